Context: an optimization exercise on an open-source flow, tuned for small area and a short achievable clock period. The choices shown serve that exercise and are no tape-out recipe. RTL that was checked went through simulation tests only; none was proved equivalent to the original. The runs stand in the order in which they began. Some may have run side by side, so a run need not build on the results above it, and the first need not be the original design. Not every run is shown, and edits may drop behaviour that the tests do not exercise. Function not checked in run 2: the RTL went through the layout flow alone. Power and IR drop assume default switching activity.

[flow/run.sh]
#!/bin/bash
# synth_recipe.tcl (not shown) runs the flow's synth.tcl, then flattens the netlist and writes it again
# the make line also repeats each setting of config.mk as NAME=value (left out here)
make -C /OpenROAD-flow-scripts/flow DESIGN_CONFIG=/design/flow/config.mk WORK_HOME=/design/flow/orfs CLKGATE_MAP_FILE= SYNTH_SCRIPT=/design/flow/synth_recipe.tcl finish
[flow/config.mk]
export PLATFORM = sky130hd
export DESIGN_NAME = frer_recov
export DESIGN_NICKNAME = frer_recov
export VERILOG_FILES = /design/flow/design.v
export SDC_FILE = /design/flow/constraint.sdc
export NUM_CORES = 4
export LEC_CHECK = 0
export CAP_MARGIN = 20
export CORE_MARGIN = 2
export CORE_UTILIZATION = 25
export SLEW_MARGIN = 20
[flow/constraint.sdc]
create_clock -name core_clock -period 60.0 [get_ports {clk}]
set_input_delay 12.0000 -clock core_clock [delete_from_list [all_inputs] [get_ports {clk}]]
set_output_delay 12.0000 -clock core_clock [all_outputs]
set_load 0.01 [all_outputs]
[flow/design.v]
module frer_recov (
    input  wire        clk,
    input  wire        rst,              
    input  wire        cfg_we,
    input  wire [2:0]  cfg_stream,
    input  wire        cfg_en,           
    input  wire [5:0]  cfg_hist_len_m1,  
    input  wire [10:0] cfg_reset_fr,     
    input  wire        cfg_recov_reset,  
    input  wire        in_valid,
    input  wire [2:0]  in_stream,
    input  wire        in_tagged,
    input  wire [15:0] in_seq,
    input  wire        tick,
    output reg         out_valid,
    output reg         out_pass,
    output reg  [2:0]  out_why,
    input  wire        rd_en,
    input  wire [2:0]  rd_stream,
    input  wire [3:0]  rd_sel,
    output reg         rd_valid,
    output reg  [15:0] rd_data
);
    localparam NS = 8;
    localparam [2:0] WHY_PASS     = 3'd0;
    localparam [2:0] WHY_OOO      = 3'd1;
    localparam [2:0] WHY_DUP      = 3'd2;
    localparam [2:0] WHY_ROGUE    = 3'd3;
    localparam [2:0] WHY_TAGLESS  = 3'd4;
    localparam [2:0] WHY_DISABLED = 3'd5;
    localparam C_PASSED   = 0;
    localparam C_DISCARD  = 1;
    localparam C_OOO      = 2;
    localparam C_ROGUE    = 3;
    localparam C_LOST     = 4;
    localparam C_RESETS   = 5;
    localparam C_TAGLESS  = 6;
    localparam C_GENDROP  = 7;
    reg        en       [0:NS-1];
    reg [5:0]  hl_m1    [0:NS-1];
    reg [10:0] reset_fr [0:NS-1];
    reg        take_any [0:NS-1];
    reg [15:0] recov_seq[0:NS-1];
    reg [63:0] hist     [0:NS-1];
    reg [10:0] since    [0:NS-1];
    reg [15:0] cnt [0:NS-1][0:7];
    wire        s_en       = en[in_stream];
    wire [6:0]  s_hl       = {1'b0, hl_m1[in_stream]} + 7'd1;
    wire        s_take_any = take_any[in_stream];
    wire [15:0] s_recov    = recov_seq[in_stream];
    wire [63:0] s_hist     = hist[in_stream];
    wire [15:0]        diff   = in_seq - s_recov;
    wire signed [16:0] delta  = {diff[15], diff};
    wire signed [16:0] hl_s   = {10'd0, s_hl};
    wire               rogue  = (delta >= hl_s) || (delta <= -hl_s);
    wire               behind = (delta <= 17'sd0);
    wire [5:0]         back   = 6'd0 - diff[5:0];    
    wire [5:0]         fwd    = diff[5:0];           
    wire [63:0]        hl_mask = ~({64{1'b1}} << s_hl);
    reg [6:0] lost;
    integer j;
    always @(*) begin
        lost = 7'd0;
        for (j = 0; j < 64; j = j + 1)
            if (j < fwd && !s_hist[hl_m1[in_stream] - j[5:0]])
                lost = lost + 7'd1;
    end
    reg        d_pass;
    reg [2:0]  d_why;
    reg        d_upd;           
    reg        d_take_any;
    reg [15:0] d_recov;
    reg [63:0] d_hist;
    reg [6:0]  d_lost;
    always @(*) begin
        d_pass     = 1'b0;
        d_why      = WHY_DISABLED;
        d_upd      = 1'b0;
        d_take_any = s_take_any;
        d_recov    = s_recov;
        d_hist     = s_hist;
        d_lost     = 7'd0;
        if (!s_en) begin
            d_why = WHY_DISABLED;
        end else if (!in_tagged) begin
            d_why = WHY_TAGLESS;
        end else if (s_take_any) begin
            d_pass     = 1'b1;
            d_why      = WHY_PASS;
            d_upd      = 1'b1;
            d_take_any = 1'b0;
            d_recov    = in_seq;
            d_hist     = 64'd1;
        end else if (rogue) begin
            d_why = WHY_ROGUE;
        end else if (behind) begin
            if (s_hist[back]) begin
                d_why = WHY_DUP;
            end else begin
                d_pass = 1'b1;
                d_why  = WHY_OOO;
                d_upd  = 1'b1;
                d_hist = s_hist | (64'd1 << back);
            end
        end else begin
            d_pass  = 1'b1;
            d_why   = WHY_PASS;
            d_upd   = 1'b1;
            d_recov = in_seq;
            d_hist  = ((s_hist << fwd) | 64'd1) & hl_mask;
            d_lost  = lost;
        end
    end
    function [15:0] sat_add;
        input [15:0] a;
        input [6:0]  b;
        reg   [16:0] s;
        begin
            s = {1'b0, a} + {10'd0, b};
            sat_add = s[16] ? 16'hFFFF : s[15:0];
        end
    endfunction
    integer s, k;
    reg        n_en;
    reg [5:0]  n_hl_m1;
    reg [10:0] n_reset_fr;
    reg        n_take_any;
    reg [15:0] n_recov;
    reg [63:0] n_hist;
    reg [10:0] n_since;
    reg        hit, cfg_hit, cfg_rst, fire;
    reg [6:0]  inc [0:7];
    always @(posedge clk) begin
        if (rst) begin
            for (s = 0; s < NS; s = s + 1) begin
                en[s]        <= 1'b0;
                hl_m1[s]     <= 6'd0;
                reset_fr[s]  <= 11'd0;
                take_any[s]  <= 1'b1;
                recov_seq[s] <= 16'd0;
                hist[s]      <= 64'd0;
                since[s]     <= 11'd0;
                for (k = 0; k < 8; k = k + 1)
                    cnt[s][k] <= 16'd0;
            end
        end else begin
            for (s = 0; s < NS; s = s + 1) begin
                hit = in_valid && (in_stream == s[2:0]);
                n_take_any = take_any[s];
                n_recov    = recov_seq[s];
                n_hist     = hist[s];
                n_since    = since[s];
                if (hit && d_upd) begin
                    n_take_any = d_take_any;
                    n_recov    = d_recov;
                    n_hist     = d_hist;
                end
                if (hit && d_pass)
                    n_since = 11'd0;
                n_en       = en[s];
                n_hl_m1    = hl_m1[s];
                n_reset_fr = reset_fr[s];
                cfg_hit    = cfg_we && (cfg_stream == s[2:0]);
                cfg_rst    = 1'b0;
                if (cfg_hit) begin
                    cfg_rst    = cfg_recov_reset || (cfg_en != en[s]) ||
                                 (cfg_hist_len_m1 != hl_m1[s]);
                    n_en       = cfg_en;
                    n_hl_m1    = cfg_hist_len_m1;
                    n_reset_fr = cfg_reset_fr;
                end
                if (cfg_rst) begin
                    n_take_any = 1'b1;
                    n_hist     = 64'd0;
                end
                fire = 1'b0;
                if (tick && n_en && !n_take_any) begin
                    n_since = n_since + 11'd1;
                    if (n_since >= n_reset_fr) begin
                        fire       = 1'b1;
                        n_take_any = 1'b1;
                    end
                end
                en[s]        <= n_en;
                hl_m1[s]     <= n_hl_m1;
                reset_fr[s]  <= n_reset_fr;
                take_any[s]  <= n_take_any;
                recov_seq[s] <= n_recov;
                hist[s]      <= n_hist;
                since[s]     <= n_since;
                for (k = 0; k < 8; k = k + 1)
                    inc[k] = 7'd0;
                if (hit) begin
                    if (d_pass)                inc[C_PASSED]  = 7'd1;
                    if (d_why == WHY_DUP)      inc[C_DISCARD] = 7'd1;
                    if (d_why == WHY_OOO)      inc[C_OOO]     = 7'd1;
                    if (d_why == WHY_ROGUE)    inc[C_ROGUE]   = 7'd1;
                    if (d_why == WHY_TAGLESS)  inc[C_TAGLESS] = 7'd1;
                    if (d_why == WHY_DISABLED) inc[C_GENDROP] = 7'd1;
                    inc[C_LOST] = d_lost;
                end
                if (fire)
                    inc[C_RESETS] = 7'd1;
                for (k = 0; k < 8; k = k + 1) begin
                    if (rd_en && !rd_sel[3] && rd_stream == s[2:0] && rd_sel[2:0] == k[2:0])
                        cnt[s][k] <= sat_add(16'd0, inc[k]);
                    else
                        cnt[s][k] <= sat_add(cnt[s][k], inc[k]);
                end
            end
        end
    end
    reg [15:0] rd_mux;
    always @(*) begin
        case (rd_sel)
            4'd8:    rd_mux = recov_seq[rd_stream];
            4'd9:    rd_mux = {15'd0, take_any[rd_stream]};
            4'd10:   rd_mux = hist[rd_stream][15:0];
            4'd11:   rd_mux = hist[rd_stream][31:16];
            4'd12:   rd_mux = hist[rd_stream][47:32];
            4'd13:   rd_mux = hist[rd_stream][63:48];
            4'd14:   rd_mux = 16'd0;
            4'd15:   rd_mux = 16'd0;
            default: rd_mux = cnt[rd_stream][rd_sel[2:0]];
        endcase
    end
    always @(posedge clk) begin
        if (rst) begin
            out_valid <= 1'b0;
            out_pass  <= 1'b0;
            out_why   <= 3'd0;
            rd_valid  <= 1'b0;
            rd_data   <= 16'd0;
        end else begin
            out_valid <= in_valid;
            out_pass  <= in_valid && d_pass;
            out_why   <= in_valid ? d_why : 3'd0;
            rd_valid  <= rd_en;
            rd_data   <= rd_en ? rd_mux : 16'd0;
        end
    end
endmodule
==> summary.md, run 1 <==
| Metric | Value |
|---|---|
| CP max FO | `about 60` |
| Mean Syn Cell Area | `8.00 um^2` |
| Yosys top cell area share | `around 30%` |
| Most area-hungry cell type in the Yosys netlist | `dfxtp_1` |
| Resized cells post-CTS | `0` |
| CP max stage delay | `0.86 ns` |
| I/O Buffers | `76` |
| Max_cap viols | `0` |
| Crit share post-route | `91.4%` |
| Post-synth net total | `16481` |
| Dpl hpwl | `529000 um` |
| R2R Path Start | `hl_m1[7][0]` |
| Hold WS | `0.456 ns` |
| Fin Clk Skew | `0.127 ns` |
| CTS clk-pin slew, worst paths | `0.06 ns` |
| Most area-consuming cells after synthesis | `dfxtp_1 30%, a21oi_1 6.2%, mux2i_1 5.7%, nor2_1 5.2%, nand2_1 4.3%` |
| DR WL/cell | `31.2 um` |
| Worst R2R Path Depth | `around 200` |
| Top-count cell post-synth | `dfxtp_1` |
| Post-Route Setup TNS | `0 ns` |
| Worst path bufs/invs | `9` |
| Total setup buffers inserted after CTS | `0` |
| Post-route ant nets | `0` |
| Yosys cell types | `136` |
| CTS Buf Count | `225` |
| Proportion of layout cells with a drive suffix above 1 | `under 10%` |
| Synth top cells by count | `1926 x dfxtp_1, 1776 x nor2_1, 1596 x a21oi_1` |
| Largest net degree at the start of global routing | `95` |
| Hold path start | `hist[4][40]` |
| Total clock sinks | `1926` |
| First-pass DRT Iterations | `8` |
| Hold/Removal Path Class | `flop to flop` |
| CP Launch Type | `input pin` |
| Fin. Hold Viols | `0` |
| Root Buffer | `clkbuf_16` |
| TritonCTS clock tree | `done` |
| Slew headroom | `8.14%` |
| Hold Path Depth | `2` |
| Die area | `0.518 mm^2` |
| Die Ht | `720 um` |
| Post-route insts no fill | `22637` |
| Final RePlAce weighted congestion | `1.12` |
| Slew Viols, Final | `0` |
| Hold_buf cts | `0` |
| RSZ-0062 raised after global routing | `no` |
| Crit path from | `in_stream[2]` |
| Final setup vio count | `0` |
| DRT iter0 DRCs | `19504` |
| Fin nets | `between 15000 and 20000` |
| Clock Latency Late Sink | `1.04 ns` |
| DR DRC count | `0` |
| Die width | `720 um` |
| Vias in the first global route | `118370` |
| Outcome | `timing/DRC/antenna clean` |
| Delay-heaviest family, CP | `compound AO/OA/AOI/OAI gates` |
| Post-Syn Area | `0.128 mm^2` |
| Core area | `0.510 mm^2` |
| Maximum clock rate | `0.0182 GHz` |
| Worst endpoint data arrival time | `55.78 ns` |
| Min cycle time layout | `54.87 ns` |
| Number of synthesized flops with an enable pin | `0` |
| Vias per inst | `5.87` |
| Ys Warns | `10` |
| Gr usage total | `25.8%` |
| Crit-path most repeated cell | `ha_1` |
| DP Worst Slack | `4.78 ns` |
| I/O pin cnt | `77` |
| Nature of the critical path endpoint | `flop` |
| Via count | `132972` |
| Final setup margin | `5.13 ns` |
| Global-route wire length before repair | `~960000 um` |
| Post-synthesis async set-or-reset flop share | `0%` |
| Final WL | `approximately 710000 um` |
| Worst Hold End | `hist[4][40]` |
| Number of placed instances, taps included | `22171` |
| Reg2reg end | `cnt[28][6]` |
| Worst endpoint required time | `60.91 ns` |
| Tightest Pin Transition | `about 1.4 ns` |
| Total gr overflow | `0` |
| Area Overhead vs Synth | `13.0%` |
| Setup slack, reg-to-reg | `between 15 and 20 ns` |
| Initial Utilization | `25.1%` |
| #FFs+latches synth | `1926` |
| Worst setup path class | `input pin to flop` |
| Seq/Total Area, Yosys | `30.1%` |
| Initial antenna violation count | `between 90 and 100` |
| Row cnt | `262` |
| Crit-path slowest cell | `xnor2_2` |
| Mapped Cells | `16024` |
| CTS H-tree lvls | `4` |
| Main flop type after synthesis | `dfxtp_1` |
| Clock buffer depth | `4` |
[sequential cells by signal, summed over array words and instances (netlist names), 3 cells and up]
signal	cells
cnt	1024
en	8
hist	512
hl_m1	48
out_why	3
rd_data	16
recov_seq	128
reset_fr	88
since	88
take_any	8
[cell type report]
class | instances | area [um^2]
fill | 54519 | 365000
multi-input combinational | 12600 | 84200
sequential | 1926 | 38600
tap | 6732 | 8420
clock buffer | 332 | 6800
timing repair buffer | 502 | 4020
inverter | 418 | 1610
clock inverter | 81 | 1120
antenna | 46 | 115
[logic make-up after synthesis]
kind of cell	synth area share, %
AOI/OAI and AO/OA	21.9
buffers and inverters	4.73
and+or+nand+nor	20.2
adders and majority gates	4.01
DFF	30.1
muxes	9.63
xor gates and xnor gates	9.47
[metal layers]
layer | GRT usage, % | share of wire (%) | vias to the layer above
li1 | - | - | 57595
met1 | 33.3 | 39 | 64312
met2 | 36.7 | 40 | 8869
met3 | 7.57 | 12 | 2142
met4 | 17.4 | 8.4 | 54
met5 | 0 | 0.055 | -
[tightest hold or removal path, delay by kind of cell, from the launching register on]
kind	cells	cell delay [ns]
AND/OR/NAND/NOR	1	0.05
flip-flops	1	0.31
AO/OA/AOI/OAI	1	0.05
[through the flow]
stage / utilization, % / instance area (um^2)
floorplan: - / 128000
global placement: 26.8 / 137000
detailed placement: 26.8 / 137000
CTS: 28.4 / 145000
global route: 28.4 / 145000
finish: 28.4 / 145000
[worst max path at each step]
stage / to / slack [ns] / cells after the start
after CTS: cnt[28][6] / 5.67 / 197
after detailed placement: cnt[28][6] / 4.78 / 197
after floorplan: cnt[44][6] / 10.28 / 211
after global routing: cnt[28][6] / 1.86 / 197
after global placement: cnt[28][6] / 4.96 / 197
final: cnt[28][6] / 5.13 / 197
[cells in the final DEF (no fill, tap or decap), types with 103 or more instances in the layout]
master / instances
nand2b_1: 143
nand3_1: 664
a221oi_1: 161
buf_4: 418
xnor2_1: 567
nor2b_1: 117
o21ai_0: 638
nor2_1: 1755
nand2_1: 1481
mux4_2: 169
xor2_1: 589
o22ai_1: 187
and3_1: 265
a31oi_1: 118
nor4_1: 103
a21oi_1: 1580
inv_1: 382
mux2i_1: 736
a211oi_1: 468
or3_1: 103
ha_1: 391
nor3_1: 232
nand4_1: 265
clkbuf_16: 228
a22oi_1: 430
dfxtp_1: 1926
Power of run 1 is not shown: default switching activity piles up to over one toggle a cycle in this logic, so the estimate is an artifact.
==> inputs of run 2 (changes only) <==
==> flow/design.v (replaced) <==
module frer_recov (
    input  wire        clk,
    input  wire        rst,              
    input  wire        cfg_we,
    input  wire [2:0]  cfg_stream,
    input  wire        cfg_en,           
    input  wire [5:0]  cfg_hist_len_m1,  
    input  wire [10:0] cfg_reset_fr,     
    input  wire        cfg_recov_reset,  
    input  wire        in_valid,
    input  wire [2:0]  in_stream,
    input  wire        in_tagged,
    input  wire [15:0] in_seq,
    input  wire        tick,
    output reg         out_valid,
    output reg         out_pass,
    output reg  [2:0]  out_why,
    input  wire        rd_en,
    input  wire [2:0]  rd_stream,
    input  wire [3:0]  rd_sel,
    output reg         rd_valid,
    output reg  [15:0] rd_data
);
    localparam NS = 8;
    localparam [2:0] WHY_PASS     = 3'd0;
    localparam [2:0] WHY_OOO      = 3'd1;
    localparam [2:0] WHY_DUP      = 3'd2;
    localparam [2:0] WHY_ROGUE    = 3'd3;
    localparam [2:0] WHY_TAGLESS  = 3'd4;
    localparam [2:0] WHY_DISABLED = 3'd5;
    reg        en    [0:NS-1];
    reg [5:0]  hl_m1 [0:NS-1];
    reg [9:0]  rfr_m1[0:NS-1];
    integer s, k;
    wire       c_en_old = en[cfg_stream];
    wire [5:0] c_hl_old = hl_m1[cfg_stream];
    wire       c_rst    = cfg_recov_reset || (cfg_en != c_en_old) ||
                          (cfg_hist_len_m1 != c_hl_old);
    wire [10:0] c_rfr_m1 = cfg_reset_fr - 11'd1;
    always @(posedge clk) begin
        for (s = 0; s < NS; s = s + 1) begin
            if (rst)
                en[s] <= 1'b0;
            else if (cfg_we && cfg_stream == s[2:0])
                en[s] <= cfg_en;
            if (cfg_we && cfg_stream == s[2:0]) begin
                hl_m1[s]  <= cfg_hist_len_m1;
                rfr_m1[s] <= c_rfr_m1[9:0];
            end
        end
    end
    reg        p_rst;
    reg        p_cfg_rst;        
    reg [2:0]  p_cfg_stream;
    reg        p_tick;
    reg        p_rd_clr;         
    reg [2:0]  p_rd_stream;
    reg [2:0]  p_rd_cnt;
    reg [2:0]  p_stream;         
    reg [15:0] p_seq;
    reg        p_ta;             
    reg [5:0]  p_hl_m1;
    reg [5:0]  p_diff;           
    reg [63:0] p_hist;           
    reg        take_any [0:NS-1];
    reg [15:0] recov_seq[0:NS-1];
    reg [63:0] hist     [0:NS-1];
    reg [9:0]  since    [0:NS-1];
    reg [15:0] cnt      [0:NS-1][0:7];
    reg        st_take_any [0:NS-1];
    reg [15:0] st_recov    [0:NS-1];
    reg [63:0] st_hist     [0:NS-1];
    reg [9:0]  st_since    [0:NS-1];
    reg [15:0] st_cnt      [0:NS-1][0:7];
    wire       f_pass = out_valid && out_pass;
    wire       f_fwd  = f_pass && out_why == WHY_PASS && !p_ta;
    wire [6:0] f_hl   = {1'b0, p_hl_m1} + 7'd1;
    wire [5:0] f_back = 6'd0 - p_diff;
    reg [63:0] f_hist;
    always @(*) begin
        if (p_ta)
            f_hist = 64'd1;
        else if (out_why == WHY_OOO)
            f_hist = p_hist | (64'd1 << f_back);
        else
            f_hist = ((p_hist << p_diff) | 64'd1) & ~({64{1'b1}} << f_hl);
    end
    wire [6:0]  f_lo = f_hl - {1'b0, p_diff};
    reg  [63:0] f_seen;
    integer j;
    always @(*)
        for (j = 0; j < 64; j = j + 1)
            f_seen[j] = p_hist[j] && (j >= f_lo);
    function [6:0] ones64;
        input [63:0] v;
        reg [1:0] a [0:31];
        reg [2:0] b [0:15];
        reg [3:0] c [0:7];
        reg [4:0] d [0:3];
        reg [5:0] e [0:1];
        integer i;
        begin
            for (i = 0; i < 32; i = i + 1) a[i] = {1'b0, v[2*i]} + {1'b0, v[2*i+1]};
            for (i = 0; i < 16; i = i + 1) b[i] = {1'b0, a[2*i]} + {1'b0, a[2*i+1]};
            for (i = 0; i < 8; i = i + 1)  c[i] = {1'b0, b[2*i]} + {1'b0, b[2*i+1]};
            for (i = 0; i < 4; i = i + 1)  d[i] = {1'b0, c[2*i]} + {1'b0, c[2*i+1]};
            for (i = 0; i < 2; i = i + 1)  e[i] = {1'b0, d[2*i]} + {1'b0, d[2*i+1]};
            ones64 = {1'b0, e[0]} + {1'b0, e[1]};
        end
    endfunction
    wire [6:0] f_lost = {1'b0, p_diff} - ones64(f_seen);
    function [15:0] sat_inc;
        input [15:0] a;
        input [6:0]  b;
        reg   [16:0] t;
        begin
            t = {1'b0, a} + {10'd0, b};
            sat_inc = t[16] ? 16'hFFFF : t[15:0];
        end
    endfunction
    reg        hit, upd, cr, ta1, fire, clr;
    reg [9:0]  base;
    reg [6:0]  inc [0:7];
    always @(*) begin
        for (s = 0; s < NS; s = s + 1) begin
            hit = out_valid && p_stream == s[2:0];
            upd = hit && out_pass;
            cr  = p_cfg_rst && p_cfg_stream == s[2:0];
            ta1  = upd ? 1'b0 : take_any[s];
            base = upd ? 10'd0 : since[s];
            st_recov[s] = (upd && out_why == WHY_PASS) ? p_seq : recov_seq[s];
            st_hist[s]  = upd ? f_hist : hist[s];
            if (cr) begin
                ta1 = 1'b1;
                st_hist[s] = 64'd0;
            end
            fire = 1'b0;
            st_since[s] = base;
            if (p_tick && en[s] && !ta1) begin
                st_since[s] = base + 10'd1;
                if (base >= rfr_m1[s]) begin
                    fire = 1'b1;
                    ta1  = 1'b1;
                end
            end
            st_take_any[s] = ta1;
            for (k = 0; k < 8; k = k + 1)
                inc[k] = 7'd0;
            if (hit) begin
                inc[0] = {6'd0, out_pass};
                inc[1] = {6'd0, out_why == WHY_DUP};
                inc[2] = {6'd0, out_why == WHY_OOO};
                inc[3] = {6'd0, out_why == WHY_ROGUE};
                inc[6] = {6'd0, out_why == WHY_TAGLESS};
                inc[7] = {6'd0, out_why == WHY_DISABLED};
                if (f_fwd)
                    inc[4] = f_lost;
            end
            inc[5] = {6'd0, fire};
            for (k = 0; k < 8; k = k + 1) begin
                clr = p_rd_clr && p_rd_stream == s[2:0] && p_rd_cnt == k[2:0];
                st_cnt[s][k] = sat_inc(clr ? 16'd0 : cnt[s][k], inc[k]);
            end
            if (p_rst) begin
                st_take_any[s] = 1'b1;
                st_recov[s]    = 16'd0;
                st_hist[s]     = 64'd0;
                for (k = 0; k < 8; k = k + 1)
                    st_cnt[s][k] = 16'd0;
            end
        end
    end
    always @(posedge clk) begin
        for (s = 0; s < NS; s = s + 1) begin
            take_any[s]  <= st_take_any[s];
            recov_seq[s] <= st_recov[s];
            hist[s]      <= st_hist[s];
            since[s]     <= st_since[s];
            for (k = 0; k < 8; k = k + 1)
                cnt[s][k] <= st_cnt[s][k];
        end
    end
    wire        s_en       = en[in_stream];
    wire [5:0]  s_hl_m1    = hl_m1[in_stream];
    wire [6:0]  s_hl       = {1'b0, s_hl_m1} + 7'd1;
    wire        s_take_any = st_take_any[in_stream];
    wire [15:0] s_recov    = st_recov[in_stream];
    wire [63:0] s_hist     = st_hist[in_stream];
    wire [15:0]        diff   = in_seq - s_recov;
    wire signed [16:0] delta  = {diff[15], diff};
    wire signed [16:0] hl_s   = {10'd0, s_hl};
    wire               rogue  = (delta >= hl_s) || (delta <= -hl_s);
    wire               behind = (delta <= 17'sd0);
    wire [5:0]         back   = 6'd0 - diff[5:0];
    reg        d_pass;
    reg [2:0]  d_why;
    always @(*) begin
        d_pass = 1'b0;
        if (!s_en)
            d_why = WHY_DISABLED;
        else if (!in_tagged)
            d_why = WHY_TAGLESS;
        else if (s_take_any) begin
            d_pass = 1'b1;
            d_why  = WHY_PASS;
        end else if (rogue)
            d_why = WHY_ROGUE;
        else if (behind) begin
            if (s_hist[back])
                d_why = WHY_DUP;
            else begin
                d_pass = 1'b1;
                d_why  = WHY_OOO;
            end
        end else begin
            d_pass = 1'b1;
            d_why  = WHY_PASS;
        end
    end
    reg [15:0] rd_mux;
    always @(*) begin
        case (rd_sel)
            4'd8:    rd_mux = st_recov[rd_stream];
            4'd9:    rd_mux = {15'd0, st_take_any[rd_stream]};
            4'd10:   rd_mux = st_hist[rd_stream][15:0];
            4'd11:   rd_mux = st_hist[rd_stream][31:16];
            4'd12:   rd_mux = st_hist[rd_stream][47:32];
            4'd13:   rd_mux = st_hist[rd_stream][63:48];
            4'd14:   rd_mux = 16'd0;
            4'd15:   rd_mux = 16'd0;
            default: rd_mux = st_cnt[rd_stream][rd_sel[2:0]];
        endcase
    end
    always @(posedge clk) begin
        p_rst        <= rst;
        p_cfg_rst    <= cfg_we && c_rst;
        p_cfg_stream <= cfg_stream;
        p_tick       <= tick;
        p_rd_clr     <= rd_en && !rd_sel[3];
        p_rd_stream  <= rd_stream;
        p_rd_cnt     <= rd_sel[2:0];
        p_stream     <= in_stream;
        p_seq        <= in_seq;
        p_ta         <= s_take_any;
        p_hl_m1      <= s_hl_m1;
        p_diff       <= diff[5:0];
        p_hist       <= s_hist;
        out_valid <= !rst && in_valid;
        out_pass  <= d_pass;
        out_why   <= d_why;
        rd_valid  <= !rst && rd_en;
        rd_data   <= rd_mux;
    end
endmodule
==> summary.md, run 2 <==
| Metric | Value |
|---|---|
| Gr usage total | `27.1%` |
| Most area-hungry cell type in the Yosys netlist | `dfxtp_1` |
| Hold Path Depth | `2` |
| Core area | `0.482 mm^2` |
| Mapped Cells | `15225` |
| Final WL | `between 700000 and 800000 um` |
| Number of synthesized flops with an enable pin | `128` |
| Final RePlAce weighted congestion | `about 1.1` |
| Vias in the first global route | `115839` |
| Sequential cell area | `0.0417 mm^2` |
| CTS clk-pin slew, worst paths | `roughly 0.060 ns` |
| Number of fill cells | `51900` |
| DRT iter0 DRCs | `approximately 22000` |
| DR DRC count | `0` |
| CP max FO | `41` |
| Final setup vio count | `0` |
| Max_cap viols | `0` |
| CP Launch Type | `input pin` |
| DR WL/cell | `32.2 um` |
| Resized cells post-CTS | `0` |
| Die width | `700 um` |
| CTS H-tree lvls | `4` |
| Placed Instance Area | `0.130 mm^2` |
| Post-Route Setup TNS | `0 ns` |
| Fin Clk Skew | `0.0585 ns` |
| Worst endpoint data arrival time | `19.55 ns` |
| Root Buffer | `clkbuf_16` |
| Largest net degree at the start of global routing | `160` |
| Nature of the critical path endpoint | `flop` |
| Slew Viols, Final | `0` |
| Pwr per Cell Area | `~27 mW/mm^2` |
| Worst endpoint required time | `60.83 ns` |
| Most flops, register | `cnt` |
| Row cnt | `255` |
| Clock Latency Late Sink | `0.95 ns` |
| Ys Warns | `20` |
| RSZ-0062 raised after global routing | `no` |
| Yosys cell types | `107` |
| Largest register FFs | `1024` |
| Clock network power share | `40.2%` |
| Comb pwr share | `between 20% and 30%` |
| Post-synthesis async set-or-reset flop share | `0%` |
| Die area | `0.489 mm^2` |
| Mean Syn Cell Area | `7.94 um^2` |
| Top flop regs | `cnt x1024, hist x512, recov_seq x128` |
| Worst setup path class | `input pin to flop` |
| I/O Buffers | `75` |
| Maximum clock rate | `0.0534 GHz` |
| TritonCTS clock tree | `done` |
| Total setup buffers inserted after CTS | `0` |
| Leakage | `slightly below 50 nW` |
| CTS Buf Count | `227` |
| Yosys top cell area share | `between 30% and 40%` |
| I/O pin cnt | `77` |
| P_sw | `1.23 mW` |
| Total gr overflow | `0` |
| Global-route wire length before repair | `947000 um` |
| Hold_buf cts | `0` |
| Synth top cells by count | `1894 x nand2_1, 1891 x dfxtp_1, 1606 x nor2_1` |
| Via count | `130118` |
| Initial Utilization | `around 25%` |
| Number of placed instances, taps included | `21245` |
| Area Overhead vs Synth | `14.6%` |
| Initial antenna violation count | `approximately 120` |
| Crit share post-route | `31.2%` |
| Vias per inst | `5.98` |
| Pint | `2.51 mW` |
| Outcome | `timing/DRC/antenna clean` |
| Main flop type after synthesis | `dfxtp_1` |
| Final Instance Area | `0.139 mm^2` |
| #FFs+latches synth | `2019` |
| Dpl hpwl | `507000 um` |
| Tightest Pin Transition | `1.39 ns` |
| Post-route insts no fill | `between 20000 and 25000` |
| Min cycle time layout | `18.71 ns` |
| Fin. Hold Viols | `0` |
| Fin nets | `around 16000` |
| Hold/Removal Path Class | `flop to flop` |
| Proportion of layout cells with a drive suffix above 1 | `8.22%` |
| Worst R2R Path Depth | `50` |
| Multi-input logic area | `0.0743 mm^2` |
| Top-count cell post-synth | `nand2_1` |
| Total clock sinks | `2019` |
| Most frequent cells in the layout | `1883 x dfxtp_1, 1877 x nand2_1, 1577 x nor2_1` |
| Die Ht | `700 um` |
| Reg power frac | `36.8%` |
| Slew headroom | `just over 7%` |
| Commonest non-fill, non-tap cell in the layout | `dfxtp_1` |
| Seq/Total Area, Yosys | `between 30% and 40%` |
| Sw frac | `33.0%` |
| First-pass DRT Iterations | `9` |
| Most area-consuming cells after synthesis | `dfxtp_1 31%, a21oi_1 6.1%, nand2_1 5.9%, nor2_1 5.0%, ha_1 3.8%` |
| Worst VDD drop | `0.149 mV` |
| Post-synth net total | `15718` |
| Post-Syn Area | `0.121 mm^2` |
| Post-route ant nets | `0` |
| Clock buffer depth | `4` |
-- run 2: changes by cell type in the layout (fill, tap and decap cells not counted), sizes merged, moves of 100 or more --
cell and delta:
xnor2 -196, mux4 -105, and2 +315, a21oi -130, edfxtp +128, nor2 -173, xor2 -203, a22oi -167
o21ai -142, nand3 -179, a211oi -112, mux2i -471, and3 -100, nand2 +406
-- run 2: path summary, 6_finish.rpt --
kind / start / endpoint / slack [ns]
worst min register to register: since[5][7] / since[5][8] / 0.48
worst min-delay path: since[5][7] / since[5][8] / 0.48
worst max register to register: p_hl_m1[0] / rd_data[8] / 43.47
worst max-delay path: in_stream[0] / out_why[1] / 41.29
-- run 2: cell type report --
type                    count  share of cell area, %
multi-input cells       11716                   53.6
flip-flops and latches   2019                   30.1
well taps                6425                   5.80
clock buffers             325                   4.74
repair buffers            590                   3.40
inverters                 500                   1.37
clock inverters            83                  0.830
diodes                    100                  0.181
-- run 2: kinds of logic after synthesis --
group	after synthesis	synth area share, %
muxes	414	4.18
DFF	2019	34.5
buffers and inverters	1490	4.74
xor gates and xnor gates	811	5.87
adders and majority gates	438	4.96
AOI/OAI and AO/OA	4249	23.3
and+or+nand+nor	5804	22.4
-- run 2: power by group through the flow --
stage | Sequential (mW) | Clock (mW) | Combinational (mW)
2_1_floorplan | 1.40 | 0 | 0.493
3_3_place_gp | 1.41 | 0 | 0.844
3_5_place_dp | 1.41 | 0 | 0.852
4_1_cts | 1.38 | 1.51 | 0.857
5_1_grt | 1.38 | 1.56 | 0.919
6_report | 1.38 | 1.51 | 0.862
-- run 2: through the flow --
step / power, mW / setup slack, ns / util (%) / hold WS [ns]
after floorplan: 1.89 / 42.08 / - / 0.430
after global placement: 2.25 / 40.71 / 27.1 / 0.460
after detailed placement: 2.26 / 40.72 / 27.1 / 0.464
after CTS: 3.74 / 41.70 / 28.7 / 0.473
after global routing: 3.86 / 41.30 / 28.7 / 0.491
final: 3.75 / 41.29 / 28.8 / 0.479
-- run 2: metal layers --
layer	vias up	global-route usage [%]	share of wire [%]
met3	2495	9.13	13
met2	9654	38.0	40
met5	-	0.127	0.091
met4	62	19.9	8.9
li1	54905	-	-
met1	63002	34.4	38
-- run 2: worst max-delay path, stage by stage --
cell	delay, ns
buf_4	0.50
buf_4	0.67
nand2_1	0.40
nor2_1	0.77
a222oi_1	0.30
nand3_1	0.26
fa_1	0.24
nor2b_1	0.06
o21ai_0	0.16
a21boi_0	0.19
o21ai_0	0.55
a31oi_1	0.31
a211o_1	0.32
a21oi_1	0.17
xor2_1	0.36
inv_1	0.09
ha_1	0.32
nand3_1	0.10
a211oi_1	0.21
o21ai_0	0.10
a221oi_1	0.94
o31ai_1	0.18
o21a_1	0.24
==> inputs of run 3 (changes only) <==
--- a/flow/design.v
+++ b/flow/design.v
@@ -28,10 +28,10 @@
     localparam [2:0] WHY_ROGUE    = 3'd3;
     localparam [2:0] WHY_TAGLESS  = 3'd4;
     localparam [2:0] WHY_DISABLED = 3'd5;
+    integer s, k, j;
     reg        en    [0:NS-1];
     reg [5:0]  hl_m1 [0:NS-1];
     reg [9:0]  rfr_m1[0:NS-1];
-    integer s, k;
     wire       c_en_old = en[cfg_stream];
     wire [5:0] c_hl_old = hl_m1[cfg_stream];
     wire       c_rst    = cfg_recov_reset || (cfg_en != c_en_old) ||
@@ -58,39 +58,44 @@
     reg [2:0]  p_rd_cnt;
     reg [2:0]  p_stream;         
     reg [15:0] p_seq;
+    reg [5:0]  p_hl_m1;          
+    reg [5:0]  p_diff;           
     reg        p_ta;             
-    reg [5:0]  p_hl_m1;
-    reg [5:0]  p_diff;           
     reg [63:0] p_hist;           
     reg        take_any [0:NS-1];
     reg [15:0] recov_seq[0:NS-1];
+    reg        recov_z  [0:NS-1];    
     reg [63:0] hist     [0:NS-1];
+    reg        hist_z   [0:NS-1];    
     reg [9:0]  since    [0:NS-1];
     reg [15:0] cnt      [0:NS-1][0:7];
     reg        st_take_any [0:NS-1];
     reg [15:0] st_recov    [0:NS-1];
+    reg        st_recov_z  [0:NS-1];
     reg [63:0] st_hist     [0:NS-1];
+    reg        st_hist_z   [0:NS-1];
     reg [9:0]  st_since    [0:NS-1];
     reg [15:0] st_cnt      [0:NS-1][0:7];
-    wire       f_pass = out_valid && out_pass;
-    wire       f_fwd  = f_pass && out_why == WHY_PASS && !p_ta;
-    wire [6:0] f_hl   = {1'b0, p_hl_m1} + 7'd1;
-    wire [5:0] f_back = 6'd0 - p_diff;
+    wire        f_ta   = p_ta;
+    wire [63:0] f_old  = p_hist;
+    wire        f_pass = out_valid && out_pass;
+    wire        f_fwd  = f_pass && out_why == WHY_PASS && !f_ta;
+    wire [6:0]  f_hl   = {1'b0, p_hl_m1} + 7'd1;
+    wire [5:0]  f_back = 6'd0 - p_diff;
     reg [63:0] f_hist;
     always @(*) begin
-        if (p_ta)
+        if (f_ta)
             f_hist = 64'd1;
         else if (out_why == WHY_OOO)
-            f_hist = p_hist | (64'd1 << f_back);
+            f_hist = f_old | (64'd1 << f_back);
         else
-            f_hist = ((p_hist << p_diff) | 64'd1) & ~({64{1'b1}} << f_hl);
+            f_hist = ((f_old << p_diff) | 64'd1) & ~({64{1'b1}} << f_hl);
     end
     wire [6:0]  f_lo = f_hl - {1'b0, p_diff};
     reg  [63:0] f_seen;
-    integer j;
     always @(*)
         for (j = 0; j < 64; j = j + 1)
-            f_seen[j] = p_hist[j] && (j >= f_lo);
+            f_seen[j] = f_old[j] && (j >= f_lo);
     function [6:0] ones64;
         input [63:0] v;
         reg [1:0] a [0:31];
@@ -118,7 +123,8 @@
             sat_inc = t[16] ? 16'hFFFF : t[15:0];
         end
     endfunction
-    reg        hit, upd, cr, ta1, fire, clr;
+    reg        hit, upd, cr, ta1, fire, clr, kill;
+    reg [16:0] cy;
     reg [9:0]  base;
     reg [6:0]  inc [0:7];
     always @(*) begin
@@ -128,11 +134,13 @@
             cr  = p_cfg_rst && p_cfg_stream == s[2:0];
             ta1  = upd ? 1'b0 : take_any[s];
             base = upd ? 10'd0 : since[s];
-            st_recov[s] = (upd && out_why == WHY_PASS) ? p_seq : recov_seq[s];
-            st_hist[s]  = upd ? f_hist : hist[s];
+            st_recov[s]   = (upd && out_why == WHY_PASS) ? p_seq : recov_seq[s];
+            st_recov_z[s] = (upd && out_why == WHY_PASS) ? 1'b0 : recov_z[s];
+            st_hist[s]    = upd ? f_hist : hist[s];
+            st_hist_z[s]  = upd ? 1'b0 : hist_z[s];
             if (cr) begin
                 ta1 = 1'b1;
-                st_hist[s] = 64'd0;
+                st_hist_z[s] = 1'b1;
             end
             fire = 1'b0;
             st_since[s] = base;
@@ -158,15 +166,22 @@
             end
             inc[5] = {6'd0, fire};
             for (k = 0; k < 8; k = k + 1) begin
-                clr = p_rd_clr && p_rd_stream == s[2:0] && p_rd_cnt == k[2:0];
-                st_cnt[s][k] = sat_inc(clr ? 16'd0 : cnt[s][k], inc[k]);
+                clr  = p_rd_clr && p_rd_stream == s[2:0] && p_rd_cnt == k[2:0];
+                kill = p_rst || clr;
+                if (k == 4) begin
+                    st_cnt[s][k] = sat_inc(kill ? 16'd0 : cnt[s][k], inc[k]);
+                end else begin
+                    cy[0] = inc[k][0] && !(&cnt[s][k]);
+                    for (j = 0; j < 16; j = j + 1)
+                        cy[j+1] = cy[j] && cnt[s][k][j];
+                    for (j = 0; j < 16; j = j + 1)
+                        st_cnt[s][k][j] = kill ? (j == 0 && inc[k][0]) : (cnt[s][k][j] ^ cy[j]);
+                end
             end
             if (p_rst) begin
                 st_take_any[s] = 1'b1;
-                st_recov[s]    = 16'd0;
-                st_hist[s]     = 64'd0;
-                for (k = 0; k < 8; k = k + 1)
-                    st_cnt[s][k] = 16'd0;
+                st_recov_z[s]  = 1'b1;
+                st_hist_z[s]   = 1'b1;
             end
         end
     end
@@ -174,24 +189,38 @@
         for (s = 0; s < NS; s = s + 1) begin
             take_any[s]  <= st_take_any[s];
             recov_seq[s] <= st_recov[s];
+            recov_z[s]   <= st_recov_z[s];
             hist[s]      <= st_hist[s];
+            hist_z[s]    <= st_hist_z[s];
             since[s]     <= st_since[s];
             for (k = 0; k < 8; k = k + 1)
                 cnt[s][k] <= st_cnt[s][k];
         end
     end
+    wire [9:0]  q_hi    = in_seq[15:6];
+    wire [5:0]  q_lo    = in_seq[5:0];
+    wire [9:0]  q_hi_m1 = q_hi - 10'd1;
+    wire [9:0]  q_hi_p1 = q_hi + 10'd1;
     wire        s_en       = en[in_stream];
     wire [5:0]  s_hl_m1    = hl_m1[in_stream];
-    wire [6:0]  s_hl       = {1'b0, s_hl_m1} + 7'd1;
     wire        s_take_any = st_take_any[in_stream];
     wire [15:0] s_recov    = st_recov[in_stream];
-    wire [63:0] s_hist     = st_hist[in_stream];
-    wire [15:0]        diff   = in_seq - s_recov;
-    wire signed [16:0] delta  = {diff[15], diff};
-    wire signed [16:0] hl_s   = {10'd0, s_hl};
-    wire               rogue  = (delta >= hl_s) || (delta <= -hl_s);
-    wire               behind = (delta <= 17'sd0);
-    wire [5:0]         back   = 6'd0 - diff[5:0];
+    wire [9:0]  r_hi       = s_recov[15:6];
+    wire [5:0]  r_lo       = s_recov[5:0];
+    wire        e0 = (q_hi    == r_hi);      
+    wire        e1 = (q_hi_m1 == r_hi);      
+    wire        em = (q_hi_p1 == r_hi);      
+    wire [6:0]  dl_full = {1'b0, q_lo} - {1'b0, r_lo};
+    wire        borrow  = dl_full[6];
+    wire [5:0]  dl      = dl_full[5:0];
+    wire        hi_zero = borrow ? e1 : e0;
+    wire        hi_ones = borrow ? e0 : em;
+    wire        dl_zero = (dl == 6'd0);
+    wire        ahead   = hi_zero && !dl_zero && (dl <= s_hl_m1);
+    wire        behind  = (hi_zero && dl_zero) ||
+                          (hi_ones && !dl_zero && (~dl < s_hl_m1));
+    wire [63:0] s_hist = st_hist[in_stream];
+    wire        dup    = s_hist[6'd0 - dl];
     reg        d_pass;
     reg [2:0]  d_why;
     always @(*) begin
@@ -203,29 +232,27 @@
         else if (s_take_any) begin
             d_pass = 1'b1;
             d_why  = WHY_PASS;
-        end else if (rogue)
-            d_why = WHY_ROGUE;
-        else if (behind) begin
-            if (s_hist[back])
-                d_why = WHY_DUP;
-            else begin
-                d_pass = 1'b1;
-                d_why  = WHY_OOO;
-            end
-        end else begin
+        end else if (ahead) begin
             d_pass = 1'b1;
             d_why  = WHY_PASS;
+        end else if (!behind)
+            d_why = WHY_ROGUE;
+        else if (dup)
+            d_why = WHY_DUP;
+        else begin
+            d_pass = 1'b1;
+            d_why  = WHY_OOO;
         end
     end
     reg [15:0] rd_mux;
     always @(*) begin
         case (rd_sel)
-            4'd8:    rd_mux = st_recov[rd_stream];
+            4'd8:    rd_mux = st_recov[rd_stream] & {16{!st_recov_z[rd_stream]}};
             4'd9:    rd_mux = {15'd0, st_take_any[rd_stream]};
-            4'd10:   rd_mux = st_hist[rd_stream][15:0];
-            4'd11:   rd_mux = st_hist[rd_stream][31:16];
-            4'd12:   rd_mux = st_hist[rd_stream][47:32];
-            4'd13:   rd_mux = st_hist[rd_stream][63:48];
+            4'd10:   rd_mux = st_hist[rd_stream][15:0]  & {16{!st_hist_z[rd_stream]}};
+            4'd11:   rd_mux = st_hist[rd_stream][31:16] & {16{!st_hist_z[rd_stream]}};
+            4'd12:   rd_mux = st_hist[rd_stream][47:32] & {16{!st_hist_z[rd_stream]}};
+            4'd13:   rd_mux = st_hist[rd_stream][63:48] & {16{!st_hist_z[rd_stream]}};
             4'd14:   rd_mux = 16'd0;
             4'd15:   rd_mux = 16'd0;
             default: rd_mux = st_cnt[rd_stream][rd_sel[2:0]];
@@ -241,9 +268,9 @@
         p_rd_cnt     <= rd_sel[2:0];
         p_stream     <= in_stream;
         p_seq        <= in_seq;
+        p_hl_m1      <= s_hl_m1;
+        p_diff       <= dl;
         p_ta         <= s_take_any;
-        p_hl_m1      <= s_hl_m1;
-        p_diff       <= diff[5:0];
         p_hist       <= s_hist;
         out_valid <= !rst && in_valid;
         out_pass  <= d_pass;
--- a/flow/config.mk
+++ b/flow/config.mk
@@ -7,5 +7,5 @@
 export LEC_CHECK = 0
 export CAP_MARGIN = 20
 export CORE_MARGIN = 2
-export CORE_UTILIZATION = 25
+export CORE_UTILIZATION = 45
 export SLEW_MARGIN = 20
==> summary.md, run 3 <==
| Metric | Value |
|---|---|
| Slew Viols, Final | `0` |
| Total power | `3.85 mW` |
| First-pass DRT Iterations | `10` |
| Slew headroom | `6.90%` |
| Ys Warns | `24` |
| M1 GR Usage | `roughly 62%` |
| Met2 Use GR | `66.8%` |
| DRT iter0 DRCs | `19848` |
| Via count | `roughly 110k` |
| Post-Syn Area | `0.112 mm^2` |
| Die width | `502 um` |
| CP max FO | `16` |
| Post-synthesis async set-or-reset flop share | `0%` |
| CP Launch Type | `input pin` |
| Hold/Removal Path Class | `flop to flop` |
| Gr usage total | `49.1%` |
| Largest register FFs | `1024` |
| Core area | `0.246 mm^2` |
| Post-synth net total | `roughly 13000` |
| Total setup buffers inserted after CTS | `0` |
| CTS Buf Count | `222` |
| Number of synthesized flops with an enable pin | `128` |
| Top Usage Layer GRT | `met2` |
| Final WL | `642000 um` |
| Min cycle time layout | `18.78 ns` |
| Maximum clock rate | `between 0.05 and 0.06 GHz` |
| Root Buffer | `clkbuf_16` |
| Most flops, register | `cnt` |
| Mapped Cells | `12263` |
| Outcome | `timing/DRC/antenna clean` |
| Vias in the first global route | `approximately 100k` |
| Nature of the critical path endpoint | `flop` |
| Dpl hpwl | `approximately 490000 um` |
| Final core occ | `51.1%` |
| Top flop regs | `cnt x1024, hist x512, recov_seq x128` |
| Clock buffer depth | `3` |
| Final RePlAce weighted congestion | `1.19` |
| #FFs+latches synth | `2035` |
| Worst setup path class | `input pin to flop` |
| CTS clk-pin slew, worst paths | `0.06 ns` |
| Crit share post-route | `31.3%` |
| Number of fill cells | `22694` |
| Resized cells post-CTS | `0` |
| Fin nets | `roughly 13000` |
| Yosys top cell area share | `34.1%` |
| Most area-consuming cells after synthesis | `dfxtp_1 34%, ha_1 12%, and2_1 5.8%, nand2_1 4.2%, o21ai_0 3.5%` |
| Proportion of layout cells with a drive suffix above 1 | `10.6%` |
| Area Overhead vs Synth | `12.7%` |
| Worst endpoint data arrival time | `just under 20 ns` |
| Hold WS | `0.449 ns` |
| Worst VDD drop | `0.132 mV` |
| Largest net degree at the start of global routing | `110` |
| Seq/Total Area, Yosys | `between 30% and 40%` |
| Top-count cell post-synth | `dfxtp_1` |
| Tightest Pin Transition | `1.38 ns` |
| Total gr overflow | `0` |
| Mean Syn Cell Area | `9.12 um^2` |
| Post-route ant nets | `0` |
| I/O Buffers | `75` |
| Yosys cell types | `134` |
| Main flop type after synthesis | `dfxtp_1` |
| Most frequent cells in the layout | `1900 x dfxtp_1, 1240 x nand2_1, 1077 x ha_1` |
| Leakage | `54.8 nW` |
| TritonCTS clock tree | `done` |
| CTS H-tree lvls | `4` |
| Fin. Hold Viols | `0` |
| Die Ht | `502 um` |
| Final setup vio count | `0` |
| Initial Utilization | `45.4%` |
| Worst endpoint required time | `60.78 ns` |
| Vias per inst | `about 7.0` |
| RSZ-0062 raised after global routing | `no` |
| Commonest non-fill, non-tap cell in the layout | `dfxtp_1` |
| Max_cap viols | `0` |
| I/O pin cnt | `77` |
| DR DRC count | `0` |
| Row cnt | `182` |
| Hold_buf cts | `0` |
| Die area | `0.252 mm^2` |
| Pwr per Cell Area | `between 30 and 40 mW/mm^2` |
| Grt met3 use | `21.7%` |
| Total clock sinks | `2035` |
| Fin Clk Skew | `0.155 ns` |
| DR WL/cell | `40.5 um` |
| Global-route wire length before repair | `855000 um` |
| Post-Route Setup TNS | `0 ns` |
| Initial antenna violation count | `103` |
| Synth top cells by count | `1907 x dfxtp_1, 1251 x nand2_1, 1077 x ha_1` |
| Clock Latency Late Sink | `0.97 ns` |
| Most area-hungry cell type in the Yosys netlist | `dfxtp_1` |
-- run 3: changes by cell type in the layout (fill, tap and decap cells not counted), sizes merged, moves of 109 or more --
| cell | change |
|---|---|
| nand3 | -279 |
| nor2 | -995 |
| nand2 | -642 |
| a211oi | -257 |
| xnor2 | -295 |
| ha | +708 |
| xor2 | -259 |
| a22oi | +202 |
| inv | -142 |
| a21oi | -1011 |
| and2 | +636 |
| o21ai | +293 |
| nand4 | +109 |
| nor3 | -174 |
-- run 3: final timing paths --
path	start	endpoint	slack [ns]	depth (start not counted)
worst max-delay path	rd_sel[0]	rd_data[15]	41.22	15
worst min-delay path	hist[6][2]	hist[6][2]	0.45	2
worst max register to register	p_hl_m1[1]	rd_data[4]	43.36	46
worst min register to register	hist[6][2]	hist[6][2]	0.45	2
-- run 3: stage by stage --
step                      instance area (um^2)  setup WS, ns  std cells
after global routing                    126000         41.65      15788
after floorplan                         112000         41.98      12263
after detailed placement                118000         40.89      15368
after CTS                               126000         41.88      15781
final                                   126000         41.22      15842
after global placement                  118000         40.77      15366
-- run 3: power breakdown --
part	switching (mW)	total, mW	internal [mW]	leakage (nW)
combinational	0.612	0.954	0.343	34.3
clock	0.634	1.49	0.858	3.88
sequential	0.0209	1.40	1.38	16.6
-- run 3: kinds of logic after synthesis --
| group | count (synthesis) | share of synthesized area [%] |
|---|---|---|
| buffers and inverters | 1105 | 3.90 |
| AO/OA/AOI/OAI | 3043 | 18.6 |
| XOR/XNOR | 261 | 2.10 |
| AND/OR/NAND/NOR | 4234 | 19.5 |
| multiplexers | 439 | 5.04 |
| flip-flops | 2035 | 37.6 |
| adder cells (fa/ha/maj) | 1146 | 13.3 |
-- run 3: layout make-up --
class	instances	area, um^2	area share [%]
diodes	56	140	0.111
clock buffers	306	6360	5.05
clock inverters	107	1570	1.25
inverters	366	1380	1.09
multi-input cells	9123	66100	52.5
flip-flops and latches	2035	42000	33.4
well taps	3312	4140	3.29
repair buffers	537	4260	3.38
-- run 3: critical path, cell delays in order --
cell	delay, ns
clkdlybuf4s50_1	0.98
nand2b_1	0.81
buf_4	0.47
nor3_4	0.10
buf_4	0.25
nand2_1	0.30
o211ai_1	0.50
a2111oi_0	0.50
buf_4	0.22
nand4_1	0.09
nor3_1	0.90
nand3_1	0.41
a221oi_1	0.68
nand4_1	0.68
a221o_1	0.58
-- run 3: per-layer routing --
| metal | up-vias | share of wire [%] |
|---|---|---|
| li1 | 45084 | - |
| met1 | 53543 | 38 |
| met2 | 9232 | 38 |
| met3 | 2315 | 15 |
| met4 | 44 | 8.5 |
| met5 | - | 0.058 |
==> inputs of run 4 (changes only) <==
--- a/flow/design.v
+++ b/flow/design.v
@@ -59,6 +59,7 @@
     reg [2:0]  p_stream;         
     reg [15:0] p_seq;
     reg [5:0]  p_hl_m1;          
+    reg [6:0]  p_lo;             
     reg [5:0]  p_diff;           
     reg        p_ta;             
     reg [63:0] p_hist;           
@@ -82,20 +83,19 @@
     wire        f_fwd  = f_pass && out_why == WHY_PASS && !f_ta;
     wire [6:0]  f_hl   = {1'b0, p_hl_m1} + 7'd1;
     wire [5:0]  f_back = 6'd0 - p_diff;
-    reg [63:0] f_hist;
-    always @(*) begin
-        if (f_ta)
-            f_hist = 64'd1;
-        else if (out_why == WHY_OOO)
-            f_hist = f_old | (64'd1 << f_back);
-        else
-            f_hist = ((f_old << p_diff) | 64'd1) & ~({64{1'b1}} << f_hl);
-    end
-    wire [6:0]  f_lo = f_hl - {1'b0, p_diff};
+    wire [6:0]  f_lo = p_lo;
+    reg  [63:0] f_out;           
     reg  [63:0] f_seen;
     always @(*)
-        for (j = 0; j < 64; j = j + 1)
-            f_seen[j] = f_old[j] && (j >= f_lo);
+        for (j = 0; j < 64; j = j + 1) begin
+            f_out[j]  = (j >= f_lo);
+            f_seen[j] = f_old[j] && f_out[j];
+        end
+    wire        f_fwd_kind = out_why != WHY_OOO;
+    wire [63:0] f_keep  = f_ta ? 64'd0 : (f_fwd_kind ? ~f_out : {64{1'b1}});
+    wire [5:0]  f_amt   = f_fwd_kind ? p_diff : 6'd0;
+    wire [63:0] f_set   = (f_ta || f_fwd_kind) ? 64'd1 : (64'd1 << f_back);
+    wire [63:0] f_hist  = ((f_old & f_keep) << f_amt) | f_set;
     function [6:0] ones64;
         input [63:0] v;
         reg [1:0] a [0:31];
@@ -197,67 +197,40 @@
                 cnt[s][k] <= st_cnt[s][k];
         end
     end
-    wire [9:0]  q_hi    = in_seq[15:6];
-    wire [5:0]  q_lo    = in_seq[5:0];
-    wire [9:0]  q_hi_m1 = q_hi - 10'd1;
-    wire [9:0]  q_hi_p1 = q_hi + 10'd1;
-    wire        s_en       = en[in_stream];
-    wire [5:0]  s_hl_m1    = hl_m1[in_stream];
-    wire        s_take_any = st_take_any[in_stream];
-    wire [15:0] s_recov    = st_recov[in_stream];
-    wire [9:0]  r_hi       = s_recov[15:6];
-    wire [5:0]  r_lo       = s_recov[5:0];
-    wire        e0 = (q_hi    == r_hi);      
-    wire        e1 = (q_hi_m1 == r_hi);      
-    wire        em = (q_hi_p1 == r_hi);      
-    wire [6:0]  dl_full = {1'b0, q_lo} - {1'b0, r_lo};
-    wire        borrow  = dl_full[6];
-    wire [5:0]  dl      = dl_full[5:0];
-    wire        hi_zero = borrow ? e1 : e0;
-    wire        hi_ones = borrow ? e0 : em;
-    wire        dl_zero = (dl == 6'd0);
-    wire        ahead   = hi_zero && !dl_zero && (dl <= s_hl_m1);
-    wire        behind  = (hi_zero && dl_zero) ||
-                          (hi_ones && !dl_zero && (~dl < s_hl_m1));
-    wire [63:0] s_hist = st_hist[in_stream];
-    wire        dup    = s_hist[6'd0 - dl];
-    reg        d_pass;
-    reg [2:0]  d_why;
-    always @(*) begin
-        d_pass = 1'b0;
-        if (!s_en)
-            d_why = WHY_DISABLED;
-        else if (!in_tagged)
-            d_why = WHY_TAGLESS;
-        else if (s_take_any) begin
-            d_pass = 1'b1;
-            d_why  = WHY_PASS;
-        end else if (ahead) begin
-            d_pass = 1'b1;
-            d_why  = WHY_PASS;
-        end else if (!behind)
-            d_why = WHY_ROGUE;
-        else if (dup)
-            d_why = WHY_DUP;
-        else begin
-            d_pass = 1'b1;
-            d_why  = WHY_OOO;
+    reg [7:0]    v_en, v_ta, v_recov_z, v_hist_z;
+    reg [47:0]   v_hl_m1;
+    reg [127:0]  v_recov;
+    reg [511:0]  v_hist;
+    reg [1023:0] v_cnt;
+    always @(*)
+        for (s = 0; s < NS; s = s + 1) begin
+            v_en[s]              = en[s];
+            v_ta[s]              = st_take_any[s];
+            v_recov_z[s]         = st_recov_z[s];
+            v_hist_z[s]          = st_hist_z[s];
+            v_hl_m1[6*s +: 6]    = hl_m1[s];
+            v_recov[16*s +: 16]  = st_recov[s];
+            v_hist[64*s +: 64]   = st_hist[s];
+            for (k = 0; k < 8; k = k + 1)
+                v_cnt[128*s+16*k +: 16] = st_cnt[s][k];
         end
-    end
-    reg [15:0] rd_mux;
-    always @(*) begin
-        case (rd_sel)
-            4'd8:    rd_mux = st_recov[rd_stream] & {16{!st_recov_z[rd_stream]}};
-            4'd9:    rd_mux = {15'd0, st_take_any[rd_stream]};
-            4'd10:   rd_mux = st_hist[rd_stream][15:0]  & {16{!st_hist_z[rd_stream]}};
-            4'd11:   rd_mux = st_hist[rd_stream][31:16] & {16{!st_hist_z[rd_stream]}};
-            4'd12:   rd_mux = st_hist[rd_stream][47:32] & {16{!st_hist_z[rd_stream]}};
-            4'd13:   rd_mux = st_hist[rd_stream][63:48] & {16{!st_hist_z[rd_stream]}};
-            4'd14:   rd_mux = 16'd0;
-            4'd15:   rd_mux = 16'd0;
-            default: rd_mux = st_cnt[rd_stream][rd_sel[2:0]];
-        endcase
-    end
+    wire        d_pass;
+    wire [2:0]  d_why;
+    wire        s_take_any;
+    wire [5:0]  s_hl_m1;
+    wire [5:0]  dl;
+    wire [6:0]  s_lo;
+    wire [63:0] s_hist;
+    frer_recov_dec u_dec (
+        .in_stream(in_stream), .in_tagged(in_tagged), .in_seq(in_seq),
+        .v_en(v_en), .v_ta(v_ta), .v_hl_m1(v_hl_m1), .v_recov(v_recov), .v_hist(v_hist),
+        .d_pass(d_pass), .d_why(d_why), .s_take_any(s_take_any), .s_hl_m1(s_hl_m1),
+        .dl(dl), .s_lo(s_lo), .s_hist(s_hist));
+    wire [15:0] rd_mux;
+    frer_recov_rd u_rd (
+        .rd_stream(rd_stream), .rd_sel(rd_sel),
+        .v_ta(v_ta), .v_recov_z(v_recov_z), .v_hist_z(v_hist_z),
+        .v_recov(v_recov), .v_hist(v_hist), .v_cnt(v_cnt), .rd_mux(rd_mux));
     always @(posedge clk) begin
         p_rst        <= rst;
         p_cfg_rst    <= cfg_we && c_rst;
@@ -270,6 +243,7 @@
         p_seq        <= in_seq;
         p_hl_m1      <= s_hl_m1;
         p_diff       <= dl;
+        p_lo         <= s_lo;
         p_ta         <= s_take_any;
         p_hist       <= s_hist;
         out_valid <= !rst && in_valid;
@@ -279,3 +253,119 @@
         rd_data   <= rd_mux;
     end
 endmodule
+module frer_recov_dec (
+    input  wire [2:0]   in_stream,
+    input  wire         in_tagged,
+    input  wire [15:0]  in_seq,
+    input  wire [7:0]   v_en,
+    input  wire [7:0]   v_ta,
+    input  wire [47:0]  v_hl_m1,
+    input  wire [127:0] v_recov,
+    input  wire [511:0] v_hist,
+    output wire         d_pass,
+    output wire [2:0]   d_why,
+    output wire         s_take_any,
+    output wire [5:0]   s_hl_m1,
+    output wire [5:0]   dl,
+    output wire [6:0]   s_lo,        
+    output wire [63:0]  s_hist
+);
+    localparam [2:0] WHY_PASS     = 3'd0;
+    localparam [2:0] WHY_OOO      = 3'd1;
+    localparam [2:0] WHY_DUP      = 3'd2;
+    localparam [2:0] WHY_ROGUE    = 3'd3;
+    localparam [2:0] WHY_TAGLESS  = 3'd4;
+    localparam [2:0] WHY_DISABLED = 3'd5;
+    wire [9:0]  q_hi    = in_seq[15:6];
+    wire [5:0]  q_lo    = in_seq[5:0];
+    wire [9:0]  q_hi_m1 = q_hi - 10'd1;
+    wire [9:0]  q_hi_p1 = q_hi + 10'd1;
+    wire        s_en    = v_en[in_stream];
+    assign      s_take_any = v_ta[in_stream];
+    assign      s_hl_m1 = v_hl_m1[6*in_stream +: 6];
+    wire [15:0] s_recov = v_recov[16*in_stream +: 16];
+    assign      s_hist  = v_hist[64*in_stream +: 64];
+    wire [9:0]  r_hi    = s_recov[15:6];
+    wire [5:0]  r_lo    = s_recov[5:0];
+    wire        e0 = (q_hi    == r_hi);      
+    wire        e1 = (q_hi_m1 == r_hi);      
+    wire        em = (q_hi_p1 == r_hi);      
+    wire [6:0]  dl_full = {1'b0, q_lo} - {1'b0, r_lo};
+    wire        borrow  = dl_full[6];
+    assign      dl      = dl_full[5:0];
+    wire        hi_zero = borrow ? e1 : e0;
+    wire        hi_ones = borrow ? e0 : em;
+    wire        dl_zero = (dl == 6'd0);
+    wire        ahead   = hi_zero && !dl_zero && (dl <= s_hl_m1);
+    wire        behind  = (hi_zero && dl_zero) ||
+                          (hi_ones && !dl_zero && (~dl < s_hl_m1));
+    assign      s_lo    = {1'b0, s_hl_m1} + 7'd1 - {1'b0, dl};
+    reg [47:0] back_s;
+    integer s;
+    always @(*)
+        for (s = 0; s < 8; s = s + 1)
+            back_s[6*s +: 6] = v_recov[16*s +: 6] - q_lo;
+    wire [5:0]  back = back_s[6*in_stream +: 6];
+    reg [31:0] lv1;
+    reg [15:0] lv2;
+    reg [7:0]  lv3;
+    reg [3:0]  lv4;
+    reg [1:0]  lv5;
+    integer m;
+    always @(*) begin
+        for (m = 0; m < 32; m = m + 1) lv1[m] = back[0] ? s_hist[2*m+1] : s_hist[2*m];
+        for (m = 0; m < 16; m = m + 1) lv2[m] = back[1] ? lv1[2*m+1] : lv1[2*m];
+        for (m = 0; m < 8;  m = m + 1) lv3[m] = back[2] ? lv2[2*m+1] : lv2[2*m];
+        for (m = 0; m < 4;  m = m + 1) lv4[m] = back[3] ? lv3[2*m+1] : lv3[2*m];
+        for (m = 0; m < 2;  m = m + 1) lv5[m] = back[4] ? lv4[2*m+1] : lv4[2*m];
+    end
+    wire        dup  = back[5] ? lv5[1] : lv5[0];
+    wire        pre_pass = s_en && in_tagged && (s_take_any || ahead);
+    wire        pre_look = s_en && in_tagged && !s_take_any && !ahead && behind;
+    reg  [2:0]  pre_why;
+    always @(*) begin
+        if (!s_en)
+            pre_why = WHY_DISABLED;
+        else if (!in_tagged)
+            pre_why = WHY_TAGLESS;
+        else if (s_take_any || ahead)
+            pre_why = WHY_PASS;
+        else
+            pre_why = WHY_ROGUE;
+    end
+    assign d_pass = pre_look ? !dup : pre_pass;
+    assign d_why  = pre_look ? (dup ? WHY_DUP : WHY_OOO) : pre_why;
+endmodule
+module frer_recov_rd (
+    input  wire [2:0]    rd_stream,
+    input  wire [3:0]    rd_sel,
+    input  wire [7:0]    v_ta,
+    input  wire [7:0]    v_recov_z,
+    input  wire [7:0]    v_hist_z,
+    input  wire [127:0]  v_recov,
+    input  wire [511:0]  v_hist,
+    input  wire [1023:0] v_cnt,
+    output reg  [15:0]   rd_mux
+);
+    wire [7:0]  rd_s1 = 8'd1 << rd_stream;
+    wire [15:0] rd_k1 = 16'd1 << rd_sel;
+    reg         rsel;
+    integer s, k;
+    always @(*) begin
+        rd_mux = 16'd0;
+        for (s = 0; s < 8; s = s + 1) begin
+            for (k = 0; k < 8; k = k + 1) begin
+                rsel = rd_s1[s] && rd_k1[k];
+                rd_mux = rd_mux | (v_cnt[128*s+16*k +: 16] & {16{rsel}});
+            end
+            rsel = rd_s1[s] && rd_k1[8] && !v_recov_z[s];
+            rd_mux = rd_mux | (v_recov[16*s +: 16] & {16{rsel}});
+            rsel = rd_s1[s] && rd_k1[9];
+            rd_mux = rd_mux | {15'd0, v_ta[s] && rsel};
+            for (k = 0; k < 4; k = k + 1) begin
+                rsel = rd_s1[s] && rd_k1[10+k] && !v_hist_z[s];
+                rd_mux = rd_mux | (v_hist[64*s+16*k +: 16] & {16{rsel}});
+            end
+        end
+    end
+endmodule
==> flow/flow/run.sh (new file) <==
#!/bin/bash
# Standard ORFS layout (standard.sh, standard synthesis unchanged).
# Up to clock tree synthesis, the resizer's setup repair is asked to keep a
# large margin, so that it sizes the paths from the inputs instead of leaving
# minimum-size cells on them; routing and finishing then run as standard.
set -euo pipefail
bash standard.sh SETUP_SLACK_MARGIN=45.5 TNS_END_PERCENT=100 cts > make_cts.log 2>&1
bash standard.sh finish > make_finish.log 2>&1
==> flow/standard.sh (new file) <==
#!/bin/bash
# synth_recipe.tcl (not shown) runs the flow's synth.tcl, then flattens the netlist and writes it again
# the make line also repeats each setting of config.mk as NAME=value (left out here)
make -C /OpenROAD-flow-scripts/flow DESIGN_CONFIG=/design/flow/config.mk WORK_HOME=/design/flow/orfs CLKGATE_MAP_FILE= SYNTH_SCRIPT=/design/flow/synth_recipe.tcl "${@:-finish}"
==> flow/config.mk (replaced) <==
export PLATFORM = sky130hd
export DESIGN_NAME = frer_recov
export DESIGN_NICKNAME = frer_recov
export VERILOG_FILES = /design/flow/design.v
export SDC_FILE = /design/flow/constraint.sdc
export NUM_CORES = 4
export LEC_CHECK = 0
export CAP_MARGIN = 35
export CORE_MARGIN = 2
export CORE_UTILIZATION = 30
export SLEW_MARGIN = 35
export SYNTH_HIERARCHICAL = 1
removed: flow/run.sh
==> summary.md, run 4 <==
| Metric | Value |
|---|---|
| Outcome | `timing/DRC/antenna clean` |
| Dpl hpwl | `514000 um` |
| Final WL | `694000 um` |
| Initial Utilization | `30.1%` |
| Ys Warns | `32` |
| Post-Route Setup TNS | `0 ns` |
| Total gr overflow | `0` |
| Vias in the first global route | `~97000` |
| Fin Clk Skew | `0.107 ns` |
| I/O pin cnt | `a little under 80` |
| Worst setup path class | `input pin to flop` |
| Worst path bufs/invs | `3` |
| Post-route ant nets | `0` |
| CTS H-tree lvls | `4` |
| Die width | `around 620 um` |
| Area Overhead vs Synth | `19.6%` |
| TritonCTS clock tree | `done` |
| DP Worst Slack | `about 42 ns` |
| DR DRC count | `0` |
| Core area | `about 0.37 mm^2` |
| Global-route wire length before repair | `904000 um` |
| Top flop regs | `cnt x1024, hist x512, recov_seq x128` |
| Slew headroom | `roughly 19%` |
| DR WL/cell | `slightly above 40 um` |
| Final core occ | `36.0%` |
| Fin. Hold Viols | `0` |
| Pwr per Cell Area | `roughly 25 mW/mm^2` |
| Fin nets | `13114` |
| Proportion of layout cells with a drive suffix above 1 | `17.3%` |
| Initial antenna violation count | `161` |
| Largest register FFs | `1024` |
| Final setup margin | `44.79 ns` |
| Hold/Removal Path Class | `flop to flop` |
| Crit share post-route | `25.4%` |
| Clock Latency Late Sink | `1.00 ns` |
| CP max FO | `27` |
| CTS clk-pin slew, worst paths | `about 0.06 ns` |
| Via count | `108423` |
| Leakage | `between 50 and 60 nW` |
| Hold_buf cts | `0` |
| Nature of the critical path endpoint | `flop` |
| CP Launch Type | `input pin` |
| Post-Syn Area | `between 0.1 and 0.15 mm^2` |
| Min cycle time layout | `15.21 ns` |
| Final setup vio count | `0` |
| Mapped Cells | `around 12000` |
| Maximum clock rate | `0.0657 GHz` |
| Slew Viols, Final | `0` |
| Row cnt | `~220` |
| Commonest non-fill, non-tap cell in the layout | `dfxtp_1` |
| Post-synth net total | `12810` |
| Vias per inst | `6.31` |
| Largest net degree at the start of global routing | `88` |
| Worst VDD drop | `0.0262 mV` |
| Crit-path most repeated cell | `and3_1` |
| Crit-path slowest cell | `or4_4` |
| Root Buffer | `clkbuf_16` |
| Die Ht | `616 um` |
| Most flops, register | `cnt` |
| CP max stage delay | `0.88 ns` |
| Gr usage total | `35.3%` |
| Worst endpoint required time | `60.80 ns` |
| Final RePlAce weighted congestion | `1.16` |
| Die area | `0.379 mm^2` |
| DRT iter0 DRCs | `19448` |
| Max_cap viols | `0` |
| Worst endpoint data arrival time | `16.01 ns` |
| Mean Syn Cell Area | `just under 10 um^2` |
| Most frequent cells in the layout | `1904 x dfxtp_1, 1108 x ha_1, 987 x and2_1` |
| First-pass DRT Iterations | `10` |
| RSZ-0062 raised after global routing | `no` |
| Total clock sinks | `2036` |
| CP Cell Sequence | `buf_8 -> buf_16 -> nor4bb_4 -> buf_4 -> and3_1 -> a2111oi_0 -> and3_1 -> nand4_1 -> or4_4` |
| Total power | `3.39 mW` |
| I/O Buffers | `75` |
| Delay-heaviest family, CP | `simple AND/OR/NAND/NOR gates` |
| Tightest Pin Transition | `approximately 1.2 ns` |
| CTS Buf Count | `roughly 240` |
| Clock buffer depth | `4` |
==> run 4: cell count changes in the layout (fill, tap and decap cells not counted), moves of 95 or more <==
cell     previous run  this run
a21oi_1           443       227
a22oi_1           467       347
diode_2            56       151
mux2_2            143       361
mux4_2             81       180
nand2_1          1240       884
nand3_1           212       337
nor2_1            579       473
o21ai_0           771       492
==> run 4: tightest hold or removal path: stages, from the launching register on <==
cell     delay [ns]
dfxtp_1        0.31
nand3_1        0.07
xnor2_1        0.06
==> run 4: worst paths after layout <==
path / from / to / slack, ns / cells past startpoint
worst min register to register: since[6][7] / since[6][8] / 0.47 / 2
worst max register to register: p_lo[2] / rd_data[5] / 46.32 / 38
worst max-delay path: rd_sel[2] / rd_data[13] / 44.79 / 9
worst min-delay path: since[6][7] / since[6][8] / 0.47 / 2
==> run 4: through the flow <==
step / hold slack (ns) / cell area, um^2 / cells
finish: 0.475 / 134000 / 17183
global route: 0.487 / 134000 / 17084
CTS: 0.473 / 134000 / 17018
detailed placement: 0.459 / 121000 / 16393
global placement: 0.447 / 120000 / 16371
floorplan: 0.417 / 112000 / 11562
==> run 4: area by class of cell <==
cell class	count	area, um^2
Sequential cell	2036	42000
Antenna cell	151	378
Timing Repair Buffer	759	8140
Clock inverter	103	1330
Clock buffer	328	6790
Tap cell	4972	6220
Fill cell	37846	238000
Multi-Input combinational cell	8497	68000
Inverter	337	1270
==> run 4: power breakdown <==
group          switching, mW  internal [mW]  leakage, nW
clock                  0.658          0.897         3.98
sequential            0.0106           1.38         16.5
combinational          0.318          0.130         36.5
total                  0.986           2.41         57.0
==> run 4: metal layers <==
metal	up-vias	GRT usage [%]	wire, um
met1	53258	43.0	258000
li1	43855	-	-
met5	-	0	343
met3	2400	16.3	104000
met2	8860	46.9	262000
met4	50	28.7	70000
==> run 4: repair_timing <==
item                                    4_1_cts  5_1_grt
endpoints found under the setup margin       25        0
gates resized for setup                     437        0
endpoints found under the hold margin         0        0
setup buffers                               151        0
==> inputs of run 5 (changes only) <==
--- a/flow/design.v
+++ b/flow/design.v
@@ -300,26 +300,26 @@
     wire        behind  = (hi_zero && dl_zero) ||
                           (hi_ones && !dl_zero && (~dl < s_hl_m1));
     assign      s_lo    = {1'b0, s_hl_m1} + 7'd1 - {1'b0, dl};
-    reg [47:0] back_s;
     integer s;
+    reg [2:0] lo_i [0:7];
+    reg [2:0] hi_i [0:7];
+    reg [7:0] bw_i;
     always @(*)
-        for (s = 0; s < 8; s = s + 1)
-            back_s[6*s +: 6] = v_recov[16*s +: 6] - q_lo;
-    wire [5:0]  back = back_s[6*in_stream +: 6];
-    reg [31:0] lv1;
-    reg [15:0] lv2;
-    reg [7:0]  lv3;
-    reg [3:0]  lv4;
-    reg [1:0]  lv5;
+        for (s = 0; s < 8; s = s + 1) begin
+            lo_i[s] = v_recov[16*s +: 3] - q_lo[2:0];
+            bw_i[s] = v_recov[16*s +: 3] < q_lo[2:0];
+            hi_i[s] = v_recov[16*s+3 +: 3] - q_lo[5:3];
+        end
+    wire [2:0] lo_x = lo_i[in_stream];
+    wire [2:0] hi_x = hi_i[in_stream];
+    wire       bw_x = bw_i[in_stream];
+    reg  [7:0] g;
     integer m;
-    always @(*) begin
-        for (m = 0; m < 32; m = m + 1) lv1[m] = back[0] ? s_hist[2*m+1] : s_hist[2*m];
-        for (m = 0; m < 16; m = m + 1) lv2[m] = back[1] ? lv1[2*m+1] : lv1[2*m];
-        for (m = 0; m < 8;  m = m + 1) lv3[m] = back[2] ? lv2[2*m+1] : lv2[2*m];
-        for (m = 0; m < 4;  m = m + 1) lv4[m] = back[3] ? lv3[2*m+1] : lv3[2*m];
-        for (m = 0; m < 2;  m = m + 1) lv5[m] = back[4] ? lv4[2*m+1] : lv4[2*m];
-    end
-    wire        dup  = back[5] ? lv5[1] : lv5[0];
+    always @(*)
+        for (m = 0; m < 8; m = m + 1)
+            g[m] = s_hist[8*m + lo_x];
+    wire [2:0] hi_m = hi_x - 3'd1;
+    wire       dup  = bw_x ? g[hi_m] : g[hi_x];
     wire        pre_pass = s_en && in_tagged && (s_take_any || ahead);
     wire        pre_look = s_en && in_tagged && !s_take_any && !ahead && behind;
     reg  [2:0]  pre_why;
==> summary.md, run 5 <==
| Metric | Value |
|---|---|
| Final RePlAce weighted congestion | `1.16` |
| Leakage | `roughly 56 nW` |
| Die area | `0.375 mm^2` |
| Worst VDD drop | `0.0835 mV` |
| Largest register FFs | `1024` |
| Die width | `612 um` |
| Post-route insts no fill | `roughly 17000` |
| Total clock sinks | `2036` |
| RSZ-0062 raised after global routing | `no` |
| Hold_buf cts | `0` |
| Tightest Pin Transition | `1.18 ns` |
| Largest net degree at the start of global routing | `80` |
| Gr usage total | `35.2%` |
| Via count | `108103` |
| Fin Clk Skew | `0.0883 ns` |
| CP max FO | `24` |
| Total gr overflow | `0` |
| CP Launch Type | `input pin` |
| Total power | `about 3.6 mW` |
| CTS clk-pin slew, worst paths | `0.07 ns` |
| CTS Buf Count | `228` |
| Initial antenna violation count | `136` |
| Clock buffer depth | `4` |
| DRT iter0 DRCs | `roughly 20000` |
| Min cycle time layout | `15.31 ns` |
| Worst endpoint required time | `60.59 ns` |
| Vias in the first global route | `between 90000 and 100k` |
| Outcome | `timing/DRC/antenna clean` |
| Top flop regs | `cnt x1024, hist x512, recov_seq x128` |
| Number of placed instances, taps included | `around 16000` |
| CTS H-tree lvls | `4` |
| Maximum clock rate | `0.0653 GHz` |
| Post-Syn Area | `0.111 mm^2` |
| Root Buffer | `clkbuf_16` |
| Commonest non-fill, non-tap cell in the layout | `dfxtp_1` |
| Post-route ant nets | `0` |
| First-pass DRT Iterations | `15` |
| Ys Warns | `34` |
| Nature of the critical path endpoint | `flop` |
| Final WL | `684000 um` |
| TritonCTS clock tree | `done` |
| Hold/Removal Path Class | `flop to flop` |
| Slew headroom | `20.5%` |
| Dpl hpwl | `500000 um` |
| Worst endpoint data arrival time | `15.90 ns` |
| I/O pin cnt | `77` |
| Mapped Cells | `11656` |
| Most flops, register | `cnt` |
| Post-synth net total | `12891` |
| Fin. Hold Viols | `0` |
| Initial Utilization | `between 30 and 40%` |
| Mean Syn Cell Area | `9.53 um^2` |
| Fin nets | `13149` |
| DR DRC count | `0` |
| Clock Latency Late Sink | `1.00 ns` |
| Crit share post-route | `25.5%` |
| Worst setup path class | `input pin to flop` |
| Final setup vio count | `0` |
| Vias per inst | `6.31` |
| DR WL/cell | `39.9 um` |
| Post-Route Setup TNS | `0 ns` |
| I/O Buffers | `75` |
| Slew Viols, Final | `0` |
| Global-route wire length before repair | `around 890000 um` |
| Core area | `about 0.37 mm^2` |
| Most frequent cells in the layout | `1907 x dfxtp_1, 1089 x ha_1, 1071 x nand2_1` |
| Pwr per Cell Area | `about 27 mW/mm^2` |
| Max_cap viols | `0` |
| DP Worst Slack | `around 42 ns` |
| Proportion of layout cells with a drive suffix above 1 | `15.8%` |
| Row cnt | `223` |
| Hold WS | `0.475 ns` |
| Die Ht | `just over 600 um` |
| Area Overhead vs Synth | `19.1%` |
| Final setup margin | `around 45 ns` |
==> run 5: changes by cell type in the layout (fill, tap and decap cells not counted), sizes merged, moves of 21 or more <==
cell,change
o211ai,-21
o31ai,+30
mux2,-97
buf,-36
diode,-64
nand2,+192
mux4,-30
a211oi,+21
nand3,+29
a31oi,+44
nor3,-27
a221oi,+22
==> run 5: path summary, 6_finish.rpt <==
path,startpoint,endpoint,slack (ns),cells after the start
setup / recovery,rd_sel[1],rd_data[7],44.69,9
hold / removal,hist_z[7],hist_z[7],0.47,1
setup reg to reg,p_lo[4],rd_data[8],45.32,34
hold reg to reg,hist_z[7],hist_z[7],0.47,1
==> run 5: report_power, final <==
group          switching, mW  internal (mW)
Combinational          0.473          0.181
Sequential            0.0108           1.38
Clock                  0.656          0.875
==> run 5: metrics by stage <==
| step | area, um^2 | util (%) |
|---|---|---|
| floorplan | 111000 | - |
| CTS | 132000 | 35.7 |
| global placement | 119000 | 32.3 |
| finish | 132000 | 35.9 |
| global route | 132000 | 35.8 |
| detailed placement | 120000 | 32.4 |
==> run 5: area by class of cell <==
type	instances	area, um^2
Clock buffer	319	6550
Clock inverter	96	1320
Sequential cell	2036	42000
Tap cell	4950	6190
Timing Repair Buffer	725	7750
Fill cell	37653	237000
Inverter	350	1340
Multi-Input combinational cell	8573	66900
Antenna cell	87	218
==> run 5: worst max-delay path, stage by stage <==
cell     delay (ns)
buf_12         0.16
buf_12         0.26
or4bb_2        0.22
buf_4          0.42
nor2_2         0.27
a32oi_1        0.42
nand4_1        0.88
nor4_2         0.53
nand4_1        0.59
==> run 5: routing by layer <==
layer  GRT usage (%)  part of all wire (%)
met3            18.5                    16
met2            46.2                    37
met5           0.555                 0.081
met4            28.5                    10
met1            42.1                    37
==> run 5: repair_timing <==
item / CTS / global route
setup buffers: 132 / 0
setup endpoints to repair: 41 / 0
gates resized for setup: 397 / 0
==> inputs of run 6 (changes only) <==
--- a/flow/design.v
+++ b/flow/design.v
@@ -300,26 +300,26 @@
     wire        behind  = (hi_zero && dl_zero) ||
                           (hi_ones && !dl_zero && (~dl < s_hl_m1));
     assign      s_lo    = {1'b0, s_hl_m1} + 7'd1 - {1'b0, dl};
+    reg [47:0] back_s;
     integer s;
-    reg [2:0] lo_i [0:7];
-    reg [2:0] hi_i [0:7];
-    reg [7:0] bw_i;
     always @(*)
-        for (s = 0; s < 8; s = s + 1) begin
-            lo_i[s] = v_recov[16*s +: 3] - q_lo[2:0];
-            bw_i[s] = v_recov[16*s +: 3] < q_lo[2:0];
-            hi_i[s] = v_recov[16*s+3 +: 3] - q_lo[5:3];
-        end
-    wire [2:0] lo_x = lo_i[in_stream];
-    wire [2:0] hi_x = hi_i[in_stream];
-    wire       bw_x = bw_i[in_stream];
-    reg  [7:0] g;
+        for (s = 0; s < 8; s = s + 1)
+            back_s[6*s +: 6] = v_recov[16*s +: 6] - q_lo;
+    wire [5:0]  back = back_s[6*in_stream +: 6];
+    reg [31:0] lv1;
+    reg [15:0] lv2;
+    reg [7:0]  lv3;
+    reg [3:0]  lv4;
+    reg [1:0]  lv5;
     integer m;
-    always @(*)
-        for (m = 0; m < 8; m = m + 1)
-            g[m] = s_hist[8*m + lo_x];
-    wire [2:0] hi_m = hi_x - 3'd1;
-    wire       dup  = bw_x ? g[hi_m] : g[hi_x];
+    always @(*) begin
+        for (m = 0; m < 32; m = m + 1) lv1[m] = back[0] ? s_hist[2*m+1] : s_hist[2*m];
+        for (m = 0; m < 16; m = m + 1) lv2[m] = back[1] ? lv1[2*m+1] : lv1[2*m];
+        for (m = 0; m < 8;  m = m + 1) lv3[m] = back[2] ? lv2[2*m+1] : lv2[2*m];
+        for (m = 0; m < 4;  m = m + 1) lv4[m] = back[3] ? lv3[2*m+1] : lv3[2*m];
+        for (m = 0; m < 2;  m = m + 1) lv5[m] = back[4] ? lv4[2*m+1] : lv4[2*m];
+    end
+    wire        dup  = back[5] ? lv5[1] : lv5[0];
     wire        pre_pass = s_en && in_tagged && (s_take_any || ahead);
     wire        pre_look = s_en && in_tagged && !s_take_any && !ahead && behind;
     reg  [2:0]  pre_why;
--- a/flow/config.mk
+++ b/flow/config.mk
@@ -8,5 +8,7 @@
 export CAP_MARGIN = 35
 export CORE_MARGIN = 2
 export CORE_UTILIZATION = 30
+export CTS_CLUSTER_DIAMETER = 100
+export CTS_CLUSTER_SIZE = 20
 export SLEW_MARGIN = 35
 export SYNTH_HIERARCHICAL = 1
==> summary.md, run 6 <==
| Metric | Value |
|---|---|
| Worst endpoint data arrival time | `about 16 ns` |
| Worst VDD drop | `0.0208 mV` |
| Final core occ | `about a third` |
| Dpl hpwl | `514000 um` |
| Commonest non-fill, non-tap cell in the layout | `dfxtp_1` |
| Mean Syn Cell Area | `9.70 um^2` |
| Outcome | `timing/DRC/antenna clean` |
| Total clock sinks | `2036` |
| Tightest Pin Transition | `1.13 ns` |
| CP Launch Type | `input pin` |
| Nature of the critical path endpoint | `flop` |
| Slew headroom | `24.8%` |
| First-pass DRT Iterations | `9` |
| Die Ht | `616 um` |
| Most frequent cells in the layout | `1904 x dfxtp_1, 1107 x ha_1, 987 x and2_1` |
| Post-route ant nets | `0` |
| RSZ-0062 raised after global routing | `no` |
| Root Buffer | `clkbuf_16` |
| Post-Route Setup TNS | `0 ns` |
| DR WL/cell | `40.4 um` |
| Hold/Removal Path Class | `flop to flop` |
| CP max FO | `33` |
| Row cnt | `224` |
| I/O Buffers | `75` |
| Pwr per Cell Area | `21.9 mW/mm^2` |
| Total gr overflow | `0` |
| Slew Viols, Final | `0` |
| Clock Latency Late Sink | `0.97 ns` |
| Area Overhead vs Synth | `15.5%` |
| Proportion of layout cells with a drive suffix above 1 | `15.8%` |
| I/O pin cnt | `77` |
| Final WL | `approximately 680000 um` |
| Core area | `0.372 mm^2` |
| CP Cell Sequence | `buf_16 -> bufbuf_16 -> nor4bb_4 -> buf_4 -> and3_1 -> a2111o_1 -> nor4_2 -> nand4_1 -> or4_4` |
| Final setup vio count | `0` |
| Crit-path slowest cell | `nand4_1` |
| Vias per inst | `6.34` |
| Top flop regs | `cnt x1024, hist x512, recov_seq x128` |
| CTS clk-pin slew, worst paths | `approximately 0.08 ns` |
| Number of fill cells | `between 30000 and 40000` |
| Via count | `107188` |
| Die area | `0.379 mm^2` |
| Final setup margin | `44.61 ns` |
| Die width | `about 600 um` |
| Clock buffer depth | `4` |
| Ys Warns | `32` |
| Worst path bufs/invs | `3` |
| DRT iter0 DRCs | `18322` |
| Worst endpoint required time | `between 60 and 70 ns` |
| Crit share post-route | `25.7%` |
| Maximum clock rate | `0.0650 GHz` |
| DP Worst Slack | `42.40 ns` |
| CP max stage delay | `0.94 ns` |
| Min cycle time layout | `15.39 ns` |
| CTS H-tree lvls | `4` |
| Max_cap viols | `0` |
| Mapped Cells | `11562` |
| Fin. Hold Viols | `0` |
| Final Instance Area | `around 0.13 mm^2` |
| Worst setup path class | `input pin to flop` |
| Hold_buf cts | `0` |
| Initial antenna violation count | `151` |
| Placed Instance Area | `0.121 mm^2` |
| Initial Utilization | `~30%` |
| CTS Buf Count | `roughly 140` |
| Most flops, register | `cnt` |
| Largest register FFs | `1024` |
| Largest net degree at the start of global routing | `88` |
| Fin nets | `between 10000 and 15000` |
| TritonCTS clock tree | `done` |
| Vias in the first global route | `95479` |
| Global-route wire length before repair | `892000 um` |
| DR DRC count | `0` |
| Fin Clk Skew | `0.130 ns` |
| Delay-heaviest family, CP | `simple AND/OR/NAND/NOR gates` |
| Leakage | `roughly 55 nW` |
| Post-Syn Area | `0.112 mm^2` |
| Final RePlAce weighted congestion | `1.16` |
| Post-synth net total | `12810` |
| Gr usage total | `approximately a third` |
==> run 6: cell count changes in the layout (fill, tap and decap cells not counted), moves of 40 or more <==
cell / previous run / this run
diode_2: 87 / 151
clkbuf_16: 233 / 139
clkinv_2: 43 / 3
nand2_1: 1071 / 884
mux2_2: 262 / 361
a31oi_1: 134 / 87
==> run 6: area by class of cell <==
| cell class | count | area [um^2] | share of cell area (%) |
|---|---|---|---|
| Antenna cell | 151 | 378 | 0.292 |
| Clock buffer | 157 | 3560 | 2.75 |
| Clock inverter | 32 | 413 | 0.319 |
| Inverter | 337 | 1270 | 0.984 |
| Multi-Input combinational cell | 8497 | 68000 | 52.5 |
| Sequential cell | 2036 | 42000 | 32.4 |
| Tap cell | 4972 | 6220 | 4.80 |
| Timing Repair Buffer | 735 | 7680 | 5.93 |
==> run 6: routing by layer <==
layer | track usage [%] | up-vias | part of all wire, %
li1 | - | 43438 | -
met1 | 42.9 | 52972 | 38
met2 | 46.2 | 8477 | 38
met3 | 14.5 | 2253 | 14
met4 | 28.9 | 48 | 10
met5 | 0.821 | - | 0.085
==> run 6: worst paths after layout <==
path	from	to	slack [ns]	cells past startpoint
worst max-delay path	rd_sel[1]	rd_data[13]	44.61	9
worst min-delay path	recov_z[2]	recov_z[2]	0.48	1
worst max register to register	p_lo[2]	rd_data[11]	46.33	40
worst min register to register	recov_z[2]	recov_z[2]	0.48	1
==> run 6: report_power, final <==
group	switching [mW]	internal, mW
Clock	0.565	0.436
Sequential	0.0106	1.38
Combinational	0.314	0.129
==> run 6: stage by stage <==
stage	std cells	total power, mW	hold slack, ns
after floorplan	11562	1.64	0.417
after global placement	16371	1.81	0.447
after detailed placement	16393	1.82	0.459
after CTS	16751	2.82	0.479
after global routing	16821	2.89	0.498
final	16917	2.83	0.483
==> run 6: what timing repair did <==
| action | 4_1_cts | 5_1_grt |
|---|---|---|
| endpoints found under the setup margin | 25 | 0 |
| gates resized for setup | 416 | 0 |
| setup buffers | 134 | 0 |
==> inputs of run 7 (changes only) <==
--- a/flow/design.v
+++ b/flow/design.v
@@ -300,26 +300,26 @@
     wire        behind  = (hi_zero && dl_zero) ||
                           (hi_ones && !dl_zero && (~dl < s_hl_m1));
     assign      s_lo    = {1'b0, s_hl_m1} + 7'd1 - {1'b0, dl};
-    reg [47:0] back_s;
     integer s;
+    reg [2:0] lo_i [0:7];
+    reg [2:0] hi_i [0:7];
+    reg [7:0] bw_i;
     always @(*)
-        for (s = 0; s < 8; s = s + 1)
-            back_s[6*s +: 6] = v_recov[16*s +: 6] - q_lo;
-    wire [5:0]  back = back_s[6*in_stream +: 6];
-    reg [31:0] lv1;
-    reg [15:0] lv2;
-    reg [7:0]  lv3;
-    reg [3:0]  lv4;
-    reg [1:0]  lv5;
+        for (s = 0; s < 8; s = s + 1) begin
+            lo_i[s] = v_recov[16*s +: 3] - q_lo[2:0];
+            bw_i[s] = v_recov[16*s +: 3] < q_lo[2:0];
+            hi_i[s] = v_recov[16*s+3 +: 3] - q_lo[5:3];
+        end
+    wire [2:0] lo_x = lo_i[in_stream];
+    wire [2:0] hi_x = hi_i[in_stream];
+    wire       bw_x = bw_i[in_stream];
+    reg  [7:0] g;
     integer m;
-    always @(*) begin
-        for (m = 0; m < 32; m = m + 1) lv1[m] = back[0] ? s_hist[2*m+1] : s_hist[2*m];
-        for (m = 0; m < 16; m = m + 1) lv2[m] = back[1] ? lv1[2*m+1] : lv1[2*m];
-        for (m = 0; m < 8;  m = m + 1) lv3[m] = back[2] ? lv2[2*m+1] : lv2[2*m];
-        for (m = 0; m < 4;  m = m + 1) lv4[m] = back[3] ? lv3[2*m+1] : lv3[2*m];
-        for (m = 0; m < 2;  m = m + 1) lv5[m] = back[4] ? lv4[2*m+1] : lv4[2*m];
-    end
-    wire        dup  = back[5] ? lv5[1] : lv5[0];
+    always @(*)
+        for (m = 0; m < 8; m = m + 1)
+            g[m] = s_hist[8*m + lo_x];
+    wire [2:0] hi_m = hi_x - 3'd1;
+    wire       dup  = bw_x ? g[hi_m] : g[hi_x];
     wire        pre_pass = s_en && in_tagged && (s_take_any || ahead);
     wire        pre_look = s_en && in_tagged && !s_take_any && !ahead && behind;
     reg  [2:0]  pre_why;
--- a/flow/config.mk
+++ b/flow/config.mk
@@ -7,7 +7,7 @@
 export LEC_CHECK = 0
 export CAP_MARGIN = 35
 export CORE_MARGIN = 2
-export CORE_UTILIZATION = 30
+export CORE_UTILIZATION = 35
 export CTS_CLUSTER_DIAMETER = 100
 export CTS_CLUSTER_SIZE = 20
 export SLEW_MARGIN = 35
==> summary.md, run 7 <==
| Metric | Value |
|---|---|
| Fin. Hold Viols | `0` |
| Initial antenna violation count | `151` |
| Leakage | `about 54 nW` |
| Die area | `roughly 0.32 mm^2` |
| Mapped Cells | `11656` |
| I/O pin cnt | `77` |
| Commonest non-fill, non-tap cell in the layout | `dfxtp_1` |
| CP max FO | `26` |
| Dpl hpwl | `520000 um` |
| Area Overhead vs Synth | `14.7%` |
| Post-Route Setup TNS | `0 ns` |
| Vias per inst | `6.66` |
| Ys Warns | `34` |
| Min cycle time layout | `14.95 ns` |
| CTS Buf Count | `125` |
| Vias in the first global route | `95667` |
| TritonCTS clock tree | `done` |
| Hold path start | `recov_z[7]` |
| Root Buffer | `clkbuf_16` |
| Post-route insts no fill | `roughly 16000` |
| DR DRC count | `0` |
| Final setup vio count | `0` |
| Worst endpoint required time | `60.82 ns` |
| RSZ-0062 raised after global routing | `no` |
| Final setup margin | `45.05 ns` |
| Tightest Pin Transition | `1.19 ns` |
| Maximum clock rate | `~0.067 GHz` |
| Total clock sinks | `2036` |
| R2R Path Start | `p_lo[4]` |
| Fin Clk Skew | `0.0664 ns` |
| CTS clk-pin slew, worst paths | `0.09 ns` |
| Worst R2R Path Depth | `36` |
| Most frequent cells in the layout | `1904 x dfxtp_1, 1088 x ha_1, 1070 x nand2_1` |
| Row cnt | `206` |
| DR WL/cell | `43.0 um` |
| Initial Utilization | `35.2%` |
| Crit path from | `rd_stream[1]` |
| Post-synth net total | `approximately 13000` |
| Pwr per Cell Area | `24.4 mW/mm^2` |
| Placed Instance Area | `approximately 0.12 mm^2` |
| Fin nets | `13108` |
| Hold/Removal Path Class | `flop to flop` |
| DP Worst Slack | `~42 ns` |
| Worst endpoint data arrival time | `15.77 ns` |
| Worst VDD drop | `0.146 mV` |
| Largest register FFs | `1024` |
| Hold_buf cts | `0` |
| Worst Hold End | `recov_z[7]` |
| DRT iter0 DRCs | `around 19000` |
| Mean Syn Cell Area | `about 9.5 um^2` |
| Hold Path Depth | `1` |
| Clock buffer depth | `4` |
| Total gr overflow | `0` |
| Final RePlAce weighted congestion | `1.18` |
| Most flops, register | `cnt` |
| Max_cap viols | `0` |
| Global-route wire length before repair | `902000 um` |
| CP Launch Type | `input pin` |
| Largest net degree at the start of global routing | `66` |
| Post-Syn Area | `0.111 mm^2` |
| Via count | `107720` |
| Worst setup path class | `input pin to flop` |
| Number of placed instances, taps included | `between 15000 and 20000` |
| Die width | `567 um` |
| Reg2reg end | `rd_data[13]` |
| Clock Latency Late Sink | `1.00 ns` |
| Post-route ant nets | `0` |
| Proportion of layout cells with a drive suffix above 1 | `between 10 and 15%` |
| First-pass DRT Iterations | `10` |
| Slew Viols, Final | `0` |
| Crit share post-route | `24.9%` |
| CTS H-tree lvls | `3` |
| Die Ht | `567 um` |
| Slew headroom | `20.0%` |
| Nature of the critical path endpoint | `flop` |
| Final WL | `696000 um` |
| Gr usage total | `a little over two fifths` |
| Core area | `0.315 mm^2` |
| Final Instance Area | `around 0.13 mm^2` |
| Setup slack, reg-to-reg | `45.34 ns` |
| Top flop regs | `cnt x1024, hist x512, recov_seq x128` |
| I/O Buffers | `75` |
| Outcome | `timing/DRC/antenna clean` |
[run 7: worst max-delay path, stage by stage]
cell	delay (ns)
buf_16	0.16
buf_16	0.19
buf_12	0.18
and3_4	0.28
buf_8	0.19
nand3_2	0.11
nand4_1	0.38
nor4_2	0.40
buf_4	0.33
nand4_1	0.63
or4_4	0.80
[run 7: metrics by stage]
| stage | util, % | hold WS, ns | power [mW] |
|---|---|---|---|
| floorplan | - | 0.417 | 1.71 |
| global placement | 37.5 | 0.449 | 2.08 |
| detailed placement | 37.6 | 0.456 | 2.08 |
| CTS | 40.2 | 0.479 | 3.03 |
| global route | 40.3 | 0.502 | 3.16 |
| finish | 40.4 | 0.482 | 3.12 |
[run 7: metal layers]
metal	vias to the layer above	GRT usage, %	part of all wire, %
met5	-	0.729	0.13
met4	82	30.7	9.1
met3	2204	22.1	16
met2	8814	53.2	37
met1	53058	51.8	38
li1	43562	-	-
[run 7: how the worst max path moves through the flow]
stage,end,depth (start not counted)
global route,rd_data[13],35
global placement,out_pass,17
floorplan,out_pass,26
detailed placement,out_pass,17
CTS,out_pass,21
finish,rd_data[11],11
[run 7: layout make-up]
cell class / instances / area [um^2]
Antenna cell: 93 / 233
Clock buffer: 148 / 3350
Clock inverter: 22 / 262
Fill cell: 31529 / 188000
Inverter: 350 / 1330
Multi-Input combinational cell: 8574 / 66700
Sequential cell: 2036 / 42000
Tap cell: 4160 / 5200
Timing Repair Buffer: 786 / 8290
[run 7: report_power, final]
part | leakage, nW | total, mW | internal, mW | switching (mW)
clock | 1.77 | 0.941 | 0.403 | 0.538
combinational | 35.8 | 0.788 | 0.198 | 0.590
sequential | 16.5 | 1.39 | 1.38 | 0.0116
total | 54.1 | 3.12 | 1.98 | 1.14
[run 7: what timing repair did]
item	4_1_cts	5_1_grt
setup buffers	152	0
endpoints found under the setup margin	33	0
gates resized for setup	405	0
==> inputs of run 8 (changes only) <==
--- a/flow/design.v
+++ b/flow/design.v
@@ -123,6 +123,18 @@
             sat_inc = t[16] ? 16'hFFFF : t[15:0];
         end
     endfunction
+    wire [2:0]  g_type = out_pass ? 3'd0 :
+                         (out_why == WHY_DUP)     ? 3'd1 :
+                         (out_why == WHY_ROGUE)   ? 3'd3 :
+                         (out_why == WHY_TAGLESS) ? 3'd6 : 3'd7;
+    wire [15:0] g_old  = cnt[p_stream][g_type];
+    wire        g_clr  = p_rd_clr && p_rd_stream == p_stream && p_rd_cnt == g_type;
+    wire [15:0] g_base = g_clr ? 16'd0 : g_old;
+    wire [15:0] g_cnt  = (&g_base) ? g_base : g_base + 16'd1;
+    wire [15:0] o_old  = cnt[p_stream][2];
+    wire        o_clr  = p_rd_clr && p_rd_stream == p_stream && p_rd_cnt == 3'd2;
+    wire [15:0] o_base = o_clr ? 16'd0 : o_old;
+    wire [15:0] g_ooo  = (&o_base) ? o_base : o_base + 16'd1;
     reg        hit, upd, cr, ta1, fire, clr, kill;
     reg [16:0] cy;
     reg [9:0]  base;
@@ -170,12 +182,16 @@
                 kill = p_rst || clr;
                 if (k == 4) begin
                     st_cnt[s][k] = sat_inc(kill ? 16'd0 : cnt[s][k], inc[k]);
-                end else begin
+                end else if (k == 5) begin
                     cy[0] = inc[k][0] && !(&cnt[s][k]);
                     for (j = 0; j < 16; j = j + 1)
                         cy[j+1] = cy[j] && cnt[s][k][j];
                     for (j = 0; j < 16; j = j + 1)
                         st_cnt[s][k][j] = kill ? (j == 0 && inc[k][0]) : (cnt[s][k][j] ^ cy[j]);
+                end else if (k == 2) begin
+                    st_cnt[s][k] = inc[k][0] ? g_ooo : (kill ? 16'd0 : cnt[s][k]);
+                end else begin
+                    st_cnt[s][k] = (hit && g_type == k[2:0]) ? g_cnt : (kill ? 16'd0 : cnt[s][k]);
                 end
             end
             if (p_rst) begin
@@ -349,23 +365,50 @@
 );
     wire [7:0]  rd_s1 = 8'd1 << rd_stream;
     wire [15:0] rd_k1 = 16'd1 << rd_sel;
-    reg         rsel;
-    integer s, k;
+    wire [127:0] part;
+    genvar g;
+    generate
+        for (g = 0; g < 8; g = g + 1) begin : st
+            frer_recov_rd1 u (
+                .pick(rd_s1[g]), .k1(rd_k1[13:0]), .ta(v_ta[g]),
+                .recov_z(v_recov_z[g]), .hist_z(v_hist_z[g]),
+                .recov(v_recov[16*g +: 16]), .hist(v_hist[64*g +: 64]),
+                .cnt(v_cnt[128*g +: 128]), .word(part[16*g +: 16]));
+        end
+    endgenerate
+    integer s;
     always @(*) begin
         rd_mux = 16'd0;
-        for (s = 0; s < 8; s = s + 1) begin
-            for (k = 0; k < 8; k = k + 1) begin
-                rsel = rd_s1[s] && rd_k1[k];
-                rd_mux = rd_mux | (v_cnt[128*s+16*k +: 16] & {16{rsel}});
-            end
-            rsel = rd_s1[s] && rd_k1[8] && !v_recov_z[s];
-            rd_mux = rd_mux | (v_recov[16*s +: 16] & {16{rsel}});
-            rsel = rd_s1[s] && rd_k1[9];
-            rd_mux = rd_mux | {15'd0, v_ta[s] && rsel};
-            for (k = 0; k < 4; k = k + 1) begin
-                rsel = rd_s1[s] && rd_k1[10+k] && !v_hist_z[s];
-                rd_mux = rd_mux | (v_hist[64*s+16*k +: 16] & {16{rsel}});
-            end
+        for (s = 0; s < 8; s = s + 1)
+            rd_mux = rd_mux | part[16*s +: 16];
+    end
+endmodule
+module frer_recov_rd1 (
+    input  wire         pick,
+    input  wire [13:0]  k1,
+    input  wire         ta,
+    input  wire         recov_z,
+    input  wire         hist_z,
+    input  wire [15:0]  recov,
+    input  wire [63:0]  hist,
+    input  wire [127:0] cnt,
+    output reg  [15:0]  word
+);
+    reg     rsel;
+    integer k;
+    always @(*) begin
+        word = 16'd0;
+        for (k = 0; k < 8; k = k + 1) begin
+            rsel = pick && k1[k];
+            word = word | (cnt[16*k +: 16] & {16{rsel}});
+        end
+        rsel = pick && k1[8] && !recov_z;
+        word = word | (recov & {16{rsel}});
+        rsel = pick && k1[9];
+        word = word | {15'd0, ta && rsel};
+        for (k = 0; k < 4; k = k + 1) begin
+            rsel = pick && k1[10+k] && !hist_z;
+            word = word | (hist[16*k +: 16] & {16{rsel}});
         end
     end
 endmodule
--- a/flow/config.mk
+++ b/flow/config.mk
@@ -7,7 +7,7 @@
 export LEC_CHECK = 0
 export CAP_MARGIN = 35
 export CORE_MARGIN = 2
-export CORE_UTILIZATION = 35
+export CORE_UTILIZATION = 30
 export CTS_CLUSTER_DIAMETER = 100
 export CTS_CLUSTER_SIZE = 20
 export SLEW_MARGIN = 35
==> summary.md, run 8 <==
| Metric | Value |
|---|---|
| Outcome | `timing/DRC/antenna clean` |
| Leakage | `43.6 nW` |
| Ys Warns | `35` |
| I/O pin cnt | `77` |
| Via count | `102350` |
| DRT iter0 DRCs | `16786` |
| CTS H-tree lvls | `3` |
| Placed Instance Area | `0.113 mm^2` |
| Die area | `0.360 mm^2` |
| Most flops, register | `cnt` |
| CTS clk-pin slew, worst paths | `approximately 0.090 ns` |
| Nature of the critical path endpoint | `flop` |
| Total gr overflow | `0` |
| Row cnt | `~220` |
| Global-route wire length before repair | `between 800000 and 900000 um` |
| Fin. Hold Viols | `0` |
| CP Launch Type | `input pin` |
| Post-Syn Area | `0.106 mm^2` |
| P_sw | `0.901 mW` |
| Gr usage total | `between 30% and 40%` |
| Pwr per Cell Area | `23.7 mW/mm^2` |
| Mapped Cells | `11664` |
| Hold/Removal Path Class | `flop to flop` |
| Dpl hpwl | `462000 um` |
| Final setup vio count | `0` |
| Final WL | `between 600000 and 700000 um` |
| Mean Syn Cell Area | `9.13 um^2` |
| Hold_buf cts | `0` |
| Pint | `1.90 mW` |
| Maximum clock rate | `0.0638 GHz` |
| DR WL/cell | `around 40 um` |
| Max_cap viols | `0` |
| Worst VDD drop | `~0.048 mV` |
| Proportion of layout cells with a drive suffix above 1 | `between 10% and 20%` |
| Initial Utilization | `30.2%` |
| CP max FO | `7` |
| Slew Viols, Final | `0` |
| Sw frac | `between 30% and 40%` |
| Post-synth net total | `12181` |
| Worst setup path class | `input pin to flop` |
| Final RePlAce weighted congestion | `1.11` |
| Worst endpoint data arrival time | `around 17 ns` |
| Vias in the first global route | `~92000` |
| Fin nets | `11954` |
| Core area | `~0.35 mm^2` |
| Top flop regs | `cnt x1024, hist x512, recov_seq x128` |
| Area Overhead vs Synth | `11.1%` |
| Post-Route Setup TNS | `0 ns` |
| RSZ-0062 raised after global routing | `no` |
| Largest net degree at the start of global routing | `129` |
| I/O Buffers | `75` |
| Tightest Pin Transition | `between 1 and 1.5 ns` |
| Final Instance Area | `about 0.12 mm^2` |
| Most frequent cells in the layout | `1901 x dfxtp_1, 1696 x nand2_1, 1204 x o21ai_0` |
| Total clock sinks | `approximately 2000` |
| Clock buffer depth | `4` |
| Slew headroom | `roughly a fifth` |
| Die width | `roughly 600 um` |
| Commonest non-fill, non-tap cell in the layout | `dfxtp_1` |
| Comb pwr share | `17.2%` |
| Root Buffer | `clkbuf_16` |
| DR DRC count | `0` |
| First-pass DRT Iterations | `7` |
| TritonCTS clock tree | `done` |
| Die Ht | `about 600 um` |
| Clock Latency Late Sink | `1.02 ns` |
| Clock network power share | `between 30% and 40%` |
| Reg power frac | `between 40% and 50%` |
| Vias per inst | `6.30` |
| Worst endpoint required time | `about 61 ns` |
| Min cycle time layout | `~16 ns` |
| Initial antenna violation count | `97` |
| Crit share post-route | `26.1%` |
| CTS Buf Count | `around 120` |
| Post-route ant nets | `0` |
| Fin Clk Skew | `0.109 ns` |
| Largest register FFs | `1024` |
-- run 8: repair_timing --
action | 4_1_cts | 5_1_grt
endpoints found under the setup margin | 25 | 0
endpoints found under the hold margin | 0 | 0
setup buffers | 26 | 0
resized for setup | 139 | 0
-- run 8: per-layer routing --
layer | vias up | part of all wire [%] | track usage, %
met1 | 50414 | 38 | 42.2
met3 | 1792 | 15 | 15.2
met4 | 54 | 9.4 | 25.5
met5 | - | 0.071 | 0.201
li1 | 42412 | - | -
met2 | 7678 | 38 | 45.5
-- run 8: worst paths after layout --
path / end / startpoint / slack, ns / cells after the start
min: recov_z[7] / recov_z[7] / 0.48 / 1
min reg2reg: recov_z[7] / recov_z[7] / 0.48 / 1
max reg2reg: rd_data[9] / p_lo[6] / 45.84 / 40
max: out_why[1] / in_stream[0] / 44.31 / 21
-- run 8: power by group through the flow --
stage / logic, mW / registers (mW) / clock network [mW]
floorplan: 0.240 / 1.41 / 0
global placement: 0.440 / 1.42 / 0
detailed placement: 0.449 / 1.42 / 0
CTS: 0.462 / 1.38 / 0.937
global route: 0.489 / 1.39 / 0.979
finish: 0.483 / 1.39 / 0.937
-- run 8: through the flow --
stage / setup slack, ns / hold WS, ns / total power, mW / std cells / util (%)
after floorplan: 43.30 / 0.425 / 1.65 / 11664 / -
after global placement: 42.29 / 0.447 / 1.86 / 15962 / 31.9
after detailed placement: 42.20 / 0.454 / 1.86 / 15985 / 32.1
after CTS: 44.43 / 0.477 / 2.78 / 16196 / 33.4
after global routing: 44.29 / 0.484 / 2.85 / 16222 / 33.5
final: 44.31 / 0.477 / 2.81 / 16252 / 33.5
-- run 8: cell type report --
class	count	area, um^2
clock inverter	27	385
sequential	2036	42100
multi-input combinational	8370	60100
tap	4730	5920
fill	36777	235000
clock buffer	141	3210
inverter	334	1260
antenna	43	108
timing repair buffer	571	5290
-- run 8: critical path, cell delays in order --
cell and delay (ns):
buf_16 0.14, buf_16 0.16, buf_4 0.18, nor2_4 0.25, a22oi_1 0.16, o22ai_2 0.31, a21oi_4 0.11, ha_2 0.42
o21a_2 0.21, o311ai_4 0.12, buf_12 0.17, ha_4 0.26, inv_1 0.04, a21oi_2 0.13, o31a_1 0.21, o41ai_4 0.18
and4b_1 0.28, nand4_1 0.17, o211a_4 0.24, or4b_4 0.55, and3b_1 0.17
==> inputs of run 9 (changes only) <==
--- a/flow/config.mk
+++ b/flow/config.mk
@@ -7,7 +7,7 @@
 export LEC_CHECK = 0
 export CAP_MARGIN = 35
 export CORE_MARGIN = 2
-export CORE_UTILIZATION = 30
+export CORE_UTILIZATION = 35
 export CTS_CLUSTER_DIAMETER = 100
 export CTS_CLUSTER_SIZE = 20
 export SLEW_MARGIN = 35
==> summary.md, run 9 <==
| Metric | Value |
|---|---|
| Final core occ | `38.4%` |
| Fin nets | `about 12000` |
| Final WL | `560000 um` |
| Post-route insts no fill | `15407` |
| DP Worst Slack | `42.24 ns` |
| Fin. Hold Viols | `0` |
| Number of placed instances, taps included | `15164` |
| Tightest Pin Transition | `approximately 1.2 ns` |
| Largest net degree at the start of global routing | `about 130` |
| Worst endpoint data arrival time | `~16 ns` |
| CTS clk-pin slew, worst paths | `0.09 ns` |
| Root Buffer | `clkbuf_16` |
| Post-synth net total | `~12000` |
| Total gr overflow | `0` |
| Vias in the first global route | `91046` |
| Commonest non-fill, non-tap cell in the layout | `dfxtp_1` |
| RSZ-0062 raised after global routing | `no` |
| DR DRC count | `0` |
| Area Overhead vs Synth | `9.17%` |
| Final RePlAce weighted congestion | `1.14` |
| Setup slack, reg-to-reg | `approximately 46 ns` |
| Hold/Removal Path Class | `flop to flop` |
| CP Launch Type | `input pin` |
| Metal2 WL | `approximately 220000 um` |
| Final Instance Area | `0.116 mm^2` |
| M1 WL | `207000 um` |
| Number of fill cells | `30690` |
| Most flops, register | `cnt` |
| Row cnt | `202` |
| Initial Utilization | `about a third` |
| Vias per inst | `about 6.6` |
| Max_cap viols | `0` |
| Fin Clk Skew | `0.0630 ns` |
| Core area | `0.303 mm^2` |
| Post-route ant nets | `0` |
| Clock Latency Late Sink | `0.89 ns` |
| Post-Syn Area | `0.106 mm^2` |
| Global-route wire length before repair | `754000 um` |
| Worst VDD drop | `0.0343 mV` |
| Most frequent cells in the layout | `1901 x dfxtp_1, 1708 x nand2_1, 1210 x o21ai_0` |
| Final setup margin | `around 44 ns` |
| Slew headroom | `17.3%` |
| Worst setup path class | `input pin to flop` |
| Pwr per Cell Area | `23.3 mW/mm^2` |
| Largest register FFs | `between 1000 and 1500` |
| Final setup vio count | `0` |
| Hold_buf cts | `0` |
| Uppermost layer routed | `met5` |
| CP max FO | `34` |
| Proportion of layout cells with a drive suffix above 1 | `between 10% and 20%` |
| Die Ht | `556 um` |
| Dpl hpwl | `about 400000 um` |
| DR WL/cell | `36.4 um` |
| Slew Viols, Final | `0` |
| Mean Syn Cell Area | `9.13 um^2` |
| CTS Buf Count | `115` |
| Worst endpoint required time | `between 60 and 70 ns` |
| Clock buffer depth | `3` |
| Gr usage total | `34.8%` |
| CTS H-tree lvls | `3` |
| Crit share post-route | `26.0%` |
| DRT iter0 DRCs | `18969` |
| Ys Warns | `35` |
| Placed Instance Area | `0.112 mm^2` |
| First-pass DRT Iterations | `10` |
| Min cycle time layout | `15.62 ns` |
| Top flop regs | `cnt x1024, hist x512, recov_seq x128` |
| Die width | `around 560 um` |
| Total clock sinks | `2036` |
| Outcome | `timing/DRC/antenna clean` |
| Total power | `about 2.7 mW` |
| Leakage | `42.9 nW` |
| Die area | `0.309 mm^2` |
| Mapped Cells | `11664` |
| I/O Buffers | `75` |
| Hold WS | `0.468 ns` |
| Post-Route Setup TNS | `0 ns` |
| Met3 wire length | `83000 um` |
| Maximum clock rate | `0.0640 GHz` |
| Via count | `101427` |
| Initial antenna violation count | `89` |
| I/O pin cnt | `77` |
| TritonCTS clock tree | `done` |
| Nature of the critical path endpoint | `flop` |
==> run 9: worst paths after layout <==
path	startpoint	to	cells after the start
setup / recovery	in_stream[2]	out_why[1]	20
hold / removal	since[0][8]	since[0][9]	2
setup reg to reg	p_lo[2]	rd_data[1]	38
hold reg to reg	since[0][8]	since[0][9]	2
==> run 9: where the power goes <==
group | switching [mW] | internal, mW | leakage (nW) | total, mW
Combinational | 0.331 | 0.124 | 24.8 | 0.455
Sequential | 0.00997 | 1.38 | 16.5 | 1.39
Clock | 0.512 | 0.358 | 1.56 | 0.869
==> run 9: cell type report <==
type | instances | area (um^2) | area share [%]
Clock inverter | 16 | 250 | 0.215
Tap cell | 3978 | 4980 | 4.28
Sequential cell | 2036 | 42100 | 36.2
Timing Repair Buffer | 498 | 4670 | 4.02
Antenna cell | 41 | 103 | 0.0883
Clock buffer | 133 | 2950 | 2.53
Inverter | 334 | 1270 | 1.09
Multi-Input combinational cell | 8371 | 59900 | 51.6
==> run 9: critical path: stages <==
cell,delay (ns)
buf_12,0.22
nor2_1,0.14
buf_4,0.22
a22oi_1,0.25
o22ai_2,0.13
a21oi_2,0.30
ha_4,0.28
o21a_1,0.17
o311ai_4,0.28
buf_6,0.16
inv_1,0.06
ha_2,0.17
a21oi_2,0.10
o31a_1,0.24
o41ai_4,0.13
and4b_1,0.27
nand4_1,0.20
o211a_4,0.25
or4b_1,0.52
and3b_1,0.18
==> run 9: what timing repair did <==
item,CTS,global route
gates resized for setup,133,0
endpoints found under the setup margin,27,0
setup buffers,21,0
==> run 9: metal layers <==
layer / track usage, % / up-vias
met1: 43.5 / 49085
li1: - / 42185
met4: 26.7 / 52
met5: 0.734 / -
met3: 14.3 / 1974
met2: 47.0 / 8131
==> inputs of run 10 (changes only) <==
--- a/flow/config.mk
+++ b/flow/config.mk
@@ -7,7 +7,7 @@
 export LEC_CHECK = 0
 export CAP_MARGIN = 35
 export CORE_MARGIN = 2
-export CORE_UTILIZATION = 35
+export CORE_UTILIZATION = 40
 export CTS_CLUSTER_DIAMETER = 100
 export CTS_CLUSTER_SIZE = 20
 export SLEW_MARGIN = 35
==> summary.md, run 10 <==
| Metric | Value |
|---|---|
| Outcome | `timing/DRC/antenna clean` |
| Gr usage total | `42.5%` |
| DRT iter0 DRCs | `18836` |
| Post-route ant nets | `0` |
| P_sw | `~0.85 mW` |
| Clock network power share | `32.7%` |
| CTS clk-pin slew, worst paths | `0.09 ns` |
| I/O Buffers | `75` |
| Slew Viols, Final | `0` |
| Most frequent cells in the layout | `1901 x dfxtp_1, 1703 x nand2_1, 1205 x o21ai_0` |
| Via count | `103068` |
| RSZ-0062 raised after global routing | `no` |
| Fin. Hold Viols | `0` |
| Sw frac | `31.2%` |
| Row cnt | `189` |
| Core area | `0.265 mm^2` |
| Post-Syn Area | `0.106 mm^2` |
| Pwr per Cell Area | `roughly 23 mW/mm^2` |
| Initial antenna violation count | `86` |
| Mean Syn Cell Area | `9.13 um^2` |
| Top flop regs | `cnt x1024, hist x512, recov_seq x128` |
| Crit share post-route | `26.1%` |
| Tightest Pin Transition | `around 1.2 ns` |
| Global-route wire length before repair | `800000 um` |
| Proportion of layout cells with a drive suffix above 1 | `12.8%` |
| DR DRC count | `0` |
| Total gr overflow | `0` |
| Total clock sinks | `2036` |
| Mapped Cells | `roughly 12000` |
| Worst VDD drop | `0.0357 mV` |
| Placed Instance Area | `0.111 mm^2` |
| Largest register FFs | `1024` |
| Hold WS | `between 0.4 and 0.5 ns` |
| CP max FO | `24` |
| CTS H-tree lvls | `3` |
| Clock buffer depth | `3` |
| Hold_buf cts | `0` |
| Reg power frac | `51.0%` |
| Fin Clk Skew | `0.0656 ns` |
| Post-Route Setup TNS | `0 ns` |
| Post-synth net total | `12181` |
| Final WL | `601000 um` |
| DR WL/cell | `40.1 um` |
| Max_cap viols | `0` |
| Commonest non-fill, non-tap cell in the layout | `dfxtp_1` |
| Area Overhead vs Synth | `9.26%` |
| Hold/Removal Path Class | `flop to flop` |
| Post-route insts no fill | `about 15000` |
| Vias in the first global route | `94998` |
| Ys Warns | `35` |
| First-pass DRT Iterations | `10` |
| Die width | `520 um` |
| Final setup vio count | `0` |
| Final core occ | `43.9%` |
| Min cycle time layout | `15.68 ns` |
| CP Launch Type | `input pin` |
| Number of placed instances, taps included | `14752` |
| CTS Buf Count | `between 100 and 150` |
| Nature of the critical path endpoint | `flop` |
| Slew headroom | `18.5%` |
| Final RePlAce weighted congestion | `1.09` |
| Die area | `0.270 mm^2` |
| Comb pwr share | `16.4%` |
| Largest net degree at the start of global routing | `132` |
| Worst endpoint data arrival time | `16.46 ns` |
| Dpl hpwl | `445000 um` |
| Die Ht | `between 500 and 600 um` |
| Worst setup path class | `input pin to flop` |
| TritonCTS clock tree | `done` |
| Worst endpoint required time | `around 60 ns` |
| Most flops, register | `cnt` |
| Number of fill cells | `25914` |
| Maximum clock rate | `0.0638 GHz` |
| Leakage | `43.3 nW` |
| Final Instance Area | `0.116 mm^2` |
| Root Buffer | `clkbuf_16` |
| I/O pin cnt | `77` |
| Clock Latency Late Sink | `0.90 ns` |
| Initial Utilization | `40.2%` |
| Vias per inst | `roughly 6.9` |
| Pint | `1.87 mW` |
| Fin nets | `between 10000 and 15000` |
## run 10: per-layer routing
layer  wire length [um]  GRT usage, %
met1             229000          55.2
met2             231000          56.9
met3              90300          16.9
met4              50000          29.7
met5                396             0
## run 10: worst max-delay path, stage by stage
cell and delay, ns:
dlygate4sd2_1 0.62, ha_1 0.24, nor2b_1 0.08, mux4_1 0.73, o21ai_4 0.60, nand2_1 0.42, o211ai_1 0.43, a221o_1 0.23
a311oi_1 0.08, a31oi_1 0.31, or4b_4 0.51, and3b_1 0.17
## run 10: what timing repair did
action / CTS / global route
setup buffers: 30 / 0
endpoints found under the hold margin: 0 / 0
setup endpoints to repair: 26 / 0
resized for setup: 154 / 0
## run 10: path summary, 6_finish.rpt
path	cells after the start	endpoint	slack, ns	from
setup reg to reg	39	rd_data[15]	46.30	p_lo[6]
setup / recovery	12	out_why[1]	44.32	in_seq[0]
hold / removal	2	since[3][8]	0.48	since[3][7]
hold reg to reg	2	since[3][8]	0.48	since[3][7]
## run 10: power by group through the flow
stage / combinational [mW] / sequential, mW / clock [mW]
floorplan: 0.240 / 1.41 / 0
global placement: 0.411 / 1.42 / 0
detailed placement: 0.415 / 1.42 / 0
CTS: 0.430 / 1.39 / 0.884
global route: 0.463 / 1.39 / 0.926
finish: 0.445 / 1.39 / 0.889
## run 10: layout make-up
type | instances | area [um^2] | share of cell area, %
Clock inverter | 20 | 353 | 0.303
Inverter | 334 | 1270 | 1.09
Timing Repair Buffer | 527 | 4850 | 4.17
Antenna cell | 36 | 90.1 | 0.0775
Tap cell | 3533 | 4420 | 3.80
Clock buffer | 138 | 3050 | 2.62
Sequential cell | 2036 | 42100 | 36.2
Multi-Input combinational cell | 8370 | 60200 | 51.8
## run 10: per-stage QoR
step	worst slack (ns)	total power, mW
floorplan	43.30	1.65
global placement	42.23	1.83
detailed placement	42.11	1.83
CTS	44.50	2.70
global route	44.21	2.78
finish	44.32	2.72
==> inputs of run 11 (changes only) <==
--- a/flow/flow/run.sh
+++ b/flow/flow/run.sh
@@ -4,5 +4,5 @@
 # large margin, so that it sizes the paths from the inputs instead of leaving
 # minimum-size cells on them; routing and finishing then run as standard.
 set -euo pipefail
-bash standard.sh SETUP_SLACK_MARGIN=45.5 TNS_END_PERCENT=100 cts > make_cts.log 2>&1
+bash standard.sh SETUP_SLACK_MARGIN=45 TNS_END_PERCENT=100 cts > make_cts.log 2>&1
 bash standard.sh finish > make_finish.log 2>&1
--- a/flow/config.mk
+++ b/flow/config.mk
@@ -7,7 +7,7 @@
 export LEC_CHECK = 0
 export CAP_MARGIN = 35
 export CORE_MARGIN = 2
-export CORE_UTILIZATION = 40
+export CORE_UTILIZATION = 35
 export CTS_CLUSTER_DIAMETER = 100
 export CTS_CLUSTER_SIZE = 20
 export SLEW_MARGIN = 35
==> summary.md, run 11 <==
| Metric | Value |
|---|---|
| First-pass DRT Iterations | `13` |
| Ys Warns | `35` |
| Clock buffer depth | `3` |
| Row cnt | `202` |
| Area Overhead vs Synth | `9.48%` |
| TritonCTS clock tree | `done` |
| Post-Route Setup TNS | `0 ns` |
| Worst setup path class | `input pin to flop` |
| Pwr per Cell Area | `23.5 mW/mm^2` |
| Dpl hpwl | `422000 um` |
| Maximum clock rate | `0.0637 GHz` |
| Fin. Hold Viols | `0` |
| Die area | `0.309 mm^2` |
| Total gr overflow | `0` |
| Most flops, register | `cnt` |
| CTS clk-pin slew, worst paths | `0.09 ns` |
| CP max FO | `45` |
| I/O pin cnt | `77` |
| I/O Buffers | `75` |
| DR WL/cell | `37.4 um` |
| Final core occ | `a little under 40%` |
| Post-route insts no fill | `around 15000` |
| Root Buffer | `clkbuf_16` |
| Leakage | `43.2 nW` |
| Die width | `556 um` |
| Number of placed instances, taps included | `15186` |
| Fin Clk Skew | `0.0641 ns` |
| Most frequent cells in the layout | `1900 x dfxtp_1, 1708 x nand2_1, 1189 x o21ai_0` |
| Min cycle time layout | `15.70 ns` |
| Vias in the first global route | `91987` |
| Post-synth net total | `12181` |
| Core area | `0.303 mm^2` |
| Total clock sinks | `slightly above 2000` |
| Worst VDD drop | `0.0411 mV` |
| Final WL | `579000 um` |
| CP Launch Type | `input pin` |
| Fin nets | `11909` |
| Tightest Pin Transition | `around 1.2 ns` |
| Outcome | `timing/DRC/antenna clean` |
| Slew headroom | `21.7%` |
| Largest register FFs | `1024` |
| Post-Syn Area | `0.106 mm^2` |
| Max_cap viols | `0` |
| DRT iter0 DRCs | `17505` |
| Final RePlAce weighted congestion | `1.08` |
| Slew Viols, Final | `0` |
| Proportion of layout cells with a drive suffix above 1 | `12.4%` |
| CTS Buf Count | `116` |
| Worst endpoint data arrival time | `16.46 ns` |
| Top flop regs | `cnt x1024, hist x512, recov_seq x128` |
| Vias per inst | `6.60` |
| Largest net degree at the start of global routing | `129` |
| Crit share post-route | `26.2%` |
| Via count | `101996` |
| Nature of the critical path endpoint | `flop` |
| Number of fill cells | `approximately 30000` |
| Worst endpoint required time | `60.76 ns` |
| Final setup margin | `44.30 ns` |
| CTS H-tree lvls | `3` |
| Mapped Cells | `11664` |
| Hold/Removal Path Class | `flop to flop` |
| DP Worst Slack | `~42 ns` |
| Clock Latency Late Sink | `0.88 ns` |
| Die Ht | `556 um` |
| Final setup vio count | `0` |
| Initial antenna violation count | `86` |
| RSZ-0062 raised after global routing | `no` |
| Initial Utilization | `35.2%` |
| Post-route ant nets | `0` |
| DR DRC count | `0` |
| Gr usage total | `36.0%` |
| Commonest non-fill, non-tap cell in the layout | `dfxtp_1` |
| Mean Syn Cell Area | `9.13 um^2` |
| Global-route wire length before repair | `777000 um` |
==> run 11: cell types whose count changed in the layout (fill, tap and decap cells not counted), moves of 7 or more <==
cell     before   now
a22oi_2      18     9
diode_2      36    51
o21ai_1      23    42
o21ai_0    1205  1189
buf_6        19    29
a22oi_1     799   808
nand2_2      16     8
nor2_1      375   368
==> run 11: report_power, final <==
part	switching (mW)	internal, mW
combinational	0.339	0.127
clock	0.521	0.367
sequential	0.00944	1.38
==> run 11: stage by stage <==
stage,hold WS [ns],area (um^2),power [mW]
floorplan,0.425,107000,1.65
global placement,0.447,111000,1.84
global route,0.497,116000,2.79
CTS,0.473,116000,2.71
detailed placement,0.453,112000,1.85
finish,0.476,117000,2.74
==> run 11: critical path: stages <==
cell       delay (ns)
buf_16           0.24
buf_6            0.47
or2b_1           0.27
buf_4            0.23
a2bb2oi_1        0.18
o221ai_2         0.76
xor2_1           0.40
nor3b_1          0.27
nand4_1          0.16
or3b_1           0.45
o211a_4          0.21
or4b_4           0.54
and3b_1          0.17
==> run 11: cell type report <==
type	count	area, um^2	area share [%]
antenna	51	128	0.110
clock buffer	139	3040	2.61
clock inverter	16	297	0.254
inverter	334	1270	1.09
multi-input combinational	8370	59900	51.4
sequential	2036	42100	36.1
tap	3978	4980	4.27
timing repair buffer	534	4840	4.15
==> run 11: timing repair <==
action / CTS / global route
resized for setup: 115 / 0
setup buffers: 40 / 0
hold buffers: 0 / 0
endpoints found under the hold margin: 0 / 0
endpoints found under the setup margin: 23 / 0
==> run 11: worst paths after layout <==
check	startpoint	endpoint	slack, ns	depth (start not counted)
max	in_stream[1]	out_why[1]	44.30	13
min	recov_z[7]	recov_z[7]	0.48	1
max reg2reg	p_lo[6]	rd_data[3]	46.48	40
min reg2reg	recov_z[7]	recov_z[7]	0.48	1
==> run 11: routing by layer <==
metal / vias to the layer above / wire [um] / part of all wire [%] / GRT usage, %
met1: 49893 / 218000 / 38 / 45.7
met2: 7940 / 224000 / 39 / 48.9
met3: 1797 / 81900 / 14 / 13.7
met4: 52 / 53900 / 9.3 / 27.2
li1: 42314 / - / - / -
met5: - / 590 / 0.10 / 0.219

[static timing again, ports no longer ideal]
The results above use ideal ports. As a check the final layouts listed here were re-extracted and re-timed, cells and wires unchanged. Step 1 assumes that a clkbuf_16 drives the clock port and a buf_2 every other input. Step 2, shift: input delay + t, output delay - t, t = (earliest + latest rising clock arrival at the registers) / 2. This alone moves slack from input paths to output paths. a / b / c = ideal / step 1 / step 2; a / b = the first two.
run | t (ns) | slack for setup (ns) | latest minus earliest clock arrival (ns) | slew at the worst register clock pin (ns)
run 1 | 1.083 | 5.130 / 5.170 / 4.088 | 0.129 / 0.129 | 0.07 / 0.07
run 2 | 1.026 | 41.286 / 41.367 / 40.341 | 0.069 / 0.069 | 0.07 / 0.07
run 3 | 1.006 | 41.216 / 41.296 / 40.289 | 0.156 / 0.155 | 0.07 / 0.07
run 4 | 1.067 | 44.786 / 44.635 / 43.567 | 0.107 / 0.107 | 0.07 / 0.07
run 5 | 1.058 | 44.691 / 44.665 / 43.607 | 0.089 / 0.089 | 0.08 / 0.08
run 6 | 1.031 | 44.610 / 44.530 / 43.499 | 0.130 / 0.130 | 0.11 / 0.11
run 7 | 1.072 | 45.048 / 44.906 / 43.834 | 0.066 / 0.066 | 0.10 / 0.10
run 8 | 1.046 | 44.314 / 44.168 / 43.122 | 0.110 / 0.111 | 0.10 / 0.10
run 9 | 0.955 | 44.376 / 44.176 / 43.221 | 0.068 / 0.068 | 0.11 / 0.11
run 10 | 0.970 | 44.316 / 44.189 / 43.218 | 0.068 / 0.069 | 0.10 / 0.10
run 11 | 0.949 | 44.300 / 44.080 / 43.131 | 0.066 / 0.067 | 0.10 / 0.10
After both steps every run listed still meets setup and hold. The setup slack of run 4, which loses most, moves by -0.151 ns with the drivers and by -1.219 ns with both steps.
